Source: an optimization exercise on an open RTL-to-GDS flow (aim: small area, a short achievable clock period and few clock cycles). Production flows keep margins and buffers that such runs may drop. Function was checked by simulation only, so behaviour that the tests miss may differ from the original. The runs stand in the order in which they began. Some may have run side by side, so a run need not build on the results above it, and the first need not be the original design. Some runs may be left out. An edit can pass the tests and still lose a function that they never use. Power is estimated from default activity; no workload was simulated.

===== flow/design.v =====
module lst_stamp_unit (
    input  wire        clk,
    input  wire        rst,
    input  wire        start,
    output wire        ready,
    input  wire [63:0] p0_i,
    input  wire [15:0] pass_i,
    input  wire [31:0] v_i,
    input  wire [47:0] t0_i,
    input  wire [47:0] tpp_i,
    input  wire [15:0] alpha_i,
    input  wire [15:0] beta_i,
    input  wire [31:0] vlo_i,
    input  wire [31:0] vhi_i,
    input  wire [31:0] gate_i,
    input  wire [47:0] ts_i,
    input  wire [15:0] zpass_i,
    input  wire [47:0] zfine_i,
    output reg         done,
    output reg         accept,
    output reg  [1:0]  reason,
    output reg         clamp,
    output reg  [63:0] p0_o,
    output reg  [15:0] pass_o,
    output reg  [31:0] v_o,
    output reg  [47:0] t0_o,
    output reg  [31:0] resid_o,
    output reg         resid_upd
);
    localparam [2:0] S_IDLE = 3'd0,
                     S_PRED = 3'd1,
                     S_DIV1 = 3'd2,
                     S_GATE = 3'd3,
                     S_DIV2 = 3'd4,
                     S_VUPD = 3'd5,
                     S_RES  = 3'd6;
    localparam [1:0] R_OK = 2'd0, R_DT = 2'd1, R_PASS = 2'd2, R_GATE = 2'd3;
    reg [2:0] state;
    reg [63:0] p0;
    reg [15:0] pass0;
    reg [31:0] v;
    reg [47:0] t0;
    reg [47:0] tpp;
    reg [15:0] alpha;
    reg [15:0] beta;
    reg [31:0] vlo;
    reg [31:0] vhi;
    reg [31:0] gate;
    reg [47:0] ts;
    reg [15:0] zpass;
    reg [47:0] zfine;
    reg [15:0] pred_lo;       
    reg        r_neg;         
    reg [63:0] p0_new;
    reg [15:0] pass_pred_q;   
    reg [63:0] fine_q;        
    reg        dpass_ok_q;
    reg signed [66:0] r_q;    
    reg [15:0] pass_new;
    reg [63:0] div_quo;
    reg [47:0] div_rem;
    reg [47:0] div_den;
    reg [6:0]  div_cnt;
    wire [48:0] div_sh   = {div_rem, div_quo[63]};
    wire [49:0] div_diff = {1'b0, div_sh} - {2'b00, div_den};
    wire        div_ge   = ~div_diff[49];
    wire [47:0] div_rem_n = div_ge ? div_diff[47:0] : div_sh[47:0];
    wire [63:0] div_quo_n = {div_quo[62:0], div_ge};
    assign ready = (state == S_IDLE);
    wire [47:0] dt     = ts - t0;
    wire        dt_bad = (dt == 48'd0) || dt[47];
    wire [79:0] pred   = {16'd0, p0} + {32'd0, v} * {32'd0, dt};
    wire [15:0] pass_pred = pass0 + div_quo[15:0];
    wire [63:0] fine      = {div_rem, pred_lo};
    wire [15:0] dpass     = zpass - pass_pred;
    wire        dpass_ok  = (dpass == 16'h0000) || (dpass == 16'h0001) ||
                            (dpass == 16'hFFFF);
    reg  signed [66:0] zpos;
    always @(*) begin
        case (dpass)
            16'h0001: zpos = $signed({19'd0, zfine}) + $signed({19'd0, tpp});
            16'hFFFF: zpos = $signed({19'd0, zfine}) - $signed({19'd0, tpp});
            default:  zpos = $signed({19'd0, zfine});
        endcase
    end
    wire signed [66:0] r_res  = (zpos <<< 16) - $signed({3'd0, fine});
    wire signed [66:0] r      = r_q;
    wire        [66:0] r_abs  = r[66] ? -r : r;
    wire               gate_ok = (r_abs <= {19'd0, gate, 16'd0});
    wire signed [50:0] r_tick = r[66:16];
    reg         [31:0] resid_sat;
    always @(*) begin
        if (r_tick > 51'sh7FFF_FFFF)
            resid_sat = 32'h7FFF_FFFF;
        else if (r_tick < -51'sh7FFF_FFFF)
            resid_sat = 32'h8000_0001;
        else
            resid_sat = r_tick[31:0];
    end
    wire signed [48:0] r_s     = r[48:0];
    wire signed [65:0] ar      = $signed({1'b0, alpha}) * r_s;
    wire signed [49:0] ar_sh   = ar[65:16];
    wire signed [66:0] p_sum   = $signed({3'd0, fine_q}) + ar_sh;
    wire        [66:0] tt      = {3'd0, tpp, 16'd0};
    wire signed [66:0] p_lo    = p_sum + $signed(tt);
    wire signed [66:0] p_hi    = p_sum - $signed(tt);
    wire        [47:0] r_mag   = r_abs[47:0];
    wire        [63:0] br      = {48'd0, beta} * {16'd0, r_mag};
    wire        [47:0] br_sh   = br[63:16];
    wire signed [50:0] v_sum  = r_neg ? $signed({19'd0, v}) - $signed({3'd0, div_quo[47:0]})
                                      : $signed({19'd0, v}) + $signed({3'd0, div_quo[47:0]});
    wire               v_low  = v_sum < $signed({19'd0, vlo});
    wire               v_high = v_sum > $signed({19'd0, vhi});
    always @(posedge clk) begin
        if (rst) begin
            state     <= S_IDLE;
            done      <= 1'b0;
            accept    <= 1'b0;
            reason    <= R_OK;
            clamp     <= 1'b0;
            p0_o      <= 64'd0;
            pass_o    <= 16'd0;
            v_o       <= 32'd0;
            t0_o      <= 48'd0;
            resid_o   <= 32'd0;
            resid_upd <= 1'b0;
        end else begin
            done <= 1'b0;
            case (state)
                S_IDLE: begin
                    if (start) begin
                        p0    <= p0_i;
                        pass0 <= pass_i;
                        v     <= v_i;
                        t0    <= t0_i;
                        tpp   <= tpp_i;
                        alpha <= alpha_i;
                        beta  <= beta_i;
                        vlo   <= vlo_i;
                        vhi   <= vhi_i;
                        gate  <= gate_i;
                        ts    <= ts_i;
                        zpass <= zpass_i;
                        zfine <= zfine_i;
                        state <= S_PRED;
                    end
                end
                S_PRED: begin
                    if (dt_bad) begin
                        done      <= 1'b1;
                        accept    <= 1'b0;
                        reason    <= R_DT;
                        clamp     <= 1'b0;
                        p0_o      <= p0;
                        pass_o    <= pass0;
                        v_o       <= v;
                        t0_o      <= t0;
                        resid_o   <= 32'd0;
                        resid_upd <= 1'b0;
                        state     <= S_IDLE;
                    end else begin
                        pred_lo <= pred[15:0];
                        div_quo <= pred[79:16];
                        div_rem <= 48'd0;
                        div_den <= tpp;
                        div_cnt <= 7'd0;
                        state   <= S_DIV1;
                    end
                end
                S_DIV1: begin
                    div_quo <= div_quo_n;
                    div_rem <= div_rem_n;
                    div_cnt <= div_cnt + 7'd1;
                    if (div_cnt == 7'd63)
                        state <= S_RES;
                end
                S_RES: begin
                    pass_pred_q <= pass_pred;
                    fine_q      <= fine;
                    dpass_ok_q  <= dpass_ok;
                    r_q         <= r_res;
                    state       <= S_GATE;
                end
                S_GATE: begin
                    if (!dpass_ok_q || !gate_ok) begin
                        done      <= 1'b1;
                        accept    <= 1'b0;
                        reason    <= dpass_ok_q ? R_GATE : R_PASS;
                        clamp     <= 1'b0;
                        p0_o      <= p0;
                        pass_o    <= pass0;
                        v_o       <= v;
                        t0_o      <= t0;
                        resid_o   <= dpass_ok_q ? resid_sat : 32'h8000_0000;
                        resid_upd <= 1'b1;
                        state     <= S_IDLE;
                    end else begin
                        resid_o <= resid_sat;
                        r_neg   <= r[66];
                        if (p_sum < 0) begin
                            p0_new   <= p_lo[63:0];
                            pass_new <= pass_pred_q - 16'd1;
                        end else if (p_sum >= $signed(tt)) begin
                            p0_new   <= p_hi[63:0];
                            pass_new <= pass_pred_q + 16'd1;
                        end else begin
                            p0_new   <= p_sum[63:0];
                            pass_new <= pass_pred_q;
                        end
                        div_quo <= {16'd0, br_sh};
                        div_rem <= 48'd0;
                        div_den <= dt;
                        div_cnt <= 7'd0;
                        state   <= S_DIV2;
                    end
                end
                S_DIV2: begin
                    div_quo <= div_quo_n;
                    div_rem <= div_rem_n;
                    div_cnt <= div_cnt + 7'd1;
                    if (div_cnt == 7'd63)
                        state <= S_VUPD;
                end
                S_VUPD: begin
                    done      <= 1'b1;
                    accept    <= 1'b1;
                    reason    <= R_OK;
                    clamp     <= v_low || v_high;
                    p0_o      <= p0_new;
                    pass_o    <= pass_new;
                    v_o       <= v_low ? vlo : (v_high ? vhi : v_sum[31:0]);
                    t0_o      <= ts;
                    resid_upd <= 1'b1;
                    state     <= S_IDLE;
                end
                default: state <= S_IDLE;
            endcase
        end
    end
endmodule

===== flow/run.sh =====
#!/bin/bash
# synth_recipe.tcl (not shown) runs the flow's synth.tcl, then flattens the netlist and writes it again
# the make line also repeats each setting of config.mk as NAME=value (left out here)
make -C /OpenROAD-flow-scripts/flow DESIGN_CONFIG=/design/flow/config.mk WORK_HOME=/design/flow/orfs CLKGATE_MAP_FILE= SYNTH_SCRIPT=/design/flow/synth_recipe.tcl finish

===== flow/config.mk =====
export PLATFORM = sky130hd
export DESIGN_NAME = lst_stamp_unit
export DESIGN_NICKNAME = lst_stamp_unit
export VERILOG_FILES = /design/flow/design.v
export SDC_FILE = /design/flow/constraint.sdc
export NUM_CORES = 4
export LEC_CHECK = 0
export CAP_MARGIN = 20
export CORE_MARGIN = 2
export CORE_UTILIZATION = 40
export SLEW_MARGIN = 20

===== flow/constraint.sdc =====
create_clock -name core_clock -period 15.0 [get_ports {clk}]
set_input_delay 3.0000 -clock core_clock [delete_from_list [all_inputs] [get_ports {clk}]]
set_output_delay 3.0000 -clock core_clock [all_outputs]
set_load 0.01 [all_outputs]

==> run_results.csv, run 1 <==
group,metric,value,unit
yosys,ys_async_sr_fraction,0,%
setup_path,cp.arrival,14.99,ns
sta,hold_viol_final,0,
cts,ctsHoldBuffers,0,
drt,routed_wirelength,645,mm
drt,firstDrtPassIters,8,
grt,antenna_found_initial,56,
floorplan,core,417000,sq um
floorplan,die_x,651,um
floorplan,die_y,651,um
drt,ant_nets,0,
grt,track_usage,30.3,%
yosys,ys_seq_area_share,17.8,%
yosys,netlist.area_leader.share,33.6,%
place,dp.final_hpwl,514,mm
drt,drt-vias-per-instance,5.62,
cts,cts_buffer_depth,4,
yosys,synthTopCellsByArea,"fa_1, edfxtp_1, ha_1",
yosys,syn_inst,18600,
setup_path,path_delay_family,"compound AO/OA/AOI/OAI gates",
setup_path,cp.buffers_inverters,10,
sta,slew_viol_final,0,
place,gp_congestion,0.994,
cts,h-tree-depth,4,
yosys,synth_top_cells_by_count,"inv_1, nand2_1, fa_1",
setup_path,setup.worst_path.start_class,"register",
cells_and_area,design_area,187000,sq um
setup_path,critical_path.max_stage_delay,0.60,ns
setup_path,cp-end-kind,"register",
yosys,syn-num-nets,23000,
sta,post-route-period-util,95.7,%
sta,max_freq,0.0696,GHz
run_status,outcome,"complete, no violations",
setup_path,critPathSlowestCell,"a311oi_1",
floorplan,start_util,40.2,%
sta,whs,0.464,ns
place,postPlaceCellArea,182000,sq um
yosys,synth_edf_count,859,
flow_run,maxCapViolCount,0,
cts,clock-sinks,1060,
sta,clock_skew,0.101,ns
yosys,synth_ff_type,"edfxtp_1",
floorplan,io_pins,650,
setup_path,critPathMaxFanout,8,
yosys,ys.warnings.count,1,
sta,post-route-min-period,14.36,ns
grt,grt_max_degree,163,
cts,clk_latency,0.92,ns
yosys,ys_ff_latch,1060,
floorplan,die_area,424000,sq um
sta,setup_violations,0,
drt,num_vias,138000,
yosys,synth.most_common_cell,"inv_1",
cells_and_area,drive_gt1_share,5.31,%
yosys,yosysUniqueCellTypes,106,
sta,slew_headroom,23.9,%
yosys,synth_largest_area_cell,"fa_1",
sta,worstMarginPinSlew,1.13,ns
setup_path,crit_type,"reg2reg",
yosys,syn_area,168000,sq um
grt,grt_pass1_wl,950,mm
cts,cts_root_buffer,"clkbuf_16",
yosys,postSynthAreaPerCell,9.02,sq um
place,numPortBuffers,649,
drt,drt_iter0_drc,13000,
cts,cts_tree,"built",
drt,wl_per_cell,26.2,um
cts,clk_pin_slew,0.06,ns
cells_and_area,fin_nets,23300,
min_path,min_path_type,"reg2reg",
floorplan,rows,237,
setup_path,crit_required,15.63,ns
grt,grt_overflow,0,
drt,drc,0,
cells_and_area,area_delta_synth_final,11.7,%
grt,grt_pass1_vias,140000,
cts,cts_buffers,142,
## sequential cells by signal, summed over array words and instances, names as in the netlist, 48 cells and up
name and cells:
div_quo 64, p0 64, div_rem 48, t0 48, zfine 48, tpp 48, p0_new 64, fine_q 64
ts 48, t0_o 48, p0_o 64, r_q 66, div_den 48
## metal layers
layer | track usage [%] | vias up | share of wire [%]
li1 | - | 60300 | -
met1 | 40.4 | 70300 | 41
met2 | 46.8 | 6330 | 44
met3 | 5.85 | 1213 | 8.8
met4 | 15.3 | 26 | 6.1
met5 | 0 | - | 0.025
## timing repair
item                                    CTS  global route
resized for setup                         2            21
setup buffers                             7            30
pin swaps                                 0             1
hold endpoints to repair                  0             0
endpoints found under the setup margin   64            64
## placed cells by master (no fill, tap or decap), drive strengths merged, types with 79 or more instances in the layout
cell type	instances
inv	3336
fa	2817
dfxtp	201
clkbuf	173
o21bai	135
nand4	110
xor2	161
ha	1145
o31ai	89
nor3	209
o21a	79
a31oi	88
o21ai	497
a21oi	778
nor2b	135
nor4	80
nand3	159
edfxtp	859
and2	661
a311oi	149
and3	91
nand2	3237
nor2	696
a21o	355
nand2b	101
clkdlybuf4s50	648
buf	553
xnor2	347
a211oi	101
## worst register-to-register path: cells and delay by family (launching register included)
kind	cells	cell delay, ns
AO/OA/AOI/OAI	21	4.69
XOR/XNOR	2	0.48
adder cells (fa/ha/maj)	9	3.88
buffers and inverters	10	1.29
flip-flops	1	0.55
AND/OR/NAND/NOR	12	3.25
## worst paths after layout
path,startpoint,endpoint,slack (ns),cells after the start
max,alpha[5]$_DFFE_PP_,pass_new[15]$_DFFE_PP_,0.64,54
min,resid_o[18]$_SDFFE_PP0P_,resid_o[18]$_SDFFE_PP0P_,0.46,1
max reg2reg,alpha[5]$_DFFE_PP_,pass_new[15]$_DFFE_PP_,0.64,54
min reg2reg,resid_o[18]$_SDFFE_PP0P_,resid_o[18]$_SDFFE_PP0P_,0.46,1
## metrics by stage
| stage | std cells | setup WS, ns | TNS [ns] | utilization [%] |
|---|---|---|---|---|
| after floorplan | 18600 | 0.390 | 0 | - |
| after detailed placement | 24200 | -0.339 | -14.34 | 43.7 |
| after CTS | 24500 | 0.0728 | 0 | 44.8 |
| after global placement | 24200 | -0.221 | -7.98 | 43.7 |
| final | 24600 | 0.642 | 0 | 44.9 |
| after global routing | 24500 | -0.0199 | -0.0332 | 44.9 |
## cell families after synthesis
logic type	share of synthesized area, %
XOR/XNOR	2.65
flip-flops	17.8
buffers and inverters	9.75
AO/OA/AOI/OAI	12.0
AND/OR/NAND/NOR	15.4
adder cells (fa/ha/maj)	42.2
multiplexers	0.202
## final cells by class
class / instances / area, sq um
timing repair buffer: 1202 / 10800
clock buffer: 172 / 3850
sequential: 1060 / 29800
multi-input combinational: 13200 / 122000
inverter: 3323 / 12500
antenna: 16 / 40.0
tap: 5497 / 6880
clock inverter: 83 / 782
fill: 40800 / 230000
Testbench counts, summed over its fixed seeds: cycles 403,906.
Power of run 1 is not shown: default switching activity piles up to over one toggle a cycle in this logic, so the estimate is an artifact.
==> run 2: changes to the inputs <==
==> flow/design.v (replaced) <==
module lst_stamp_unit (
    input  wire        clk,
    input  wire        rst,
    input  wire        start,
    output wire        ready,
    input  wire [63:0] p0_i,
    input  wire [15:0] pass_i,
    input  wire [31:0] v_i,
    input  wire [47:0] t0_i,
    input  wire [47:0] tpp_i,
    input  wire [15:0] alpha_i,
    input  wire [15:0] beta_i,
    input  wire [31:0] vlo_i,
    input  wire [31:0] vhi_i,
    input  wire [31:0] gate_i,
    input  wire [47:0] ts_i,
    input  wire [15:0] zpass_i,
    input  wire [47:0] zfine_i,
    output wire        done,
    output reg         accept,
    output reg  [1:0]  reason,
    output reg         clamp,
    output wire [63:0] p0_o,
    output wire [15:0] pass_o,
    output wire [31:0] v_o,
    output wire [47:0] t0_o,
    output wire [31:0] resid_o,
    output reg         resid_upd
);
    localparam integer S_IDLE  = 0,
                       S_DT    = 1,
                       S_MUL1  = 2,
                       S_PADD  = 3,
                       S_DIV1  = 4,
                       S_RES1A = 5,
                       S_RES1B = 6,
                       S_MUL2  = 7,
                       S_DIV2  = 8,
                       S_VUP1  = 9,
                       S_VUP2  = 10,
                       S_DONE  = 11;
    localparam [1:0] R_OK = 2'd0, R_DT = 2'd1, R_PASS = 2'd2, R_GATE = 2'd3;
    reg [11:0] st;       
    reg [63:0] P0;
    reg [15:0] PASS;
    reg [31:0] V;
    reg [47:0] T0;
    reg [64:0] D;        
    reg [15:0] ALPHA;
    reg [15:0] BETA;
    reg [31:0] VLO;
    reg [31:0] VHI;
    reg [31:0] GATE;     
    reg [47:0] TS;
    reg [15:0] ZP;       
    reg [47:0] ZF;       
    reg [1:0]  RX;       
    reg [47:0] DT;       
    reg [80:0] P;        
    reg [15:0] Q;        
    reg [47:0] ACCB;     
    reg [5:0]  cnt;
    reg        up;       
    reg        bph;      
    reg [1:0]  rsn;      
    reg        dp_p1q, dp_m1q;
    reg        rneg;
    reg        nhi, nlo;     
    reg [5:0]  khi, klo;     
    reg        vsat;         
    reg        divdone;
    reg        d2first;      
    reg        pfdone;
    wire s_idle = st[S_IDLE],  s_dt   = st[S_DT],    s_mul1 = st[S_MUL1];
    wire s_padd = st[S_PADD],  s_div1 = st[S_DIV1],  s_r1a  = st[S_RES1A];
    wire s_r1b  = st[S_RES1B], s_mul2 = st[S_MUL2],  s_div2 = st[S_DIV2];
    wire s_vup1 = st[S_VUP1],  s_vup2 = st[S_VUP2],  s_done = st[S_DONE];
    assign ready   = s_idle | s_done;
    assign done    = s_done;
    assign p0_o    = P0;
    assign pass_o  = PASS;
    assign v_o     = V;
    assign t0_o    = T0;
    assign resid_o = GATE;
    wire [63:0] M    = {D[47:0], 16'd0};
    wire [65:0] rr   = {RX, ZP, ZF};
    wire [81:0] rx   = {{16{rr[65]}}, rr};
    wire [5:0]  kb   = rneg ? klo : khi;
    wire        bneg = rneg ? nlo : nhi;
    wire        d2g  = s_div2 & d2first;      
    wire        d2p  = s_div2 & ~d2first;     
    wire        a_ps   = s_padd | s_div1 | s_mul2 | d2p;    
    wire        a_pt   = (s_mul2 | d2p) & P[80];            
    wire        m_sel  = (s_r1b & (dp_p1q | dp_m1q)) | d2p;
    wire        m_inv  = (s_r1b & dp_m1q) | (d2p & ~P[65]);
    wire        r_sel  = (s_mul2 & ALPHA[0]) | d2g;
    wire        r_inv  = d2g & ~rneg;
    wire [81:0] ax = ({82{s_mul1}} & {P, 1'b0})
                   | ({82{a_ps}}   & {a_pt, P})
                   | ({82{s_r1a}}  & {18'd0, ZF, 16'd0})
                   | ({82{s_r1b}}  & rx)
                   | ({82{d2g}}    & {34'd0, GATE, 16'd0})
                   | ({82{s_vup2}} & {{48{ACCB[33]}}, ACCB[33:0]});
    wire [81:0] ay = ({82{s_mul1 & DT[47]}} & {50'd0, V})
                   | ({82{s_padd}} & {18'd0, P0})
                   | ({82{s_div1}} & ~{1'b0, D, 16'd0})
                   | ({82{s_r1a}}  & ~{18'd0, P[63:0]})
                   | ({82{m_sel}}  & ({18'd0, M} ^ {82{m_inv}}))
                   | ({82{r_sel}}  & (rx ^ {82{r_inv}}))
                   | ({82{s_vup2}} & ~{50'd0, VLO});
    wire        ac = s_div1 | s_r1a | m_inv | r_inv | s_vup2;
    wire [81:0] sa = ax + ay + {81'd0, ac};
    wire        a_neg = sa[81];
    wire        b_hi   = s_mul1 & ~bph;
    wire        b_lo   = s_mul1 & bph;
    wire        b_sel  = s_mul2 & BETA[0];
    wire [48:0] bx = ({49{s_dt}}          & {1'b0, TS})
                   | ({49{b_hi | s_vup2}} & {17'd0, VHI})
                   | ({49{b_lo | s_vup1}} & {17'd0, V})
                   | ({49{s_mul2}}        & {1'b0, ACCB})
                   | ({49{d2g}}           & {33'd0, ACCB[47:32]})
                   | ({49{d2p}}           & {ZF, ACCB[47]});
    wire [48:0] by = ({49{s_dt}}   & ~{1'b0, T0})
                   | ({49{b_hi}}   & ~{17'd0, V})
                   | ({49{b_lo}}   & ~{17'd0, VLO})
                   | ({49{b_sel}}  & {1'b0, ZF ^ {48{rneg}}})
                   | ({49{s_div2}} & ~{1'b0, DT})
                   | ({49{s_vup1}} & ({17'd0, ACCB[31:0]} ^ {49{rneg}}))
                   | ({49{s_vup2}} & ~{{15{ACCB[33]}}, ACCB[33:0]});
    wire        bc = s_dt | s_mul1 | (b_sel & rneg) | s_div2 | (s_vup1 & rneg) | s_vup2;
    wire [48:0] sb = bx + by + {48'd0, bc};
    wire        b_neg = sb[48];
    wire [47:0] dt_new  = sb[47:0];
    wire        dt_bad  = (dt_new == 48'd0) || dt_new[47];
    wire        dt_short = (dt_new[47:15] == 33'd0);
    wire [15:0] pass_pred = PASS + Q;
    wire [15:0] dpass     = ZP - pass_pred;
    wire        dp_p1     = (dpass == 16'h0001);
    wire        dp_m1     = (dpass == 16'hFFFF);
    wire        dp_ok     = dp_p1 || dp_m1 || (dpass == 16'h0000);
    wire [49:0] r_tick  = rr[65:16];
    wire        r_hi    = ~r_tick[49] && (r_tick[48:31] != 18'd0);
    wire        r_lo    = r_tick[49] && ((r_tick[48:31] != {18{1'b1}}) || (r_tick[30:0] == 31'd0));
    wire [31:0] resid_sat = r_hi ? 32'h7FFF_FFFF : (r_lo ? 32'h8000_0001 : r_tick[31:0]);
    reg  [5:0]  bnd_len;
    integer j;
    always @(*) begin
        bnd_len = 6'd0;
        for (j = 0; j < 32; j = j + 1)
            if (sb[j]) bnd_len = j + 1;
    end
    wire        dv_upgo  = s_div1 & up & ~a_neg;             
    wire        dv_turn  = s_div1 & up & a_neg & (cnt != 6'd0);
    wire        dv_step  = s_div1 & ~up;
    wire        dv_end   = s_div1 & (cnt == 6'd0) & (~up | a_neg);
    wire        q_bit   = ~b_neg;
    wire        dv2_on  = d2p & ~divdone & ~bneg;
    wire        skip8   = dv2_on & (cnt >= 6'd23) & ({ZF, ACCB[47:40]} < {8'd0, DT});
    wire        dstep   = dv2_on & ~skip8;
    wire        dsat    = (d2g & ~bneg & q_bit) | (dstep & q_bit & (cnt >= kb));
    wire        div_end = divdone | bneg | (dstep & (q_bit & (cnt >= kb) | (cnt == 6'd0)));
    wire        pf_take = d2p & ~pfdone & (P[65] | ~a_neg);
    wire        vclamp  = bneg | vsat;
    wire [31:0] v_new   = vclamp ? (rneg ? VLO : VHI) :
                          a_neg  ? VLO :
                          b_neg  ? VHI : ACCB[31:0];
    wire        acc_ok  = (rsn == R_OK);
    wire go = ready & start;
    always @(posedge clk) begin
        if (rst) begin
            st <= 12'd1;
        end else begin
            st[S_IDLE]  <= ready & ~start;
            st[S_DT]    <= go;
            st[S_MUL1]  <= s_dt | (s_mul1 & (cnt != 6'd47));
            st[S_PADD]  <= s_mul1 & (cnt == 6'd47);
            st[S_DIV1]  <= s_padd | (s_div1 & ~dv_end);
            st[S_RES1A] <= dv_end;
            st[S_RES1B] <= s_r1a;
            st[S_MUL2]  <= s_r1b | (s_mul2 & (cnt != 6'd15));
            st[S_DIV2]  <= (s_mul2 & (cnt == 6'd15)) | (s_div2 & (d2first | ~div_end));
            st[S_VUP1]  <= d2p & div_end;
            st[S_VUP2]  <= s_vup1;
            st[S_DONE]  <= s_vup2;
        end
    end
    always @(posedge clk) begin
        if (go) begin
            P0    <= p0_i;
            PASS  <= pass_i;
            V     <= v_i;
            T0    <= t0_i;
            ALPHA <= alpha_i;
            BETA  <= beta_i;
            VLO   <= vlo_i;
            VHI   <= vhi_i;
            TS    <= ts_i;
        end else if (s_vup2 & acc_ok) begin
            P0    <= P[63:0];
            PASS  <= Q;
            V     <= v_new;
            T0    <= TS;
        end else if (s_mul2) begin
            ALPHA <= {1'b0, ALPHA[15:1]};
            BETA  <= {1'b0, BETA[15:1]};
        end
        if (go)
            D <= {17'd0, tpp_i};
        else if (dv_upgo)
            D <= {D[63:0], 1'b0};
        else if (dv_turn | (dv_step & (cnt != 6'd0)))
            D <= {1'b0, D[64:1]};
        if (go)
            GATE <= gate_i;
        else if (d2g)
            GATE <= resid_sat;
        else if (s_vup2 & (rsn == R_DT))
            GATE <= 32'd0;
        else if (s_vup2 & (rsn == R_PASS))
            GATE <= 32'h8000_0000;
        if (go) begin
            {RX, ZP, ZF} <= {2'd0, zpass_i, zfine_i};
        end else if (s_r1a | s_r1b) begin
            {RX, ZP, ZF} <= sa[65:0];
        end else if (d2g & ~bneg) begin
            ZF <= {32'd0, ACCB[47:32]};
        end else if (skip8) begin
            ZF <= {ZF[39:0], ACCB[47:40]};
        end else if (dstep) begin
            ZF <= q_bit ? sb[47:0] : {ZF[46:0], ACCB[47]};
        end
        if (s_dt)
            DT <= dt_short ? {dt_new[14:0], 33'd0} : dt_new;
        else if (s_mul1)
            DT <= {DT[46:0], DT[47]};
        if (s_dt)
            P <= 81'd0;
        else if (s_mul1 | s_padd | (dv_step & ~a_neg) | pf_take)
            P <= sa[80:0];
        else if (s_r1a)
            P <= {1'b0, P[63:0], 16'd0};
        else if (s_mul2)
            P <= sa[81:1];
        if (s_dt)
            Q <= 16'd0;
        else if (dv_step)
            Q <= {Q[14:0], ~a_neg};
        else if (s_r1a)
            Q <= pass_pred;
        else if (pf_take)
            Q <= P[65] ? Q - 16'd1 : Q + 16'd1;
        if (s_r1b)
            ACCB <= 48'd0;
        else if (s_mul2)
            ACCB <= sb[48:1];
        else if (d2g & ~bneg)
            ACCB <= {ACCB[31:0], 16'd0};
        else if (skip8)
            ACCB <= {ACCB[39:0], 8'd0};
        else if (dstep)
            ACCB <= {ACCB[46:0], q_bit};
        else if (s_vup1)
            ACCB <= {14'd0, sb[33:0]};
        if (s_dt)
            cnt <= dt_short ? 6'd33 : 6'd0;
        else if (s_mul1)
            cnt <= cnt + 6'd1;
        else if (s_padd | s_r1b)
            cnt <= 6'd0;
        else if (dv_upgo | s_mul2)
            cnt <= (s_mul2 & (cnt == 6'd15)) ? 6'd31 : cnt + 6'd1;
        else if (dv_turn | dv_step)
            cnt <= cnt - 6'd1;
        else if (skip8)
            cnt <= cnt - 6'd8;
        else if (dstep)
            cnt <= cnt - 6'd1;
        if (s_dt) begin
            rsn <= dt_bad ? R_DT : R_OK;
            bph <= 1'b0;
        end
        if (s_mul1 & ~bph) begin
            nhi <= b_neg;
            khi <= bnd_len;
            bph <= 1'b1;
        end
        if (b_lo) begin
            nlo <= b_neg;
            klo <= bnd_len;
        end
        if (s_padd)
            up <= 1'b1;
        if (dv_turn)
            up <= 1'b0;
        if (s_r1a) begin
            dp_p1q <= dp_p1;
            dp_m1q <= dp_m1;
            if (acc_ok & ~dp_ok)
                rsn <= R_PASS;
        end
        if (s_r1b)
            rneg <= sa[65];
        if (s_mul2) begin
            d2first <= 1'b1;
            divdone <= 1'b0;
            vsat    <= 1'b0;
            pfdone  <= 1'b0;
        end
        if (s_div2) begin
            d2first <= 1'b0;
            if (d2p)
                pfdone <= 1'b1;
            if (d2g & acc_ok & a_neg)
                rsn <= R_GATE;
            if (d2g & bneg)
                divdone <= 1'b1;
            if (dsat) begin
                vsat    <= 1'b1;
                divdone <= 1'b1;
            end
            if (dstep & (cnt == 6'd0))
                divdone <= 1'b1;
        end
        if (s_vup2) begin
            accept    <= acc_ok;
            reason    <= rsn;
            resid_upd <= (rsn != R_DT);
            clamp     <= acc_ok & (vclamp | a_neg | b_neg);
        end
    end
endmodule
==> run 2 against run 1 <==
  * Still clean
  * Worst setup slack better by 5.7 ns
  * Non-clock buffer count shrank 394
  * Wire length is 51% lower
  * Synthesized cell count down 65%
  * Sequential share of layout area increased by 14 points
  * Final cell count shrank 65%
  * Utilization grew 3.8 points
  * Critical endpoint is now DT[7]$_DFFE_PP_
  * Global-route usage rose by 14 points
==> run_results.csv, run 2 <==
group,metric,value,unit
run_status,outcome,"complete, no violations",
floorplan,die_area,135000,sq um
yosys,syn-num-nets,7141,
cells_and_area,largest_reg_flops,81,
cts,clock-sinks,708,
setup_path,rrSetupSlack,6.38,ns
sta,clock_skew,0.0504,ns
yosys,synthTopCellsByArea,"edfxtp_1, nand2_1, dfxtp_1",
sta,whs,0.484,ns
cts,clk_pin_slew,0.06,ns
flow_run,maxCapViolCount,0,
grt,grt_overflow,0,
yosys,syn_inst,6455,
setup_path,setup.worst_path.start_class,"register",
setup_path,crit_type,"reg2reg",
cts,cts_tree,"built",
yosys,ys_seq_area_share,36.6,%
floorplan,rows,133,
sta,post-route-period-util,57.4,%
yosys,syn_area,53000,sq um
floorplan,die_y,368,um
yosys,synth_edf_count,524,
cts,cts_buffer_depth,3,
drt,wl_per_cell,36.5,um
yosys,postSynthAreaPerCell,8.21,sq um
sta,max_freq,0.116,GHz
cells_and_area,layout_commonest_cell,"nand2_1",
cts,clk_latency,0.77,ns
cts,cts_resized,0,
sta,post-route-min-period,8.62,ns
grt,grt_pass1_wl,432,mm
grt,antenna_found_initial,31,
yosys,synth_top_cells_by_count,"nand2_1, edfxtp_1, nor2_1",
drt,drc,0,
sta,worstMarginPinSlew,1.24,ns
cts,h-tree-depth,3,
cts,cts_root_buffer,"clkbuf_16",
setup_path,cp-end-kind,"register",
yosys,ys_ff_latch,708,
cells_and_area,area_delta_synth_final,20.8,%
cts,cts_buffers,90,
cells_and_area,fin_nets,7477,
sta,setup_violations,0,
cells_and_area,drive_gt1_share,6.97,%
sta,hold_viol_final,0,
place,place_ws,6.78,ns
yosys,netlist.area_leader.share,29.7,%
place,numPortBuffers,649,
setup_path,cp.arrival,9.07,ns
min_path,whs_path_depth,2,
cells_and_area,layout_common_cells,"nand2_1, clkdlybuf4s50_1, edfxtp_1",
cells_and_area,regMostFlops,"P",
cts,cts_setup_buffers,0,
grt,grt_pass1_vias,55000,
cells_and_area,reg_top3,"P: 81 flops, D: 65 flops, P0: 64 flops",
sta,setup_ws,6.38,ns
min_path,min_path_type,"reg2reg",
drt,drt-vias-per-instance,6.95,
sta,rsz0062_at_grt,"false",
yosys,ys.warnings.count,1,
pwr,ir_drop,89.4,uV
place,dp.final_hpwl,237,mm
drt,firstDrtPassIters,11,
setup_path,critPathMaxFanout,49,
pwr,finalPower,6930,uW
sta,setup-tns-final,0,ns
pwr,p_leak,0.0249,uW
pwr,power.density,108,nW/um^2
sta,slew_viol_final,0,
place,gp_congestion,1.08,
yosys,synth.most_common_cell,"nand2_1",
setup_path,crit_required,15.46,ns
yosys,ys_async_sr_fraction,0,%
floorplan,io_pins,650,
drt,num_vias,60100,
drt,ant_nets,0,
grt,grt_max_degree,179,
grt,track_usage,44.5,%
floorplan,die_x,368,um
yosys,synth_largest_area_cell,"edfxtp_1",
floorplan,core,131000,sq um
floorplan,start_util,40.3,%
cts,ctsHoldBuffers,0,
setup_path,r2r_cells,20,
yosys,synth_ff_type,"edfxtp_1",
sta,slew_headroom,17.5,%
yosys,yosysUniqueCellTypes,97,
drt,routed_wirelength,316,mm
drt,drt_iter0_drc,10700,
==> run 2: cell types whose count changed after synthesis, sizes merged, moves of 419 or more <==
cell | previous run | this run
inv | 3323 | 200
fa | 2817 | 7
nand2 | 3237 | 1272
ha | 1145 | 228
and2 | 661 | 18
clkbuf | 913 | 494
==> run 2: worst paths after layout <==
| path | start | to |
|---|---|---|
| worst min-delay path | pfdone$_DFF_P_ | pfdone$_DFF_P_ |
| worst max-delay path | st[2]$_SDFF_PP0_ | DT[7]$_DFFE_PP_ |
| worst max register to register | st[2]$_SDFF_PP0_ | DT[7]$_DFFE_PP_ |
| worst min register to register | pfdone$_DFF_P_ | pfdone$_DFF_P_ |
==> run 2: worst max-delay path, stage by stage, from the launching register on <==
cell and delay (ns):
dfxtp_4 0.68, buf_4 0.64, nor2b_1 0.88, or2_2 0.77, nand2_1 0.13, o211ai_1 0.22
fa_1 0.34, fa_1 0.31, a21oi_2 0.11, o211a_1 0.27, or3_4 0.43, a31oi_1 0.56
a21oi_1 0.31, o31a_1 0.40, xnor2_1 0.14, buf_4 0.17, nor4_1 0.52, nand3_1 0.36
nor3_4 0.49, buf_4 0.39, a211oi_1 0.11
==> run 2: per-layer routing <==
layer	GRT usage, %	wire (um)	vias to the layer above
li1	-	-	24800
met1	58.3	119000	28900
met4	24.8	22700	28
met2	62.6	126000	5188
met3	16.7	46800	1091
met5	1.75	494	-
==> run 2: metrics by stage <==
stage / instance area (sq um) / instances / utilization [%]
floorplan: 53000 / 6455 / -
global placement: 61000 / 8454 / 46.4
detailed placement: 61000 / 8454 / 46.4
CTS: 64000 / 8624 / 48.7
global route: 64000 / 8626 / 48.7
finish: 64100 / 8638 / 48.7
==> run 2: layout make-up <==
class | count | area (sq um)
Timing Repair Buffer | 808 | 7710
Sequential cell | 708 | 19400
Clock buffer | 106 | 2360
Clock inverter | 64 | 703
Tap cell | 1755 | 2200
Inverter | 202 | 767
Multi-Input combinational cell | 4981 | 30800
Fill cell | 12700 | 67400
Antenna cell | 14 | 35.0
==> run 2: cells by family after synthesis <==
| logic type | Yosys count | share of synthesized area [%] |
|---|---|---|
| DFF | 708 | 36.6 |
| adders and majority gates | 235 | 5.64 |
| muxes | 156 | 3.01 |
| AOI/OAI and AO/OA | 2060 | 27.1 |
| buffers and inverters | 766 | 5.54 |
| and+or+nand+nor | 2341 | 18.9 |
| xor gates and xnor gates | 189 | 3.14 |
==> run 2: power by group <==
group | internal, uW | total, uW | switching (uW)
clock network | 1300 | 2320 | 1030
logic | 648 | 1800 | 1150
registers | 2330 | 2810 | 485
total | 4280 | 6930 | 2660
Testbench counts for the RTL of run 2, summed over its fixed seeds: cycles 173,921.
==> run 3: changes to the inputs <==
--- a/flow/design.v
+++ b/flow/design.v
@@ -35,12 +35,14 @@
                        S_RES1A = 5,
                        S_RES1B = 6,
                        S_MUL2  = 7,
-                       S_DIV2  = 8,
-                       S_VUP1  = 9,
-                       S_VUP2  = 10,
-                       S_DONE  = 11;
+                       S_D2G   = 8,      
+                       S_D2P   = 9,      
+                       S_VUP1  = 10,
+                       S_VUP2  = 11,
+                       S_DONE  = 12;
     localparam [1:0] R_OK = 2'd0, R_DT = 2'd1, R_PASS = 2'd2, R_GATE = 2'd3;
-    reg [11:0] st;       
+    reg [12:0] st;       
+    reg [12:0] nst;
     reg [63:0] P0;
     reg [15:0] PASS;
     reg [31:0] V;
@@ -51,7 +53,6 @@
     reg [31:0] VLO;
     reg [31:0] VHI;
     reg [31:0] GATE;     
-    reg [47:0] TS;
     reg [15:0] ZP;       
     reg [47:0] ZF;       
     reg [1:0]  RX;       
@@ -61,20 +62,21 @@
     reg [47:0] ACCB;     
     reg [5:0]  cnt;
     reg        up;       
-    reg        bph;      
     reg [1:0]  rsn;      
-    reg        dp_p1q, dp_m1q;
     reg        rneg;
     reg        nhi, nlo;     
     reg [5:0]  khi, klo;     
     reg        vsat;         
     reg        divdone;
-    reg        d2first;      
     reg        pfdone;
+    reg        f_aps, f_asg, f_yv, f_msel, f_minv, f_rsel, f_rinv, f_ac;
+    reg        f_bhi, f_blo, f_bsel;
     wire s_idle = st[S_IDLE],  s_dt   = st[S_DT],    s_mul1 = st[S_MUL1];
     wire s_padd = st[S_PADD],  s_div1 = st[S_DIV1],  s_r1a  = st[S_RES1A];
-    wire s_r1b  = st[S_RES1B], s_mul2 = st[S_MUL2],  s_div2 = st[S_DIV2];
-    wire s_vup1 = st[S_VUP1],  s_vup2 = st[S_VUP2],  s_done = st[S_DONE];
+    wire s_r1b  = st[S_RES1B], s_mul2 = st[S_MUL2],  d2g    = st[S_D2G];
+    wire d2p    = st[S_D2P],   s_vup1 = st[S_VUP1],  s_vup2 = st[S_VUP2];
+    wire s_done = st[S_DONE];
+    wire s_div2 = d2g | d2p;
     assign ready   = s_idle | s_done;
     assign done    = s_done;
     assign p0_o    = P0;
@@ -87,34 +89,34 @@
     wire [81:0] rx   = {{16{rr[65]}}, rr};
     wire [5:0]  kb   = rneg ? klo : khi;
     wire        bneg = rneg ? nlo : nhi;
-    wire        d2g  = s_div2 & d2first;      
-    wire        d2p  = s_div2 & ~d2first;     
-    wire        a_ps   = s_padd | s_div1 | s_mul2 | d2p;    
-    wire        a_pt   = (s_mul2 | d2p) & P[80];            
-    wire        m_sel  = (s_r1b & (dp_p1q | dp_m1q)) | d2p;
-    wire        m_inv  = (s_r1b & dp_m1q) | (d2p & ~P[65]);
-    wire        r_sel  = (s_mul2 & ALPHA[0]) | d2g;
-    wire        r_inv  = d2g & ~rneg;
+    wire        a_ps   = f_aps;                  
+    wire        a_pt   = f_asg & P[80];          
+    wire        m_sel  = f_msel;
+    wire        m_inv  = f_minv;
+    wire        r_sel  = f_rsel;
+    wire        r_inv  = f_rinv;
     wire [81:0] ax = ({82{s_mul1}} & {P, 1'b0})
                    | ({82{a_ps}}   & {a_pt, P})
                    | ({82{s_r1a}}  & {18'd0, ZF, 16'd0})
                    | ({82{s_r1b}}  & rx)
                    | ({82{d2g}}    & {34'd0, GATE, 16'd0})
-                   | ({82{s_vup2}} & {{48{ACCB[33]}}, ACCB[33:0]});
-    wire [81:0] ay = ({82{s_mul1 & DT[47]}} & {50'd0, V})
+                   | ({82{s_vup2}} & {{48{ACCB[33]}}, ACCB[33:0]})
+                   | ({82{s_vup1}} & {34'd0, T0});
+    wire [81:0] ay = ({82{f_yv}}   & {50'd0, V})
                    | ({82{s_padd}} & {18'd0, P0})
                    | ({82{s_div1}} & ~{1'b0, D, 16'd0})
                    | ({82{s_r1a}}  & ~{18'd0, P[63:0]})
                    | ({82{m_sel}}  & ({18'd0, M} ^ {82{m_inv}}))
                    | ({82{r_sel}}  & (rx ^ {82{r_inv}}))
-                   | ({82{s_vup2}} & ~{50'd0, VLO});
-    wire        ac = s_div1 | s_r1a | m_inv | r_inv | s_vup2;
+                   | ({82{s_vup2}} & ~{50'd0, VLO})
+                   | ({82{s_vup1}} & {34'd0, DT});
+    wire        ac = f_ac;
     wire [81:0] sa = ax + ay + {81'd0, ac};
     wire        a_neg = sa[81];
-    wire        b_hi   = s_mul1 & ~bph;
-    wire        b_lo   = s_mul1 & bph;
-    wire        b_sel  = s_mul2 & BETA[0];
-    wire [48:0] bx = ({49{s_dt}}          & {1'b0, TS})
+    wire        b_hi   = f_bhi;
+    wire        b_lo   = f_blo;
+    wire        b_sel  = f_bsel;
+    wire [48:0] bx = ({49{s_dt}}          & {1'b0, DT})
                    | ({49{b_hi | s_vup2}} & {17'd0, VHI})
                    | ({49{b_lo | s_vup1}} & {17'd0, V})
                    | ({49{s_mul2}}        & {1'b0, ACCB})
@@ -166,23 +168,41 @@
                           b_neg  ? VHI : ACCB[31:0];
     wire        acc_ok  = (rsn == R_OK);
     wire go = ready & start;
+    always @(*) begin
+        nst          = 13'd0;
+        nst[S_IDLE]  = ready & ~start;
+        nst[S_DT]    = go;
+        nst[S_MUL1]  = s_dt | (s_mul1 & (cnt != 6'd47));
+        nst[S_PADD]  = s_mul1 & (cnt == 6'd47);
+        nst[S_DIV1]  = s_padd | (s_div1 & ~dv_end);
+        nst[S_RES1A] = dv_end;
+        nst[S_RES1B] = s_r1a;
+        nst[S_MUL2]  = s_r1b | (s_mul2 & (cnt != 6'd15));
+        nst[S_D2G]   = s_mul2 & (cnt == 6'd15);
+        nst[S_D2P]   = d2g | (d2p & ~div_end);
+        nst[S_VUP1]  = d2p & div_end;
+        nst[S_VUP2]  = s_vup1;
+        nst[S_DONE]  = s_vup2;
+    end
+    wire dt_first = dt_short ? dt_new[14] : dt_new[47];
+    wire n_minv   = (s_r1a & dp_m1) | (d2g & ~P[65]);
+    wire n_rinv   = nst[S_D2G] & ~rneg;
     always @(posedge clk) begin
-        if (rst) begin
-            st <= 12'd1;
-        end else begin
-            st[S_IDLE]  <= ready & ~start;
-            st[S_DT]    <= go;
-            st[S_MUL1]  <= s_dt | (s_mul1 & (cnt != 6'd47));
-            st[S_PADD]  <= s_mul1 & (cnt == 6'd47);
-            st[S_DIV1]  <= s_padd | (s_div1 & ~dv_end);
-            st[S_RES1A] <= dv_end;
-            st[S_RES1B] <= s_r1a;
-            st[S_MUL2]  <= s_r1b | (s_mul2 & (cnt != 6'd15));
-            st[S_DIV2]  <= (s_mul2 & (cnt == 6'd15)) | (s_div2 & (d2first | ~div_end));
-            st[S_VUP1]  <= d2p & div_end;
-            st[S_VUP2]  <= s_vup1;
-            st[S_DONE]  <= s_vup2;
-        end
+        if (rst)
+            st <= 13'd1;
+        else
+            st <= nst;
+        f_aps  <= nst[S_PADD] | nst[S_DIV1] | nst[S_MUL2] | nst[S_D2P];
+        f_asg  <= nst[S_MUL2] | nst[S_D2P];
+        f_yv   <= (s_dt & dt_first) | (s_mul1 & (cnt != 6'd47) & DT[46]);
+        f_msel <= (s_r1a & (dp_p1 | dp_m1)) | nst[S_D2P];
+        f_minv <= n_minv;
+        f_rsel <= (s_r1b & ALPHA[0]) | (s_mul2 & (cnt != 6'd15) & ALPHA[1]) | nst[S_D2G];
+        f_rinv <= n_rinv;
+        f_ac   <= nst[S_DIV1] | nst[S_RES1A] | n_minv | n_rinv | nst[S_VUP2];
+        f_bhi  <= s_dt;
+        f_blo  <= s_mul1 & (cnt != 6'd47);
+        f_bsel <= (s_r1b & BETA[0]) | (s_mul2 & (cnt != 6'd15) & BETA[1]);
     end
     always @(posedge clk) begin
         if (go) begin
@@ -194,12 +214,10 @@
             BETA  <= beta_i;
             VLO   <= vlo_i;
             VHI   <= vhi_i;
-            TS    <= ts_i;
         end else if (s_vup2 & acc_ok) begin
             P0    <= P[63:0];
             PASS  <= Q;
             V     <= v_new;
-            T0    <= TS;
         end else if (s_mul2) begin
             ALPHA <= {1'b0, ALPHA[15:1]};
             BETA  <= {1'b0, BETA[15:1]};
@@ -229,7 +247,11 @@
         end else if (dstep) begin
             ZF <= q_bit ? sb[47:0] : {ZF[46:0], ACCB[47]};
         end
-        if (s_dt)
+        if (s_vup1 & acc_ok)
+            T0 <= sa[47:0];
+        if (go)
+            DT <= ts_i;
+        else if (s_dt)
             DT <= dt_short ? {dt_new[14:0], 33'd0} : dt_new;
         else if (s_mul1)
             DT <= {DT[46:0], DT[47]};
@@ -275,14 +297,11 @@
             cnt <= cnt - 6'd8;
         else if (dstep)
             cnt <= cnt - 6'd1;
-        if (s_dt) begin
+        if (s_dt)
             rsn <= dt_bad ? R_DT : R_OK;
-            bph <= 1'b0;
-        end
-        if (s_mul1 & ~bph) begin
+        if (b_hi) begin
             nhi <= b_neg;
             khi <= bnd_len;
-            bph <= 1'b1;
         end
         if (b_lo) begin
             nlo <= b_neg;
@@ -293,21 +312,17 @@
         if (dv_turn)
             up <= 1'b0;
         if (s_r1a) begin
-            dp_p1q <= dp_p1;
-            dp_m1q <= dp_m1;
             if (acc_ok & ~dp_ok)
                 rsn <= R_PASS;
         end
         if (s_r1b)
             rneg <= sa[65];
         if (s_mul2) begin
-            d2first <= 1'b1;
             divdone <= 1'b0;
             vsat    <= 1'b0;
             pfdone  <= 1'b0;
         end
         if (s_div2) begin
-            d2first <= 1'b0;
             if (d2p)
                 pfdone <= 1'b1;
             if (d2g & acc_ok & a_neg)
--- a/flow/config.mk
+++ b/flow/config.mk
@@ -5,7 +5,7 @@
 export SDC_FILE = /design/flow/constraint.sdc
 export NUM_CORES = 4
 export LEC_CHECK = 0
-export CAP_MARGIN = 20
+export CAP_MARGIN = 70
 export CORE_MARGIN = 2
 export CORE_UTILIZATION = 40
-export SLEW_MARGIN = 20
+export SLEW_MARGIN = 70
==> run 3 against run 2 <==
  * Still clean
  * Wire length rose by 8.0%
  * Worst setup slack improved by 1.8 ns
  * Synthesized cell count rose by 2.9%
  * Critical endpoint is now cnt[5]$_DFFE_PP_
  * Largest power group unchanged
  * Highest routed layer unchanged
==> run_results.csv, run 3 <==
group,metric,value,unit
floorplan,core,130000,sq um
setup_path,setup.worst_path.start_class,"register",
grt,grt_pass1_vias,57600,
min_path,min_path_type,"reg2reg",
place,dp_cells,8830,
flow_run,maxCapViolCount,0,
cells_and_area,regArea,18200,sq um
sta,rsz0062_at_grt,"false",
setup_path,critPathMaxFanout,33,
cts,cts_setup_buffers,0,
cells_and_area,area_delta_synth_final,29.6,%
cells_and_area,drive_gt1_share,12.7,%
setup_path,crit_required,15.54,ns
yosys,ys_seq_area_share,34.5,%
cts,clk_latency,0.75,ns
cells_and_area,multi_input_area,33300,sq um
grt,grt_pass1_wl,465,mm
sta,post-route-period-util,45.6,%
yosys,synth_ff_type,"edfxtp_1",
setup_path,critical_path.cell_chain,"buf_6 -> a21oi_2 -> buf_6 -> nor2_1 -> a21oi_1 -> o2111ai_1 -> fa_2 -> fa_2 -> a211oi_1 -> o21ai_2 -> nand4b_1 -> nand2_1 -> a31oi_1 -> xor2_2 -> nor2b_1 -> and4b_1 -> nand2_1 -> or3b_1 -> buf_4 -> and2_1 -> a311oi_1",
yosys,yosysUniqueCellTypes,100,
drt,drt_iter0_drc,11800,
place,dp.final_hpwl,260,mm
sta,hold_viol_final,0,
cells_and_area,final_cells,9056,
sta,post-route-min-period,6.84,ns
drt,num_vias,62800,
cts,clk_pin_slew,0.06,ns
run_status,outcome,"complete, no violations",
cells_and_area,fin_nets,7898,
yosys,netlist.area_leader.share,27.1,%
sta,slew_headroom,64.4,%
yosys,ys.warnings.count,1,
sta,setup-tns-final,0,ns
drt,drc,0,
setup_path,critical_path.max_stage_delay,0.46,ns
grt,antenna_found_initial,44,
floorplan,die_y,366,um
yosys,synth_largest_area_cell,"edfxtp_1",
yosys,synth_top_cells_by_count,"nand2_1, nor2_1, a21oi_1",
floorplan,die_x,366,um
cells_and_area,regMostFlops,"P",
drt,wl_per_cell,37.6,um
floorplan,start_util,40.4,%
cells_and_area,reg_top3,"P: 81 flops, D: 65 flops, P0: 64 flops",
setup_path,cp.arrival,7.38,ns
cells_and_area,layout_commonest_cell,"nand2_1",
drt,routed_wirelength,341,mm
place,postPlaceCellArea,64400,sq um
cts,cts_root_buffer,"clkbuf_16",
yosys,postSynthAreaPerCell,7.91,sq um
grt,grt_max_degree,93,
sta,slew_viol_final,0,
sta,clock_skew,0.0288,ns
yosys,synthTopCellsByArea,"edfxtp_1, nand2_1, dfxtp_1",
floorplan,die_area,134000,sq um
place,numPortBuffers,649,
sta,max_freq,0.146,GHz
cts,cts_buffers,85,
cts,cts_tree,"built",
yosys,syn_inst,6640,
cells_and_area,largest_reg_flops,81,
yosys,synth.most_common_cell,"nand2_1",
cts,h-tree-depth,3,
pwr,power.density,106,nW/um^2
drt,firstDrtPassIters,10,
cts,clock-sinks,668,
place,gp_congestion,1.08,
setup_path,critPathSlowestCell,"fa_2",
yosys,syn_area,52500,sq um
cts,cts_resized,0,
sta,worstMarginPinSlew,0.534,ns
cells_and_area,nFillCells,12400,
cts,ctsHoldBuffers,0,
sta,setup_violations,0,
yosys,ys_async_sr_fraction,0,%
floorplan,rows,132,
cts,cts_buffer_depth,3,
cells_and_area,post-route-util,52.4,%
setup_path,crit_type,"reg2reg",
drt,drt-vias-per-instance,6.93,
setup_path,cp-end-kind,"register",
floorplan,io_pins,650,
drt,ant_nets,0,
pwr,ir_drop,97.2,uV
grt,track_usage,48.7,%
grt,grt_overflow,0,
cells_and_area,design_area,68100,sq um
setup_path,rrSetupSlack,8.16,ns
yosys,syn-num-nets,7326,
yosys,ys_ff_latch,668,
pwr,p_leak,0.0266,uW
yosys,synth_edf_count,474,
cells_and_area,layout_common_cells,"nand2_1, clkdlybuf4s50_1, nor2_1",
[run 3: worst paths after layout]
kind / cells past startpoint / to / start
setup / recovery: 21 / cnt[5]$_DFFE_PP_ / rneg$_DFFE_PP_
hold reg to reg: 2 / f_rsel$_DFF_P_ / ALPHA[0]$_DFFE_PP_
setup reg to reg: 21 / cnt[5]$_DFFE_PP_ / rneg$_DFFE_PP_
hold / removal: 2 / f_rsel$_DFF_P_ / ALPHA[0]$_DFFE_PP_
[run 3: area by class of cell]
cell class	instances	area share (%)
inverter	211	1.22
sequential	668	26.8
tap	1742	3.20
antenna	31	0.114
multi-input combinational	5174	49.0
clock buffer	105	3.38
timing repair buffer	1072	15.6
clock inverter	53	0.797
[run 3: metal layers]
metal / vias to the layer above / global-route usage [%] / wire, um
met5: - / 0.783 / 409
met4: 30 / 37.1 / 32300
met3: 1510 / 19.1 / 48300
met2: 5630 / 68.1 / 136000
met1: 29900 / 59.7 / 124000
li1: 25700 / - / -
[run 3: critical path, delay by kind of cell (launching register included)]
| family | cells | cell delay, ns |
|---|---|---|
| and+or+nand+nor | 8 | 2.25 |
| AOI/OAI and AO/OA | 7 | 1.80 |
| adders and majority gates | 2 | 0.91 |
| buffers and inverters | 3 | 0.85 |
| DFF | 1 | 0.43 |
| xor gates and xnor gates | 1 | 0.33 |
[run 3: cell families (layout without fill, tap and decap cells)]
logic type                 Yosys count  in the layout  share of synthesized area, %
and+or+nand+nor                   2369           2369                          19.7
adders and majority gates          235            235                          5.70
other                                0             31                             0
muxes                               70             70                          1.36
buffers and inverters              798           1441                          5.81
DFF                                668            668                          34.5
AOI/OAI and AO/OA                 2183           2183                          27.7
xor gates and xnor gates           317            317                          5.31
[run 3: where the power goes]
part           internal (uW)  total (uW)  switching [uW]
combinational            799        2250            1450
sequential              2240        2740             506
clock                   1240        2210             978
total                   4270        7210            2930
[run 3: through the flow]
step	hold WS [ns]	setup slack [ns]	total power, uW
global route	0.482	8.03	7270
floorplan	0.329	8.12	3430
detailed placement	0.439	8.39	4790
finish	0.445	8.16	7210
CTS	0.452	8.35	6960
global placement	0.438	7.19	4670
Testbench counts for the RTL of run 3, summed over its fixed seeds: cycles 173,921.
==> run 4: changes to the inputs <==
--- a/flow/design.v
+++ b/flow/design.v
@@ -43,6 +43,8 @@
     localparam [1:0] R_OK = 2'd0, R_DT = 2'd1, R_PASS = 2'd2, R_GATE = 2'd3;
     reg [12:0] st;       
     reg [12:0] nst;
+    reg [12:0] sth;      
+    reg [12:0] nsth;
     reg [63:0] P0;
     reg [15:0] PASS;
     reg [31:0] V;
@@ -70,13 +72,20 @@
     reg        divdone;
     reg        pfdone;
     reg        f_aps, f_asg, f_yv, f_msel, f_minv, f_rsel, f_rinv, f_ac;
-    reg        f_bhi, f_blo, f_bsel;
+    reg        f_bhi, f_blo, f_bsel, f_bxhi, f_bdiv, f_bc;
+    reg        mshort;       
+    reg        h_aps, h_asg, h_yv, h_msel, h_minv, h_rsel, h_rinv;
     wire s_idle = st[S_IDLE],  s_dt   = st[S_DT],    s_mul1 = st[S_MUL1];
     wire s_padd = st[S_PADD],  s_div1 = st[S_DIV1],  s_r1a  = st[S_RES1A];
     wire s_r1b  = st[S_RES1B], s_mul2 = st[S_MUL2],  d2g    = st[S_D2G];
     wire d2p    = st[S_D2P],   s_vup1 = st[S_VUP1],  s_vup2 = st[S_VUP2];
     wire s_done = st[S_DONE];
     wire s_div2 = d2g | d2p;
+    wire h_dt   = sth[S_DT],    h_mul1 = sth[S_MUL1],  h_padd = sth[S_PADD];
+    wire h_div1 = sth[S_DIV1],  h_r1a  = sth[S_RES1A], h_r1b  = sth[S_RES1B];
+    wire h_mul2 = sth[S_MUL2],  h_d2g  = sth[S_D2G],   h_d2p  = sth[S_D2P];
+    wire h_vup1 = sth[S_VUP1],  h_vup2 = sth[S_VUP2],  h_done = sth[S_DONE];
+    wire h_idle = sth[S_IDLE];
     assign ready   = s_idle | s_done;
     assign done    = s_done;
     assign p0_o    = P0;
@@ -95,21 +104,39 @@
     wire        m_inv  = f_minv;
     wire        r_sel  = f_rsel;
     wire        r_inv  = f_rinv;
-    wire [81:0] ax = ({82{s_mul1}} & {P, 1'b0})
-                   | ({82{a_ps}}   & {a_pt, P})
-                   | ({82{s_r1a}}  & {18'd0, ZF, 16'd0})
-                   | ({82{s_r1b}}  & rx)
-                   | ({82{d2g}}    & {34'd0, GATE, 16'd0})
-                   | ({82{s_vup2}} & {{48{ACCB[33]}}, ACCB[33:0]})
-                   | ({82{s_vup1}} & {34'd0, T0});
-    wire [81:0] ay = ({82{f_yv}}   & {50'd0, V})
-                   | ({82{s_padd}} & {18'd0, P0})
-                   | ({82{s_div1}} & ~{1'b0, D, 16'd0})
-                   | ({82{s_r1a}}  & ~{18'd0, P[63:0]})
-                   | ({82{m_sel}}  & ({18'd0, M} ^ {82{m_inv}}))
-                   | ({82{r_sel}}  & (rx ^ {82{r_inv}}))
-                   | ({82{s_vup2}} & ~{50'd0, VLO})
-                   | ({82{s_vup1}} & {34'd0, DT});
+    wire [81:0] axl = ({82{s_mul1}} & {P, 1'b0})
+                    | ({82{a_ps}}   & {a_pt, P})
+                    | ({82{s_r1a}}  & {18'd0, ZF, 16'd0})
+                    | ({82{s_r1b}}  & rx)
+                    | ({82{d2g}}    & {34'd0, GATE, 16'd0})
+                    | ({82{s_vup2}} & {{48{ACCB[33]}}, ACCB[33:0]})
+                    | ({82{s_vup1}} & {34'd0, T0});
+    wire [81:0] ayl = ({82{f_yv}}   & {50'd0, V})
+                    | ({82{s_padd}} & {18'd0, P0})
+                    | ({82{s_div1}} & ~{1'b0, D, 16'd0})
+                    | ({82{s_r1a}}  & ~{18'd0, P[63:0]})
+                    | ({82{m_sel}}  & ({18'd0, M} ^ {82{m_inv}}))
+                    | ({82{r_sel}}  & (rx ^ {82{r_inv}}))
+                    | ({82{s_vup2}} & ~{50'd0, VLO})
+                    | ({82{s_vup1}} & {34'd0, DT});
+    wire        ha_pt = h_asg & P[80];
+    wire [81:0] axh = ({82{h_mul1}} & {P, 1'b0})
+                    | ({82{h_aps}}  & {ha_pt, P})
+                    | ({82{h_r1a}}  & {18'd0, ZF, 16'd0})
+                    | ({82{h_r1b}}  & rx)
+                    | ({82{h_d2g}}  & {34'd0, GATE, 16'd0})
+                    | ({82{h_vup2}} & {{48{ACCB[33]}}, ACCB[33:0]})
+                    | ({82{h_vup1}} & {34'd0, T0});
+    wire [81:0] ayh = ({82{h_yv}}   & {50'd0, V})
+                    | ({82{h_padd}} & {18'd0, P0})
+                    | ({82{h_div1}} & ~{1'b0, D, 16'd0})
+                    | ({82{h_r1a}}  & ~{18'd0, P[63:0]})
+                    | ({82{h_msel}} & ({18'd0, M} ^ {82{h_minv}}))
+                    | ({82{h_rsel}} & (rx ^ {82{h_rinv}}))
+                    | ({82{h_vup2}} & ~{50'd0, VLO})
+                    | ({82{h_vup1}} & {34'd0, DT});
+    wire [81:0] ax = {axh[81:41], axl[40:0]};
+    wire [81:0] ay = {ayh[81:41], ayl[40:0]};
     wire        ac = f_ac;
     wire [81:0] sa = ax + ay + {81'd0, ac};
     wire        a_neg = sa[81];
@@ -117,7 +144,7 @@
     wire        b_lo   = f_blo;
     wire        b_sel  = f_bsel;
     wire [48:0] bx = ({49{s_dt}}          & {1'b0, DT})
-                   | ({49{b_hi | s_vup2}} & {17'd0, VHI})
+                   | ({49{f_bxhi}}        & {17'd0, VHI})
                    | ({49{b_lo | s_vup1}} & {17'd0, V})
                    | ({49{s_mul2}}        & {1'b0, ACCB})
                    | ({49{d2g}}           & {33'd0, ACCB[47:32]})
@@ -126,10 +153,10 @@
                    | ({49{b_hi}}   & ~{17'd0, V})
                    | ({49{b_lo}}   & ~{17'd0, VLO})
                    | ({49{b_sel}}  & {1'b0, ZF ^ {48{rneg}}})
-                   | ({49{s_div2}} & ~{1'b0, DT})
+                   | ({49{f_bdiv & ~s_vup1}} & ~{1'b0, DT})
                    | ({49{s_vup1}} & ({17'd0, ACCB[31:0]} ^ {49{rneg}}))
                    | ({49{s_vup2}} & ~{{15{ACCB[33]}}, ACCB[33:0]});
-    wire        bc = s_dt | s_mul1 | (b_sel & rneg) | s_div2 | (s_vup1 & rneg) | s_vup2;
+    wire        bc = s_vup1 ? rneg : f_bc;
     wire [48:0] sb = bx + by + {48'd0, bc};
     wire        b_neg = sb[48];
     wire [47:0] dt_new  = sb[47:0];
@@ -163,9 +190,10 @@
     wire        div_end = divdone | bneg | (dstep & (q_bit & (cnt >= kb) | (cnt == 6'd0)));
     wire        pf_take = d2p & ~pfdone & (P[65] | ~a_neg);
     wire        vclamp  = bneg | vsat;
-    wire [31:0] v_new   = vclamp ? (rneg ? VLO : VHI) :
-                          a_neg  ? VLO :
-                          b_neg  ? VHI : ACCB[31:0];
+    wire        v_tolo  = vclamp ? rneg  : a_neg;
+    wire        v_tohi  = vclamp ? ~rneg : (~a_neg & b_neg);
+    wire        v_keep  = ~vclamp & ~a_neg & ~b_neg;
+    wire [31:0] v_new   = ({32{v_tolo}} & VLO) | ({32{v_tohi}} & VHI) | ({32{v_keep}} & ACCB[31:0]);
     wire        acc_ok  = (rsn == R_OK);
     wire go = ready & start;
     always @(*) begin
@@ -184,6 +212,23 @@
         nst[S_VUP2]  = s_vup1;
         nst[S_DONE]  = s_vup2;
     end
+    wire h_ready = h_idle | h_done;
+    always @(*) begin
+        nsth          = 13'd0;
+        nsth[S_IDLE]  = h_ready & ~start;
+        nsth[S_DT]    = h_ready & start;
+        nsth[S_MUL1]  = h_dt | (h_mul1 & (cnt != 6'd47));
+        nsth[S_PADD]  = h_mul1 & (cnt == 6'd47);
+        nsth[S_DIV1]  = h_padd | (h_div1 & ~dv_end);
+        nsth[S_RES1A] = h_div1 & dv_end;
+        nsth[S_RES1B] = h_r1a;
+        nsth[S_MUL2]  = h_r1b | (h_mul2 & (cnt != 6'd15));
+        nsth[S_D2G]   = h_mul2 & (cnt == 6'd15);
+        nsth[S_D2P]   = h_d2g | (h_d2p & ~div_end);
+        nsth[S_VUP1]  = h_d2p & div_end;
+        nsth[S_VUP2]  = h_vup1;
+        nsth[S_DONE]  = h_vup2;
+    end
     wire dt_first = dt_short ? dt_new[14] : dt_new[47];
     wire n_minv   = (s_r1a & dp_m1) | (d2g & ~P[65]);
     wire n_rinv   = nst[S_D2G] & ~rneg;
@@ -192,17 +237,34 @@
             st <= 13'd1;
         else
             st <= nst;
-        f_aps  <= nst[S_PADD] | nst[S_DIV1] | nst[S_MUL2] | nst[S_D2P];
-        f_asg  <= nst[S_MUL2] | nst[S_D2P];
-        f_yv   <= (s_dt & dt_first) | (s_mul1 & (cnt != 6'd47) & DT[46]);
-        f_msel <= (s_r1a & (dp_p1 | dp_m1)) | nst[S_D2P];
+        f_aps  <= nst[S_PADD] | nst[S_DIV1] | nst[S_MUL2] | d2g;
+        f_asg  <= nst[S_MUL2] | d2g;
+        f_yv   <= (s_dt & dt_first) | (s_mul1 & (cnt != 6'd47) & (mshort ? DT[13] : DT[46]));
+        f_msel <= (s_r1a & (dp_p1 | dp_m1)) | d2g;
         f_minv <= n_minv;
         f_rsel <= (s_r1b & ALPHA[0]) | (s_mul2 & (cnt != 6'd15) & ALPHA[1]) | nst[S_D2G];
         f_rinv <= n_rinv;
-        f_ac   <= nst[S_DIV1] | nst[S_RES1A] | n_minv | n_rinv | nst[S_VUP2];
+        f_ac   <= s_padd | s_div1 | n_minv | n_rinv | s_vup1;    
         f_bhi  <= s_dt;
         f_blo  <= s_mul1 & (cnt != 6'd47);
         f_bsel <= (s_r1b & BETA[0]) | (s_mul2 & (cnt != 6'd15) & BETA[1]);
+        f_bxhi <= s_dt | nst[S_VUP2];
+        f_bdiv <= nst[S_D2G] | d2g | d2p;      
+        f_bc   <= nst[S_DT] | nst[S_MUL1] | nst[S_D2G] | d2g | d2p | s_vup1 |
+                  (((s_r1b & BETA[0]) | (s_mul2 & (cnt != 6'd15) & BETA[1])) &
+                   (s_r1b ? sa[65] : rneg));
+        mshort <= s_dt & dt_short;
+        if (rst)
+            sth <= 13'd1;
+        else
+            sth <= nsth;
+        h_aps  <= nsth[S_PADD] | nsth[S_DIV1] | nsth[S_MUL2] | h_d2g;
+        h_asg  <= nsth[S_MUL2] | h_d2g;
+        h_yv   <= (h_dt & dt_first) | (h_mul1 & (cnt != 6'd47) & (mshort ? DT[13] : DT[46]));
+        h_msel <= (h_r1a & (dp_p1 | dp_m1)) | h_d2g;
+        h_minv <= (h_r1a & dp_m1) | (h_d2g & ~P[65]);
+        h_rsel <= (h_r1b & ALPHA[0]) | (h_mul2 & (cnt != 6'd15) & ALPHA[1]) | nsth[S_D2G];
+        h_rinv <= nsth[S_D2G] & ~rneg;
     end
     always @(posedge clk) begin
         if (go) begin
@@ -222,10 +284,10 @@
             ALPHA <= {1'b0, ALPHA[15:1]};
             BETA  <= {1'b0, BETA[15:1]};
         end
-        if (go)
-            D <= {17'd0, tpp_i};
-        else if (dv_upgo)
+        if (dv_upgo)
             D <= {D[63:0], 1'b0};
+        else if (go)
+            D <= {17'd0, tpp_i};
         else if (dv_turn | (dv_step & (cnt != 6'd0)))
             D <= {1'b0, D[64:1]};
         if (go)
@@ -236,29 +298,37 @@
             GATE <= 32'd0;
         else if (s_vup2 & (rsn == R_PASS))
             GATE <= 32'h8000_0000;
-        if (go) begin
-            {RX, ZP, ZF} <= {2'd0, zpass_i, zfine_i};
+        if (go)
+            {RX, ZP} <= {2'd0, zpass_i};
+        else if (s_r1a | s_r1b)
+            {RX, ZP} <= sa[65:48];
+        if (dstep & q_bit) begin
+            ZF <= sb[47:0];
+        end else if (go) begin
+            ZF <= zfine_i;
         end else if (s_r1a | s_r1b) begin
-            {RX, ZP, ZF} <= sa[65:0];
+            ZF <= sa[47:0];
         end else if (d2g & ~bneg) begin
             ZF <= {32'd0, ACCB[47:32]};
         end else if (skip8) begin
             ZF <= {ZF[39:0], ACCB[47:40]};
         end else if (dstep) begin
-            ZF <= q_bit ? sb[47:0] : {ZF[46:0], ACCB[47]};
+            ZF <= {ZF[46:0], ACCB[47]};
         end
         if (s_vup1 & acc_ok)
             T0 <= sa[47:0];
         if (go)
             DT <= ts_i;
         else if (s_dt)
-            DT <= dt_short ? {dt_new[14:0], 33'd0} : dt_new;
+            DT <= dt_new;
+        else if (mshort)
+            DT <= {DT[13:0], DT[47:14]};     
         else if (s_mul1)
             DT <= {DT[46:0], DT[47]};
-        if (s_dt)
-            P <= 81'd0;
-        else if (s_mul1 | s_padd | (dv_step & ~a_neg) | pf_take)
+        if ((dv_step & ~a_neg) | pf_take | s_mul1 | s_padd)
             P <= sa[80:0];
+        else if (s_dt)
+            P <= 81'd0;
         else if (s_r1a)
             P <= {1'b0, P[63:0], 16'd0};
         else if (s_mul2)
@@ -284,19 +354,17 @@
         else if (s_vup1)
             ACCB <= {14'd0, sb[33:0]};
         if (s_dt)
-            cnt <= dt_short ? 6'd33 : 6'd0;
+            cnt <= 6'd0;
         else if (s_mul1)
-            cnt <= cnt + 6'd1;
+            cnt <= cnt + (mshort ? 6'd34 : 6'd1);    
         else if (s_padd | s_r1b)
             cnt <= 6'd0;
-        else if (dv_upgo | s_mul2)
-            cnt <= (s_mul2 & (cnt == 6'd15)) ? 6'd31 : cnt + 6'd1;
-        else if (dv_turn | dv_step)
-            cnt <= cnt - 6'd1;
-        else if (skip8)
-            cnt <= cnt - 6'd8;
-        else if (dstep)
-            cnt <= cnt - 6'd1;
+        else if (s_mul2)
+            cnt <= (cnt == 6'd15) ? 6'd31 : cnt + 6'd1;
+        else if (s_div1)
+            cnt <= (up & ~a_neg) ? cnt + 6'd1 : cnt - 6'd1;
+        else if (d2p)
+            cnt <= skip8 ? cnt - 6'd8 : cnt - 6'd1;
         if (s_dt)
             rsn <= dt_bad ? R_DT : R_OK;
         if (b_hi) begin
==> run 4 against run 3 <==
  * Still clean on timing, DRC and antenna
  * Critical path depth shrank 1
  * First-iteration DRC count grew 2.4%
  * Worst hold slack gained 0.033 ns
  * Critical path type unchanged
  * Critical endpoint is now rsn[0]$_DFF_P_
  * Largest power group unchanged
==> run_results.csv, run 4 <==
group,metric,value,unit
yosys,synthAdderAreaFrac,5.64,%
drt,drc,0,
place,dp_cells,8919,
floorplan,start_util,40.4,%
cells_and_area,nFillCells,12700,
sta,worstMarginPinSlew,0.547,ns
grt,gr-usage-met3,19.1,%
yosys,postSynthAreaPerCell,8.20,sq um
yosys,ys_ff_latch,690,
min_path,min_path_type,"reg2reg",
grt,grt_overflow,0,
setup_path,critical_path.max_stage_delay,0.95,ns
yosys,ys_async_sr_fraction,0,%
grt,met1_usage,58.4,%
setup_path,rrSetupSlack,8.13,ns
yosys,ys_seq_area_share,36.0,%
yosys,synth_comb_area_leader,"compound AO/OA/AOI/OAI gates",
setup_path,critPathSlowestCell,"or4_2",
drt,num_vias,64100,
yosys,syn_area,54100,sq um
pwr,power.density,106,nW/um^2
grt,grt_pass1_vias,58400,
setup_path,critPathMaxFanout,47,
drt,drt-vias-per-instance,7.00,
floorplan,core,134000,sq um
cells_and_area,layout_common_cells,"nand2_1, clkdlybuf4s50_1, edfxtp_1",
yosys,yosys-mux-area-fraction,3.30,%
sta,max_freq,0.146,GHz
yosys,synthSimpleGateAreaFrac,18.1,%
pwr,p_leak,0.0278,uW
yosys,synth_largest_area_cell,"edfxtp_1",
flow_run,maxCapViolCount,0,
yosys,synth_edf_count,564,
yosys,synth_compound_area_share,26.8,%
sta,hold_viol_final,0,
setup_path,critical_path.cell_chain,"buf_6 -> a21oi_2 -> buf_4 -> o21ai_0 -> or4_2 -> ha_1 -> o21ai_0 -> a221oi_1 -> clkdlybuf4s25_1 -> nand4_1 -> nor4_2 -> buf_2 -> a211o_2 -> nor2_1 -> a311oi_4 -> buf_2 -> nand4bb_1 -> nor4b_2 -> a41oi_1 -> o22ai_1",
yosys,synth-xor-area-share,4.65,%
cells_and_area,final_cells,9151,
drt,wl_per_cell,40.2,um
run_status,outcome,"complete, no violations",
cells_and_area,fin_nets,7959,
cts,cts_resized,0,
cts,cts_buffer_depth,3,
setup_path,setup.worst_path.start_class,"register",
grt,grt_max_degree,74,
grt,grt_pass1_wl,492,mm
sta,setup-tns-final,0,ns
sta,slew_viol_final,0,
cells_and_area,drive_gt1_share,13.6,%
setup_path,crit_required,15.61,ns
pwr,ir_drop,87.0,uV
cells_and_area,area_delta_synth_final,29.4,%
setup_path,cp.buffers_inverters,5,
cts,clock-sinks,690,
sta,clock_skew,0.0358,ns
sta,setup_violations,0,
yosys,synthTopCellsByArea,"edfxtp_1, nand2_1, ha_1",
cts,cts_root_buffer,"clkbuf_16",
cells_and_area,layout_commonest_cell,"nand2_1",
cts,ctsHoldBuffers,0,
cts,cts_buffers,86,
yosys,syn_inst,6593,
grt,grt_use_met2,73.8,%
yosys,syn-num-nets,7283,
drt,firstDrtPassIters,12,
drt,routed_wirelength,368,mm
setup_path,crit_type,"reg2reg",
yosys,ys.warnings.count,1,
place,numPortBuffers,649,
floorplan,rows,134,
setup_path,path_delay_family,"simple AND/OR/NAND/NOR gates",
yosys,synth.most_common_cell,"nand2_1",
floorplan,io_pins,650,
place,gp_congestion,1.08,
cts,clk_pin_slew,0.06,ns
cells_and_area,regMostFlops,"P",
yosys,yosysUniqueCellTypes,95,
cells_and_area,largest_reg_flops,81,
setup_path,cp.arrival,7.47,ns
pwr,finalPower,7400,uW
sta,post-route-min-period,6.87,ns
grt,antenna_found_initial,47,
cts,cts_tree,"built",
yosys,synth_top_cells_by_count,"nand2_1, edfxtp_1, o21ai_0",
yosys,netlist.area_leader.share,31.3,%
cts,cts_setup_buffers,0,
setup_path,cp-end-kind,"register",
floorplan,die_x,372,um
place,dp.final_hpwl,281,mm
floorplan,die_area,138000,sq um
cts,h-tree-depth,3,
sta,slew_headroom,63.3,%
drt,drt_iter0_drc,12100,
yosys,synth_ff_type,"edfxtp_1",
sta,rsz0062_at_grt,"false",
cts,clk_latency,0.75,ns
grt,track_usage,51.6,%
floorplan,die_y,372,um
cells_and_area,reg_top3,"P: 81 flops, D: 65 flops, P0: 64 flops",
drt,ant_nets,0,
grt,top_usage_layer,"met2",
sta,post-route-period-util,45.8,%
[run 4: metrics by stage]
step | instance area [sq um] | worst slack [ns] | hold WS [ns] | util [%]
floorplan | 54100 | 7.64 | 0.329 | -
global route | 69900 | 8.00 | 0.492 | 52.2
CTS | 69200 | 8.73 | 0.477 | 51.7
global placement | 62500 | 7.68 | 0.431 | 46.7
finish | 70000 | 8.13 | 0.478 | 52.3
detailed placement | 66200 | 8.75 | 0.462 | 49.5
[run 4: power breakdown]
| part | switching (uW) | total (uW) | internal (uW) |
|---|---|---|---|
| Combinational | 1650 | 2470 | 821 |
| Sequential | 331 | 2640 | 2310 |
| Clock | 986 | 2290 | 1300 |
| Total | 2960 | 7400 | 4430 |
[run 4: per-layer routing]
metal	vias up	part of all wire (%)
met4	22	12
li1	26000	-
met5	-	0.035
met1	30300	34
met3	1883	13
met2	5951	41
[run 4: area by class of cell]
class                      count  area (sq um)  share of cell area (%)
timing repair buffer        1164         10900                    15.5
tap                         1768          2210                    3.16
sequential                   690         19500                    27.9
antenna                       44           110                   0.157
inverter                     210           808                    1.16
multi-input combinational   5117         33500                    47.8
clock buffer                 112          2430                    3.47
clock inverter                46           544                   0.778
[run 4: worst paths after layout]
| kind | startpoint | to | cells past startpoint |
|---|---|---|---|
| max | st[11]$_SDFF_PP0_ | rsn[0]$_DFF_P_ | 20 |
| max reg2reg | st[11]$_SDFF_PP0_ | rsn[0]$_DFF_P_ | 20 |
| min | sth[1]$_SDFF_PP0_ | sth[2]$_SDFF_PP0_ | 2 |
| min reg2reg | sth[1]$_SDFF_PP0_ | sth[2]$_SDFF_PP0_ | 2 |
[run 4: worst reg2reg max path, stage by stage (launching register included)]
cell and delay (ns):
dfxtp_4 0.50, buf_6 0.31, a21oi_2 0.18, buf_4 0.39, o21ai_0 0.15, or4_2 0.95, ha_1 0.59, o21ai_0 0.18
a221oi_1 0.42, clkdlybuf4s25_1 0.36, nand4_1 0.33, nor4_2 0.36, buf_2 0.22, a211o_2 0.31, nor2_1 0.13, a311oi_4 0.30
buf_2 0.25, nand4bb_1 0.25, nor4b_2 0.08, a41oi_1 0.36, o22ai_1 0.13
[run 4: kinds of logic (layout without fill, tap and decap cells)]
kind of cell | after synthesis | in the layout
other | 0 | 44
AND/OR/NAND/NOR | 2236 | 2236
flip-flops | 690 | 690
buffers and inverters | 786 | 1532
XOR/XNOR | 287 | 287
adder cells (fa/ha/maj) | 239 | 239
AO/OA/AOI/OAI | 2180 | 2180
multiplexers | 175 | 175
Testbench counts for the RTL of run 4, summed over its fixed seeds: cycles 173,921.
==> run 5: changes to the inputs <==
--- a/flow/design.v
+++ b/flow/design.v
@@ -98,6 +98,7 @@
     wire [81:0] rx   = {{16{rr[65]}}, rr};
     wire [5:0]  kb   = rneg ? klo : khi;
     wire        bneg = rneg ? nlo : nhi;
+    wire        k24  = (kb <= 6'd24);        
     wire        a_ps   = f_aps;                  
     wire        a_pt   = f_asg & P[80];          
     wire        m_sel  = f_msel;
@@ -147,7 +148,8 @@
                    | ({49{f_bxhi}}        & {17'd0, VHI})
                    | ({49{b_lo | s_vup1}} & {17'd0, V})
                    | ({49{s_mul2}}        & {1'b0, ACCB})
-                   | ({49{d2g}}           & {33'd0, ACCB[47:32]})
+                   | ({49{d2g & ~k24}}    & {33'd0, ACCB[47:32]})
+                   | ({49{d2g & k24}}     & {25'd0, ACCB[47:24]})
                    | ({49{d2p}}           & {ZF, ACCB[47]});
     wire [48:0] by = ({49{s_dt}}   & ~{1'b0, T0})
                    | ({49{b_hi}}   & ~{17'd0, V})
@@ -267,7 +269,7 @@
         h_rinv <= nsth[S_D2G] & ~rneg;
     end
     always @(posedge clk) begin
-        if (go) begin
+        if (ready) begin
             P0    <= p0_i;
             PASS  <= pass_i;
             V     <= v_i;
@@ -286,11 +288,11 @@
         end
         if (dv_upgo)
             D <= {D[63:0], 1'b0};
-        else if (go)
+        else if (ready)
             D <= {17'd0, tpp_i};
         else if (dv_turn | (dv_step & (cnt != 6'd0)))
             D <= {1'b0, D[64:1]};
-        if (go)
+        if (ready)
             GATE <= gate_i;
         else if (d2g)
             GATE <= resid_sat;
@@ -298,18 +300,18 @@
             GATE <= 32'd0;
         else if (s_vup2 & (rsn == R_PASS))
             GATE <= 32'h8000_0000;
-        if (go)
+        if (ready)
             {RX, ZP} <= {2'd0, zpass_i};
         else if (s_r1a | s_r1b)
             {RX, ZP} <= sa[65:48];
         if (dstep & q_bit) begin
             ZF <= sb[47:0];
-        end else if (go) begin
+        end else if (ready) begin
             ZF <= zfine_i;
         end else if (s_r1a | s_r1b) begin
             ZF <= sa[47:0];
         end else if (d2g & ~bneg) begin
-            ZF <= {32'd0, ACCB[47:32]};
+            ZF <= k24 ? {24'd0, ACCB[47:24]} : {32'd0, ACCB[47:32]};
         end else if (skip8) begin
             ZF <= {ZF[39:0], ACCB[47:40]};
         end else if (dstep) begin
@@ -317,7 +319,7 @@
         end
         if (s_vup1 & acc_ok)
             T0 <= sa[47:0];
-        if (go)
+        if (ready)
             DT <= ts_i;
         else if (s_dt)
             DT <= dt_new;
@@ -346,7 +348,7 @@
         else if (s_mul2)
             ACCB <= sb[48:1];
         else if (d2g & ~bneg)
-            ACCB <= {ACCB[31:0], 16'd0};
+            ACCB <= k24 ? {ACCB[23:0], 24'd0} : {ACCB[31:0], 16'd0};
         else if (skip8)
             ACCB <= {ACCB[39:0], 8'd0};
         else if (dstep)
@@ -363,6 +365,8 @@
             cnt <= (cnt == 6'd15) ? 6'd31 : cnt + 6'd1;
         else if (s_div1)
             cnt <= (up & ~a_neg) ? cnt + 6'd1 : cnt - 6'd1;
+        else if (d2g)
+            cnt <= k24 ? 6'd23 : 6'd31;
         else if (d2p)
             cnt <= skip8 ? cnt - 6'd8 : cnt - 6'd1;
         if (s_dt)
==> run 5 against run 4 <==
  * Still clean on timing, DRC and antenna
  * Non-clock buffer count fell by 54
  * Critical path depth rose by 2
  * Sequential power rose by 8.0%
  * Global-route usage fell by 2.8 points
  * Combinational power rose by 8.5%
  * Clock power fell by 3%
  * First-iteration DRC count fell by 7.0%
  * Power rose by 4.8%
  * Register-to-register slack got worse by 0.11 ns
  * Clock-buffer cell count rose by 4
  * Area after synthesis rose by 1.0%
  * Final cell count barely moved
  * Critical endpoint is now f_yv$_DFF_P_
  * Highest routed layer unchanged
==> run_results.csv, run 5 <==
group,metric,value,unit
run_status,outcome,"complete, no violations",
floorplan,core,135000,sq um
sta,clock_skew,0.0600,ns
pwr,p_seq_share,36.7,%
yosys,netlist.area_leader.share,31.0,%
yosys,synthSimpleGateAreaFrac,18.2,%
drt,num_vias,63500,
cells_and_area,area_delta_synth_final,28.8,%
cells_and_area,layout_common_cells,"nand2_1, clkdlybuf4s50_1, edfxtp_1",
drt,drt-vias-per-instance,6.93,
drt,firstDrtPassIters,13,
yosys,synth_largest_area_cell,"edfxtp_1",
yosys,ys_seq_area_share,35.6,%
yosys,yosysUniqueCellTypes,93,
grt,grt_pass1_wl,480,mm
cells_and_area,drive_gt1_share,13.1,%
setup_path,critPathMaxFanout,34,
cts,cts_root_buffer,"clkbuf_16",
yosys,synth.most_common_cell,"nand2_1",
cts,cts_setup_buffers,0,
yosys,syn_area,54600,sq um
sta,post-route-period-util,46.5,%
pwr,p_sw,3210,uW
cells_and_area,largest_reg_flops,81,
cts,ctsHoldBuffers,0,
yosys,synth_compound_area_share,27.0,%
yosys,synth-xor-area-share,4.78,%
floorplan,rows,135,
sta,setup-tns-final,0,ns
cells_and_area,reg_top3,"P: 81 flops, D: 65 flops, P0: 64 flops",
grt,track_usage,48.8,%
yosys,synthAdderAreaFrac,5.58,%
yosys,postSynthAreaPerCell,8.20,sq um
cts,cts_buffers,88,
cells_and_area,nFillCells,12700,
pwr,power.density,110,nW/um^2
setup_path,rrSetupSlack,8.02,ns
setup_path,crit_required,15.62,ns
setup_path,critical_path.max_stage_delay,0.54,ns
pwr,p_leak,0.0277,uW
yosys,synthTopCellsByArea,"edfxtp_1, nand2_1, o21ai_0",
sta,slew_viol_final,0,
place,postPlaceCellArea,66700,sq um
sta,slew_headroom,62.5,%
sta,hold_viol_final,0,
floorplan,die_area,140000,sq um
cts,clock-sinks,690,
cts,cts_resized,0,
pwr,pwr-share-comb,34.6,%
sta,setup_violations,0,
cells_and_area,fin_nets,7967,
floorplan,io_pins,650,
setup_path,crit_type,"reg2reg",
setup_path,cp.arrival,7.60,ns
cells_and_area,regMostFlops,"P",
yosys,synth_top_cells_by_count,"nand2_1, o21ai_0, edfxtp_1",
drt,routed_wirelength,355,mm
drt,drt_iter0_drc,11300,
grt,grt_overflow,0,
floorplan,die_x,374,um
yosys,synth_ff_type,"edfxtp_1",
drt,drc,0,
setup_path,critical_path.cell_chain,"buf_16 -> mux2i_1 -> a311oi_2 -> nor2b_4 -> buf_8 -> buf_12 -> mux2_2 -> a221o_1 -> fa_2 -> fa_2 -> a211oi_2 -> o21ai_1 -> a31oi_4 -> clkbuf_4 -> a211oi_2 -> o21ba_1 -> or3_1 -> a222oi_1 -> nand4_1 -> or4_1 -> or4_1 -> o221ai_2",
cts,clk_latency,0.75,ns
setup_path,cp-end-kind,"register",
place,numPortBuffers,649,
yosys,yosys-mux-area-fraction,3.22,%
pwr,clockPowerShare,28.7,%
place,gp_congestion,1.11,
flow_run,maxCapViolCount,0,
grt,antenna_found_initial,38,
cells_and_area,design_area,70400,sq um
floorplan,start_util,40.3,%
place,dp.final_hpwl,274,mm
grt,grt_pass1_vias,59000,
yosys,ys.warnings.count,1,
sta,setup_ws,8.02,ns
drt,ant_nets,0,
floorplan,die_y,374,um
grt,grt_max_degree,82,
setup_path,setup.worst_path.start_class,"register",
cells_and_area,post-route-util,52.0,%
yosys,syn-num-nets,7350,
yosys,synth_edf_count,564,
cts,cts_tree,"built",
pwr,ir_drop,89.3,uV
yosys,synth_comb_area_leader,"compound AO/OA/AOI/OAI gates",
yosys,ys_ff_latch,690,
pwr,switching_share,41.5,%
place,place_ws,8.19,ns
yosys,syn_inst,6660,
cts,cts_buffer_depth,3,
sta,max_freq,0.143,GHz
pwr,p_int,4540,uW
min_path,min_path_type,"reg2reg",
sta,rsz0062_at_grt,"false",
yosys,ys_async_sr_fraction,0,%
cells_and_area,layout_commonest_cell,"nand2_1",
cts,h-tree-depth,3,
sta,post-route-min-period,6.98,ns
cts,clk_pin_slew,0.07,ns
setup_path,critPathSlowestCell,"dfxtp_4",
drt,wl_per_cell,38.8,um
sta,worstMarginPinSlew,0.562,ns
## run 5: cell types whose count changed in the layout (fill, tap and decap cells not counted), moves of 18 or more
cell and delta:
a21oi_1 -60, buf_2 -52, nand2_1 -51, a222oi_1 -47, a221o_1 +42, a31oi_1 +34
a22oi_1 +33, nand3_1 +25, o21ai_0 +23, a211oi_1 +19, nand2b_1 +19, xor2_1 +18
## run 5: cell type report
type	count	area [sq um]	area share [%]
Tap cell	1781	2230	3.17
Multi-Input combinational cell	5176	34100	48.4
Antenna cell	30	75.1	0.107
Clock inverter	46	447	0.635
Inverter	211	801	1.14
Clock buffer	116	2400	3.41
Sequential cell	690	19500	27.8
Timing Repair Buffer	1110	10800	15.3
## run 5: final timing paths
path	endpoint	start	depth (start not counted)
worst min-delay path	sth[2]$_SDFF_PP0_	sth[1]$_SDFF_PP0_	2
worst max-delay path	f_yv$_DFF_P_	rneg$_DFF_P_	22
worst max register to register	f_yv$_DFF_P_	rneg$_DFF_P_	22
worst min register to register	sth[2]$_SDFF_PP0_	sth[1]$_SDFF_PP0_	2
## run 5: worst max-delay path, delay by kind of cell, from the launching register on
family | cells | cell delay, ns
compound gates | 9 | 2.04
fa+ha+maj | 2 | 0.83
buf+inv | 4 | 0.97
flops | 1 | 0.54
mux | 2 | 0.71
simple gates | 5 | 1.67
## run 5: power groups by stage
stage	Combinational, uW	Clock, uW	Sequential [uW]
after global routing	2710	2270	2820
after global placement	2180	0	2930
after detailed placement	2450	0	2830
after floorplan	1190	0	2540
after CTS	2470	2200	2800
final	2680	2220	2850
## run 5: kinds of logic (layout without fill, tap and decap cells)
logic type,Yosys count,count (layout)
simple gates,2250,2250
mux,172,172
flops,690,690
buf+inv,794,1483
compound gates,2217,2217
xor+xnor,298,298
other cells,0,30
fa+ha+maj,239,239
## run 5: metal layers
metal | GRT usage (%) | routed length, um | vias to the layer above
met4 | 44.5 | 40800 | 20
met5 | 0.309 | 342 | -
met3 | 18.0 | 48100 | 1695
li1 | - | - | 26100
met2 | 70.0 | 144000 | 5551
met1 | 56.5 | 122000 | 30200
## run 5: per-stage QoR
stage	hold slack, ns	power (uW)	cells
finish	0.440	7750	9160
global route	0.471	7790	9134
CTS	0.438	7470	9099
detailed placement	0.424	5290	8937
global placement	0.417	5110	8722
floorplan	0.362	3730	6660
Testbench counts for the RTL of run 5, summed over its fixed seeds: cycles 168,395.
==> run 6: changes to the inputs <==
--- a/flow/design.v
+++ b/flow/design.v
@@ -162,8 +162,10 @@
     wire [48:0] sb = bx + by + {48'd0, bc};
     wire        b_neg = sb[48];
     wire [47:0] dt_new  = sb[47:0];
-    wire        dt_bad  = (dt_new == 48'd0) || dt_new[47];
-    wire        dt_short = (dt_new[47:15] == 33'd0);
+    wire        dt_bad  = (DT == T0) || dt_new[47];
+    wire        dt_brw  = (DT[14:0] < T0[14:0]);
+    wire [32:0] t0_hi1  = T0[47:15] + 33'd1;
+    wire        dt_short = dt_brw ? (DT[47:15] == t0_hi1) : (DT[47:15] == T0[47:15]);
     wire [15:0] pass_pred = PASS + Q;
     wire [15:0] dpass     = ZP - pass_pred;
     wire        dp_p1     = (dpass == 16'h0001);
==> run 6 against run 5 <==
  * Still clean on timing, DRC and antenna
  * Global-route usage increased by 1.4 points
  * Power decreased by 0.13%
  * Utilization shrank 0.051 points
  * Worst setup slack got worse by 0.042 ns
  * Sequential cell count did not move
  * Critical path depth down 3
  * Fmax down 0.59%
  * Synthesized cell count is 1.8% higher
  * Via count rose by 2.7%
  * Final cell count up 2.6%
  * Critical endpoint is now ZF[17]$_DFFE_PP_
  * Largest cell class unchanged
  * Largest power group is now combinational cells
==> run_results.csv, run 6 <==
group,metric,value,unit
setup_path,crit_type,"reg2reg",
yosys,synthTopCellsByArea,"edfxtp_1, nand2_1, o21ai_0",
cts,cts_buffer_depth,3,
setup_path,cp-end-kind,"register",
cells_and_area,regArea,19500,sq um
cells_and_area,regMostFlops,"P",
setup_path,crit_required,15.47,ns
cells_and_area,area_delta_synth_final,29.2,%
yosys,syn-num-nets,7488,
pwr,ir_drop,115,uV
floorplan,die_x,378,um
cells_and_area,multi_input_area,35400,sq um
yosys,ys_async_sr_fraction,0,%
cells_and_area,reg_top3,"P: 81 flops, D: 65 flops, P0: 64 flops",
sta,setup_violations,0,
setup_path,rrSetupSlack,7.98,ns
cells_and_area,nFillCells,13300,
sta,max_freq,0.142,GHz
cells_and_area,drive_gt1_share,13.9,%
pwr,p_leak,0.0287,uW
cts,cts_buffers,87,
pwr,finalPower,7740,uW
yosys,yosys-mux-area-fraction,4.25,%
drt,drc,0,
drt,wl_per_cell,39.3,um
flow_run,maxCapViolCount,0,
grt,antenna_found_initial,37,
setup_path,setup.worst_path.start_class,"register",
yosys,synth-xor-area-share,5.60,%
floorplan,die_area,143000,sq um
floorplan,rows,137,
sta,post-route-period-util,46.8,%
floorplan,core,139000,sq um
yosys,yosysUniqueCellTypes,95,
grt,grt_overflow,0,
yosys,synth_comb_area_leader,"compound AO/OA/AOI/OAI gates",
grt,grt_pass1_wl,500,mm
yosys,synthAdderAreaFrac,5.81,%
floorplan,die_y,378,um
drt,num_vias,65200,
cts,clk_latency,0.75,ns
place,numPortBuffers,649,
yosys,synth.most_common_cell,"nand2_1",
drt,drt_iter0_drc,11200,
sta,worstMarginPinSlew,0.538,ns
min_path,min_from,"sth[1]$_SDFF_PP0_",
setup_path,cp.arrival,7.49,ns
cts,ctsHoldBuffers,0,
drt,firstDrtPassIters,14,
cts,cts_root_buffer,"clkbuf_16",
pwr,power.density,107,nW/um^2
cells_and_area,largest_reg_flops,81,
sta,rsz0062_at_grt,"false",
min_path,min_path_type,"reg2reg",
setup_path,regToRegEndpoint,"ZF[17]$_DFFE_PP_",
place,dp_cells,9184,
cts,h-tree-depth,3,
yosys,synth_largest_area_cell,"edfxtp_1",
sta,setup-tns-final,0,ns
min_path,whs_path_depth,2,
setup_path,critPathMaxFanout,47,
cts,cts_tree,"built",
grt,track_usage,50.3,%
floorplan,start_util,40.2,%
drt,ant_nets,0,
yosys,ys.warnings.count,1,
grt,grt_max_degree,78,
place,dp.final_hpwl,284,mm
yosys,synth_compound_area_share,26.6,%
min_path,hold_end,"sth[2]$_SDFF_PP0_",
drt,routed_wirelength,369,mm
drt,drt-vias-per-instance,6.94,
cts,cts_resized,0,
cts,clock-sinks,690,
place,gp_congestion,1.09,
grt,grt_pass1_vias,60600,
sta,clock_skew,0.0557,ns
yosys,synth_edf_count,564,
yosys,ys_seq_area_share,34.8,%
yosys,syn_inst,6782,
cells_and_area,fin_nets,8136,
cts,cts_setup_buffers,0,
run_status,outcome,"complete, no violations",
cells_and_area,layout_commonest_cell,"nand2_1",
yosys,postSynthAreaPerCell,8.25,sq um
yosys,netlist.area_leader.share,30.3,%
sta,hold_viol_final,0,
setup_path,r2r_cells,19,
yosys,synth_top_cells_by_count,"nand2_1, o21ai_0, edfxtp_1",
cells_and_area,final_cells,9401,
sta,post-route-min-period,7.02,ns
cts,clk_pin_slew,0.06,ns
cells_and_area,layout_common_cells,"nand2_1, clkdlybuf4s50_1, o21ai_0",
sta,slew_viol_final,0,
yosys,synth_ff_type,"edfxtp_1",
yosys,syn_area,55900,sq um
sta,slew_headroom,64.1,%
yosys,synthSimpleGateAreaFrac,17.0,%
yosys,ys_ff_latch,690,
floorplan,io_pins,650,
setup_path,reg2reg_from,"rneg$_DFF_P_",
-- run 6: area by class of cell --
| type | count | area share (%) |
|---|---|---|
| multi-input cells | 5234 | 49.0 |
| well taps | 1876 | 3.25 |
| diodes | 24 | 0.0831 |
| clock buffers | 117 | 3.33 |
| flip-flops and latches | 690 | 27.0 |
| inverters | 262 | 1.39 |
| clock inverters | 43 | 0.554 |
| repair buffers | 1155 | 15.4 |
-- run 6: metal layers --
metal | vias up | wire length, um | GRT usage (%)
li1 | 26600 | - | -
met4 | 24 | 46100 | 49.5
met5 | - | 303 | 0.858
met1 | 31100 | 127000 | 56.8
met2 | 5556 | 152000 | 73.2
met3 | 1871 | 43700 | 16.8
-- run 6: stage by stage --
step / setup slack [ns] / hold WS [ns] / util (%) / cell area [sq um]
after global placement: 7.78 / 0.418 / 46.3 / 64500
after detailed placement: 8.19 / 0.429 / 49.3 / 68600
final: 7.98 / 0.448 / 51.9 / 72200
after CTS: 8.14 / 0.446 / 51.3 / 71400
after floorplan: 7.75 / 0.357 / - / 55900
after global routing: 7.84 / 0.498 / 51.9 / 72200
-- run 6: logic make-up after synthesis --
family,count (synthesis)
DFF,690
buffers and inverters,858
and+or+nand+nor,2124
adders and majority gates,255
muxes,232
xor gates and xnor gates,355
AOI/OAI and AO/OA,2268
-- run 6: worst max-delay path, stage by stage, from the launching register on --
cell	delay, ns
dfxtp_4	0.42
mux2i_1	0.12
a311o_1	0.39
nand2_2	0.12
buf_8	0.37
mux2_2	0.43
a221o_1	0.33
fa_1	0.48
fa_1	0.50
a21o_1	0.19
a221o_1	0.44
or3_1	0.39
a41oi_2	0.34
o2111a_1	0.38
nor4b_1	0.11
o21ai_1	0.29
a31oi_2	0.24
o21ai_4	0.38
buf_6	0.38
mux2_2	0.38
-- run 6: how the worst max path moves through the flow --
stage | start | to | slack (ns)
2_1_floorplan | f_rinv$_DFF_P_ | P[0]$_DFFE_PP_ | 7.75
3_3_place_gp | rneg$_DFF_P_ | ZF[7]$_DFFE_PP_ | 7.78
3_5_place_dp | rneg$_DFF_P_ | ZF[7]$_DFFE_PP_ | 8.19
4_1_cts | rneg$_DFF_P_ | ZF[17]$_DFFE_PP_ | 8.14
5_1_grt | rneg$_DFF_P_ | ZF[17]$_DFFE_PP_ | 7.84
6_report | rneg$_DFF_P_ | ZF[17]$_DFFE_PP_ | 7.98
-- run 6: power by group --
part,leakage [uW],switching (uW),internal [uW]
sequential,0.00675,350,2340
combinational,0.0206,1890,974
clock,0.00136,957,1230
total,0.0287,3200,4540
Testbench counts for the RTL of run 6, summed over its fixed seeds: cycles 168,395.

-- afterwards: timing with drivers on the ports --
The results above use ideal ports. As a check the final layouts listed here were re-extracted and re-timed, cells and wires unchanged.
Step 1 sets driving cells, clkbuf_16 on the clock port and buf_2 on the other inputs (assumed; they add their load-dependent delay and slew).
Step 2 also shifts input and output timing later by t, the mid clock arrival at the registers, as if the neighbouring blocks saw the same clock.
Slacks: no drivers / after step 1 / after step 2; pairs: no drivers / after step 1.
run	t (ns)	slack for setup (ns)	worst register clock-pin slew, ns	pins driven straight from the clock port
run 1	0.988	0.642 / 0.642 / 0.642	0.08 / 0.08	1
run 2	0.830	6.384 / 6.384 / 6.384	0.07 / 0.07	1
run 3	0.831	8.158 / 8.158 / 8.158	0.07 / 0.07	1
run 4	0.834	8.135 / 8.135 / 8.135	0.07 / 0.07	1
run 5	0.812	8.020 / 8.020 / 8.020	0.07 / 0.07	1
run 6	0.819	7.978 / 7.978 / 7.978	0.07 / 0.07	1
After both steps setup and hold are still met in every run listed.
